What follows belongs to an exercise in optimizing a design on an open flow for small area and few clock cycles; a production flow would make more cautious choices. In this exercise RTL edits were held to simulation tests only and were not proved equivalent to the original. The runs stand in the order in which they began. Some may have run side by side, so a run need not build on the results above it, and the first need not be the original design. The series may have gaps, and a smaller design here may also do less where the tests do not look. No activity file was given, so power comes from the tool's default toggle rates.

==> flow/design.v <==
module ks_ecc_enc (
    input  wire [7:0] d,
    output wire [4:0] k
);
    wire k0 = d[0] ^ d[1] ^ d[3] ^ d[4] ^ d[6];
    wire k1 = d[0] ^ d[2] ^ d[3] ^ d[5] ^ d[6];
    wire k2 = d[1] ^ d[2] ^ d[3] ^ d[7];
    wire k3 = d[4] ^ d[5] ^ d[6] ^ d[7];
    wire k4 = ^{d, k3, k2, k1, k0};
    assign k = {k4, k3, k2, k1, k0};
endmodule
module ks_ecc_dec (
    input  wire [7:0] d,
    input  wire [4:0] k,
    output reg  [7:0] q,
    output reg        ce,
    output reg        ue,
    output reg  [3:0] bit_no
);
    wire [4:0] kr;
    ks_ecc_enc u_enc (.d(d), .k(kr));
    wire [3:0] s = kr[3:0] ^ k[3:0];
    wire       e = ^{d, k};
    always @* begin
        q      = d;
        ce     = 1'b0;
        ue     = 1'b0;
        bit_no = 4'd0;
        if (s == 4'd0) begin
            if (e) begin
                ce     = 1'b1;
                bit_no = 4'd12;
            end
        end else if (!e) begin
            ue = 1'b1;
        end else begin
            ce = 1'b1;
            case (s)
                4'd1:  bit_no = 4'd8;
                4'd2:  bit_no = 4'd9;
                4'd3:  begin bit_no = 4'd0;  q[0] = ~d[0]; end
                4'd4:  bit_no = 4'd10;
                4'd5:  begin bit_no = 4'd1;  q[1] = ~d[1]; end
                4'd6:  begin bit_no = 4'd2;  q[2] = ~d[2]; end
                4'd7:  begin bit_no = 4'd3;  q[3] = ~d[3]; end
                4'd8:  bit_no = 4'd11;
                4'd9:  begin bit_no = 4'd4;  q[4] = ~d[4]; end
                4'd10: begin bit_no = 4'd5;  q[5] = ~d[5]; end
                4'd11: begin bit_no = 4'd6;  q[6] = ~d[6]; end
                4'd12: begin bit_no = 4'd7;  q[7] = ~d[7]; end
                default: begin ce = 1'b0; ue = 1'b1; end
            endcase
        end
        if (ue)
            q = 8'd0;
    end
endmodule
module ks_shim_tracker (
    input  wire        clk,
    input  wire        rst_n,
    input  wire        clr,
    input  wire        ev_valid,
    input  wire [15:0] ev_word,
    input  wire [3:0]  ev_byte,
    input  wire [3:0]  ev_bit,
    output reg         prom_valid,
    output reg  [15:0] prom_word
);
    localparam N = 16;
    reg          v   [0:N-1];
    reg          two [0:N-1];    
    reg  [23:0]  key [0:N-1];    
    wire [23:0] ev_key = {ev_word, ev_byte, ev_bit};
    reg        hit;
    reg  [3:0] hit_idx;
    reg        full;
    reg  [3:0] free_idx;
    reg        have_one;
    reg  [3:0] one_idx;
    integer i;
    always @* begin
        hit      = 1'b0;
        hit_idx  = 4'd0;
        full     = 1'b1;
        free_idx = 4'd0;
        have_one = 1'b0;
        one_idx  = 4'd0;
        for (i = N - 1; i >= 0; i = i - 1) begin
            if (v[i] && key[i] == ev_key) begin
                hit     = 1'b1;
                hit_idx = i[3:0];
            end
            if (!v[i]) begin
                full     = 1'b0;
                free_idx = i[3:0];
            end
            if (v[i] && !two[i]) begin
                have_one = 1'b1;
                one_idx  = i[3:0];
            end
        end
    end
    wire       promote = ev_valid && hit && two[hit_idx];
    wire       bump    = ev_valid && hit && !two[hit_idx];
    wire       evict   = ev_valid && !hit && full;
    wire       remove  = promote || evict;
    wire [3:0] rm_idx  = promote ? hit_idx : (have_one ? one_idx : 4'd0);
    wire       append  = ev_valid && !hit;
    always @(posedge clk) begin
        if (!rst_n || clr) begin
            for (i = 0; i < N; i = i + 1)
                v[i] <= 1'b0;
        end else if (remove) begin
            for (i = 0; i < N; i = i + 1) begin
                if (i >= rm_idx) begin
                    if (i == N - 1) begin
                        v[i]   <= append;
                        two[i] <= 1'b0;
                        key[i] <= ev_key;
                    end else begin
                        v[i]   <= v[i+1];
                        two[i] <= two[i+1];
                        key[i] <= key[i+1];
                    end
                end
            end
        end else if (bump) begin
            two[hit_idx] <= 1'b1;
        end else if (append) begin
            v[free_idx]   <= 1'b1;
            two[free_idx] <= 1'b0;
            key[free_idx] <= ev_key;
        end
    end
    always @(posedge clk) begin
        if (!rst_n) begin
            prom_valid <= 1'b0;
        end else begin
            prom_valid <= promote;
        end
        if (promote)
            prom_word <= ev_word;
    end
endmodule
module ks_shim_ecc (
    input  wire         clk,
    input  wire         rst_n,
    input  wire         req_valid,
    output wire         req_ready,
    input  wire         req_op,
    input  wire [15:0]  req_word,
    input  wire [127:0] req_data,
    input  wire [79:0]  req_chk,
    output reg          resp_valid,
    output reg  [127:0] resp_data,
    output reg  [15:0]  resp_ce,
    output reg  [15:0]  resp_ue,
    output wire         prom_valid,
    output wire [15:0]  prom_word,
    input  wire [127:0] enc_data,
    output wire [79:0]  enc_chk
);
    genvar g;
    generate
        for (g = 0; g < 16; g = g + 1) begin : g_enc
            ks_ecc_enc u_enc (.d(enc_data[8*g +: 8]), .k(enc_chk[5*g +: 5]));
        end
    endgenerate
    wire [127:0] dec_data;
    wire [15:0]  dec_ce;
    wire [15:0]  dec_ue;
    wire [63:0]  dec_bit;
    generate
        for (g = 0; g < 16; g = g + 1) begin : g_dec
            ks_ecc_dec u_dec (
                .d      (req_data[8*g +: 8]),
                .k      (req_chk[5*g +: 5]),
                .q      (dec_data[8*g +: 8]),
                .ce     (dec_ce[g]),
                .ue     (dec_ue[g]),
                .bit_no (dec_bit[4*g +: 4])
            );
        end
    endgenerate
    reg  [15:0] pend;
    reg  [63:0] pend_bit;
    reg  [15:0] pend_word;
    assign req_ready = (pend == 16'd0);
    wire accept  = req_valid && req_ready;
    wire do_read = accept && !req_op;
    wire do_wipe = accept && req_op;
    reg  [3:0] ev_byte;
    integer j;
    always @* begin
        ev_byte = 4'd0;
        for (j = 15; j >= 0; j = j - 1)
            if (pend[j])
                ev_byte = j[3:0];
    end
    wire ev_valid = (pend != 16'd0);
    always @(posedge clk) begin
        if (!rst_n) begin
            pend       <= 16'd0;
            resp_valid <= 1'b0;
        end else begin
            resp_valid <= do_read;
            if (do_read)
                pend <= dec_ce;
            else if (ev_valid)
                pend[ev_byte] <= 1'b0;
        end
        if (do_read) begin
            pend_bit  <= dec_bit;
            pend_word <= req_word;
            resp_data <= dec_data;
            resp_ce   <= dec_ce;
            resp_ue   <= dec_ue;
        end
    end
    ks_shim_tracker u_trk (
        .clk        (clk),
        .rst_n      (rst_n),
        .clr        (do_wipe),
        .ev_valid   (ev_valid),
        .ev_word    (pend_word),
        .ev_byte    (ev_byte),
        .ev_bit     (pend_bit[4*ev_byte +: 4]),
        .prom_valid (prom_valid),
        .prom_word  (prom_word)
    );
endmodule
==> flow/run.sh <==
#!/bin/bash
# synth_recipe.tcl (not shown) runs the flow's synth.tcl, then flattens the netlist and writes it again
# the make line also repeats each setting of config.mk as NAME=value (left out here)
make -C /OpenROAD-flow-scripts/flow DESIGN_CONFIG=/design/flow/config.mk WORK_HOME=/design/flow/orfs CLKGATE_MAP_FILE= SYNTH_SCRIPT=/design/flow/synth_recipe.tcl finish
==> flow/config.mk <==
export PLATFORM = sky130hd
export DESIGN_NAME = ks_shim_ecc
export DESIGN_NICKNAME = ks_shim_ecc
export VERILOG_FILES = /design/flow/design.v
export SDC_FILE = /design/flow/constraint.sdc
export NUM_CORES = 4
export LEC_CHECK = 0
export CAP_MARGIN = 20
export CORE_MARGIN = 2
export CORE_UTILIZATION = 40
export SLEW_MARGIN = 20
==> flow/constraint.sdc <==
create_clock -name core_clock -period 10.0 [get_ports {clk}]
set_input_delay 2.0000 -clock core_clock [delete_from_list [all_inputs] [get_ports {clk}]]
set_output_delay 2.0000 -clock core_clock [all_outputs]
set_load 0.01 [all_outputs]
==> results.toml, run 1 <==
[outcome]
status = "timing/DRC/antenna clean"

[route]
drc = 0
avgRoutedWirePerCell_um = 23.4
vias = 38000
drtPass1Iterations = 6
wl_mm = 157
ant_nets = 0
drt_iter0_markers = 3840
via_per_inst = 5.67

[clock_network]
cts_sinks = 690
clockBufferDepth = 3
ctsResizeCount = 0
clockRootBuffer = "clkbuf_16"
cts_setup_buffers = 0
cts_tree = "done"
cts.htree.levels = 3
cts_buffers = 82
clk_latency_ns = 0.66
clkSlewWorstSetupHoldPaths_ns = 0.06
cts_hold_buffers = 0

[synthesis]
async_reset_ff_share_pct = 0
syn-num-nets = 5015
synth-edff-count = 656
synth_seq_cells = 690
syn_area_per_cell_um2 = 9.99
synth-seq-area-share_pct = 43.8
synthCells = 4655
yosys_warnings = 3
synth_cell_types = 114
yosys_most_used_dff = "edfxtp_1"
synth_area_um2 = 46500

[global_route]
grt_pass1_vias = 36500
grt_pass1_wl_mm = 233
antenna_found_initial = 3
grt_overflow = 0
grt_start_max_net_pins = 171
track_usage_pct = 25.7

[die]
placementRows = 125
die_h_um = 345
num_io_pins = 615
start_util_pct = 40.2
dieArea_um2 = 119000
fp.dieW_um = 345
core-area_um2 = 116000

[timing]
max_freq_ghz = 0.113
post-route-min-period_ns = 8.84
tns_ns = 0
slew_headroom_pct = 24.0
rsz0062_at_grt = "false"
tightest_slew_ns = 1.11
fin_ws_ns = 1.16
hold_viol = 0
fin_crit_sh_pct = 88.4
finClkSkew_ns = 0.0285
setup_viol = 0
drv_slew = 0

[worst_setup_path]
worstSetupPathType = "reg2reg"
crit_path_start_kind = "register"
reg2reg_slack_ns = 1.16
crit_arrival_ns = 9.18
ff2ff_path_depth = 20
critPathCaptureType = "register"
rr_endpoint = "u_trk.key[2][12]$_DFFE_PP_"
worstPathMaxFanout = 39
crit_required_ns = 10.34
rr_startpoint = "pend[5]$_SDFFE_PN0P_"

[pwr]
leakage_nw = 19.0
ir_worst_vdd_mv = 0.544
powerDensity_nw_per_um2 = 388

[worst_hold_path]
hold_class = "reg2reg"
min_path_cells = 2
hold_end = "u_trk.key[5][4]$_DFFE_PP_"
min_from = "u_trk.key[6][4]$_DFFE_PP_"

[layout]
layout_commonest_cell = "edfxtp_1"
layout-drive-gt1-share_pct = 10.6
syn_to_final_growth_pct = 21.7
fin_nets = 5481
layout_common_cells = "edfxtp_1, xnor2_1, clkdlybuf4s50_1"
postLayoutCoreUtil_pct = 48.9

[place]
dp_hpwl_mm = 120
place.gp.congestion = 0.953
io_buffers = 614
place_ws_ns = 1.11

[job]
cap_viol_max_count = 0
[final cells by class]
cell class              count  area [um^2]
clock buffers             106         2340
well taps                1524         1910
clock inverters            44          520
flip-flops and latches    690        20400
fillers                 10700        59200
repair buffers            695         6780
multi-input cells        3580        24300
diodes                      3         7.51
inverters                  72          270
[worst max-delay path by stage]
stage                         start                          to  slack, ns  depth (start not counted)
6_report       pend[5]$_SDFFE_PN0P_  u_trk.key[2][12]$_DFFE_PP_       1.16                         20
2_1_floorplan             req_valid       pend[10]$_SDFFE_PN0P_       0.02                          5
4_1_cts        pend[5]$_SDFFE_PN0P_   u_trk.key[5][7]$_DFFE_PP_       1.09                         19
3_3_place_gp   pend[5]$_SDFFE_PN0P_  u_trk.key[5][17]$_DFFE_PP_       1.41                         19
3_5_place_dp   pend[5]$_SDFFE_PN0P_  u_trk.key[5][23]$_DFFE_PP_       1.11                         19
5_1_grt        pend[5]$_SDFFE_PN0P_  u_trk.key[2][12]$_DFFE_PP_       0.60                         20
[layer usage]
metal	global-route usage (%)	vias to the layer above	routed length (um)	part of all wire, %
met1	34.9	18500	67400	43
met2	42.1	1523	73900	47
met3	4.18	237	10600	6.8
met5	0	-	0	0
met4	8.04	0	5100	3.3
li1	-	17800	-	-
[registers in the layout (all words and copies together), names as in the netlist]
signal and count:
u_trk.prom_word 16, pend_word 16, u_trk.prom_valid 1, u_trk.v 16
u_trk.two 16, pend_bit 64, u_trk.key 384, resp_ce 16
pend 16, resp_data 128, resp_ue 16, resp_valid 1
[cells by family after synthesis]
| logic type | Yosys count | synth area share (%) |
|---|---|---|
| simple gates | 1403 | 14.7 |
| compound gates | 977 | 13.4 |
| xor+xnor | 914 | 17.2 |
| flops | 690 | 43.8 |
| buf+inv | 385 | 3.97 |
| mux | 280 | 6.71 |
| fa+ha+maj | 6 | 0.151 |
[synth_stat cells (all sizes together) (20+ instances only)]
cell	number	share of area (%)
a2111oi	22	0.50
a211oi	27	0.45
a21oi	221	2.4
a22oi	23	0.37
and2	27	0.36
buf	132	1.9
clkbuf	181	1.5
dfxtp	34	1.5
edfxtp	656	42
inv	72	0.58
mux2	238	5.8
mux2i	41	0.89
nand2	551	4.5
nand2b	66	0.89
nand3	75	0.82
nand4	59	0.79
nor2	293	2.4
nor2b	23	0.31
nor3	80	0.87
nor4	54	0.85
nor4b	25	0.50
o211ai	31	0.54
o21ai	354	3.8
o22ai	28	0.38
o31ai	83	1.4
o41ai	33	0.64
or2	27	0.36
or3	25	0.34
or4	20	0.33
xnor2	628	12
xor2	286	5.4
[power breakdown]
group | switching (mW) | internal [mW] | leakage, nW
sequential | 0.462 | 4.27 | 6.26
clock | 1.29 | 1.92 | 1.38
combinational | 9.16 | 4.86 | 11.4
[critical path, cell delays in order (launching register included)]
cell and delay (ns):
dfxtp_1 0.40, or3_1 0.46, o211ai_2 0.29, nand2_1 0.44, inv_2 0.73, a311oi_1 0.27
a311oi_4 0.81, buf_4 0.37, xnor2_1 0.18, or3b_4 0.19, a2bb2o_4 0.24, nor3b_1 0.59
and3_1 0.51, mux2i_1 0.24, mux2_2 0.17, o21a_1 0.18, o21a_1 0.75, mux2_4 0.41
nor4_2 0.47, or2_1 0.46, buf_4 0.33
[through the flow]
stage                     std cells  instance area (um^2)  power (mW)  hold WS [ns]
after detailed placement       6561                 53700        18.6         0.562
after floorplan                4655                 46500        13.5         0.439
after global placement         6561                 53700        18.5         0.550
final                          6714                 56600        22.0         0.566
after CTS                      6711                 56500        21.9         0.573
after global routing           6714                 56600        23.3         0.598
Testbench counts, summed over its fixed seeds: cycles 36,789.
==> inputs of run 2 (changes only) <==
==> flow/design.v (replaced) <==
module ks_shim_ecc (
    input  wire         clk,
    input  wire         rst_n,
    input  wire         req_valid,
    output wire         req_ready,
    input  wire         req_op,
    input  wire [15:0]  req_word,
    input  wire [127:0] req_data,
    input  wire [79:0]  req_chk,
    output reg          resp_valid,
    output reg  [127:0] resp_data,
    output reg  [15:0]  resp_ce,
    output reg  [15:0]  resp_ue,
    output wire         prom_valid,
    output wire [15:0]  prom_word,
    input  wire [127:0] enc_data,
    output wire [79:0]  enc_chk
);
    genvar g;
    integer i;
    function [3:0] chk4;
        input [7:0] d;
        begin
            chk4[0] = d[0] ^ d[1] ^ d[3] ^ d[4] ^ d[6];
            chk4[1] = d[0] ^ d[2] ^ d[3] ^ d[5] ^ d[6];
            chk4[2] = d[1] ^ d[2] ^ d[3] ^ d[7];
            chk4[3] = d[4] ^ d[5] ^ d[6] ^ d[7];
        end
    endfunction
    generate
        for (g = 0; g < 16; g = g + 1) begin : g_enc
            wire [7:0] d = enc_data[8*g +: 8];
            assign enc_chk[5*g +: 4] = chk4(d);
            assign enc_chk[5*g + 4]  = d[0] ^ d[1] ^ d[2] ^ d[4] ^ d[5] ^ d[7];
        end
    endgenerate
    wire [127:0] dec_q;
    wire [15:0]  dec_ce;
    wire [15:0]  dec_ue;
    wire [63:0]  dec_s;
    generate
        for (g = 0; g < 16; g = g + 1) begin : g_dec
            wire [7:0] d = req_data[8*g +: 8];
            wire [4:0] k = req_chk[5*g +: 5];
            wire [3:0] s = chk4(d) ^ k[3:0];
            wire       e = ^{d, k};
            wire       big = s[3] & s[2] & (s[1] | s[0]);    
            wire       ce = e & ~big;
            wire       ue = e ? big : (s != 4'd0);
            wire [7:0] flip = {s == 4'd12, s == 4'd11, s == 4'd10, s == 4'd9,
                               s == 4'd7,  s == 4'd6,  s == 4'd5,  s == 4'd3};
            assign dec_q[8*g +: 8] = ue ? 8'd0 : (d ^ flip);
            assign dec_ce[g] = ce;
            assign dec_ue[g] = ue;
            assign dec_s[4*g +: 4] = s;
        end
    endgenerate
    reg         sv;
    reg  [15:0] s_word;
    reg  [3:0]  s_byte;
    reg  [3:0]  s_syn;
    reg  [4:0]  p_cnt;
    reg         p_acc;
    reg  [15:0] p_word;
    reg  [3:0]  ptr;
    wire        is_read = req_valid && !req_op;
    wire        blocked = p_acc && (p_cnt[4:1] != 4'd0);
    reg  [15:0] rem;
    reg  [3:0]  first_idx, last_idx;
    reg         have_first;
    reg  [15:0] first_oh, last_oh;
    always @* begin
        for (i = 0; i < 16; i = i + 1)
            rem[i] = dec_ce[i] && (i >= ptr) && is_read;
        first_idx = 4'd0;
        last_idx  = 4'd0;
        first_oh  = 16'd0;
        last_oh   = 16'd0;
        for (i = 15; i >= 0; i = i - 1)
            if (rem[i]) first_idx = i[3:0];
        for (i = 0; i < 16; i = i + 1)
            if (rem[i]) last_idx = i[3:0];
        first_oh[first_idx] = 1'b1;
        last_oh[last_idx]   = 1'b1;
        have_first = (rem != 16'd0);
    end
    wire rem_none = !have_first;
    wire rem_one  = have_first && (first_idx == last_idx);
    wire rem_le2  = ((rem & ~first_oh & ~last_oh) == 16'd0);
    wire avail = !sv && !blocked;
    assign req_ready = rem_none || (avail && rem_le2) || (sv && !blocked && rem_one);
    wire accept      = req_valid && req_ready;
    wire accept_read = accept && !req_op;
    wire do_wipe     = accept && req_op;
    wire in_ev    = avail && have_first;
    wire ev_valid = sv || in_ev;
    wire [15:0] ev_word = sv ? s_word : req_word;
    wire [3:0]  ev_byte = sv ? s_byte : first_idx;
    wire [3:0]  ev_syn  = sv ? s_syn  : dec_s[4*first_idx +: 4];
    wire store_ld = accept_read && ((avail && !rem_one && !rem_none) || (sv && rem_one));
    reg          v   [0:15];
    reg          two [0:15];
    reg  [23:0]  key [0:15];
    wire [23:0] ev_key = {ev_word, ev_byte, ev_syn};
    reg  [15:0] hit_v;
    reg         hit, hit_two;
    reg         full;
    reg  [15:0] x;
    reg  [15:0] sx;      
    always @* begin
        full = 1'b1;
        for (i = 0; i < 16; i = i + 1) begin
            hit_v[i] = v[i] && (key[i] == ev_key);
            if (!v[i]) full = 1'b0;
        end
        hit = (hit_v != 16'd0);
        hit_two = 1'b0;
        for (i = 0; i < 16; i = i + 1) begin
            if (hit_v[i] && two[i]) hit_two = 1'b1;
            x[i] = !v[i] || (full && !two[i]);
        end
        sx[15] = x[15];
        for (i = 14; i >= 0; i = i - 1)
            sx[i] = sx[i+1] || x[i];
    end
    wire promote = ev_valid && hit && hit_two;
    wire bump    = ev_valid && hit && !hit_two;
    wire insert  = ev_valid && !hit;
    wire no_x    = !sx[0];
    always @(posedge clk) begin
        for (i = 0; i < 16; i = i + 1) begin
            if (insert && (sx[i] || no_x)) begin
                if (i == 0) begin
                    v[i]   <= 1'b1;
                    two[i] <= 1'b0;
                    key[i] <= ev_key;
                end else begin
                    v[i]   <= v[i-1];
                    two[i] <= two[i-1];
                    key[i] <= key[i-1];
                end
            end else begin
                if (promote && hit_v[i]) v[i] <= 1'b0;
                if (bump && hit_v[i])    two[i] <= 1'b1;
            end
            if (!rst_n || do_wipe)
                v[i] <= 1'b0;
        end
    end
    always @(posedge clk) begin
        resp_data <= dec_q;
        resp_ce   <= dec_ce;
        resp_ue   <= dec_ue;
        if (!rst_n) begin
            resp_valid <= 1'b0;
            sv         <= 1'b0;
            ptr        <= 4'd0;
            p_cnt      <= 5'd0;
            p_acc      <= 1'b0;
        end else begin
            resp_valid <= accept_read;
            sv         <= store_ld;
            if (accept || !req_valid)
                ptr <= 4'd0;
            else if (in_ev)
                ptr <= first_idx + 4'd1;
            p_cnt <= p_cnt - {4'd0, prom_valid} + {4'd0, promote};
            p_acc <= !(in_ev && !accept);
        end
        if (store_ld) begin
            s_word <= req_word;
            s_byte <= last_idx;
            s_syn  <= dec_s[4*last_idx +: 4];
        end
        if (promote)
            p_word <= ev_word;
    end
    assign prom_valid = p_acc && (p_cnt != 5'd0);
    assign prom_word  = p_word;
endmodule
==> run 2 against run 1 <==
Effect of this change:
- combinational power down 27%
- non-clock buffer count increased by 210
- largest power group unchanged
- total power down 15%
- sequential power increased by 17%
==> results.toml, run 2 <==
[clock_network]
cts_buffers = 74
cts.htree.levels = 3
cts_hold_buffers = 0
cts_tree = "done"
clockRootBuffer = "clkbuf_16"
clockBufferDepth = 3
clk_latency_ns = 0.66
cts_sinks = 628
clkSlewWorstSetupHoldPaths_ns = 0.06

[synthesis]
synthTopCellsByArea = "edfxtp_1, xnor2_1, dfxtp_1"
synth-seq-area-share_pct = 44.5
synth_compound_area_share_pct = 13.5
synthCells = 3505
syn-num-nets = 3878
yosys_most_used_dff = "edfxtp_1"
synth_top_area_cell = "edfxtp_1"
ys_top_cells_by_count = "xnor2_1, edfxtp_1, xor2_1, nor2_1, nand2_1"
yosys.area_share.xor_xnor_pct = 26.6
synth_comb_area_leader = "XOR/XNOR gates"
yosys_warnings = 4
synth.top_cell.area_share_pct = 34.5
synth_cell_types = 139
synth_seq_cells = 628
yosys.area_share.simple_pct = 11.4
synth.most_common_cell = "xnor2_1"
synth-adder-area-share_pct = 0.629
synth_mux_area_share_pct = 1.22
async_reset_ff_share_pct = 0
synth-edff-count = 439
synth_area_um2 = 38200
syn_area_per_cell_um2 = 10.9

[global_route]
track_usage_pct = 26.9
grt_start_max_net_pins = 57
grt_overflow = 0
antenna_found_initial = 6
grt_pass1_vias = 30800
grt_pass1_wl_mm = 199

[timing]
max_freq_ghz = 0.102
post-route-min-period_ns = 9.78
slew_headroom_pct = 21.8
tightest_slew_ns = 1.16
finClkSkew_ns = 0.0270
setup_viol = 0
hold_viol = 0
tns_ns = 0
fin_ws_ns = 0.225
fin_crit_sh_pct = 97.8
drv_slew = 0

[die]
die_h_um = 313
start_util_pct = 40.3
fp.dieW_um = 313
core-area_um2 = 94700
placementRows = 113
num_io_pins = 615
dieArea_um2 = 97900

[worst_setup_path]
crit_required_ns = 8.00
crit_family = "simple AND/OR/NAND/NOR gates"
path_cells = "clkdlybuf4s50_1, xnor2_1, xnor3_1, a2111oi_2, nor3_2, and3_1, nor3_4, buf_4, o211a_4, nor4_4, nand3_1, a21oi_1, nand2_1, a32oi_1, a31oi_1, or4_1, nor4_1, a211o_1, clkdlybuf4s50_1"
path_common_cell = "clkdlybuf4s50_1"
crit_arrival_ns = 7.78
crit_buf_inv = 3
critPathMaxStageDelay_ns = 0.63
crit_path_start_kind = "input pin"
cp_slowest_cell = "clkdlybuf4s50_1"
worstSetupPathType = "in2out"
critPathCaptureType = "output pin"
worstPathMaxFanout = 6

[layout]
fillerInstances = 8458
top_regs = "key (384), resp_data (128)"
top_register = "key"
fin_nets = 4748
layout_common_cells = "clkdlybuf4s50_1, xnor2_1, edfxtp_1"
multiInputGateArea_um2 = 20800
syn_to_final_growth_pct = 32.8
seqCellArea_um2 = 17000
layout-drive-gt1-share_pct = 13.3
layout_commonest_cell = "clkdlybuf4s50_1"
instances_no_fill = 5702
largest_reg_flops = 384

[pwr]
leakage_nw = 18.6
p_total_mw = 18.6
powerDensity_nw_per_um2 = 366
ir_worst_vdd_mv = 0.212

[route]
wl_mm = 135
drc = 0
via_per_inst = 5.49
drtPass1Iterations = 6
ant_nets = 0
drt_iter0_markers = 2417
avgRoutedWirePerCell_um = 23.7
vias = 31300

[place]
place_ws_ns = -0.0173
place_inst = 5559
place.gp.congestion = 1.01
dp_hpwl_mm = 111
io_buffers = 614

[worst_hold_path]
hold_class = "reg2reg"

[outcome]
status = "timing/DRC/antenna clean"

[job]
cap_viol_max_count = 0
[run 2: cell count changes after synthesis, moves of 37 or more]
| cell | previous run | this run |
|---|---|---|
| nand2_1 | 550 | 225 |
| xor2_1 | 286 | 340 |
| mux2_2 | 236 | 5 |
| o31ai_1 | 79 | 42 |
| buf_4 | 85 | 6 |
| o21ai_0 | 344 | 135 |
| xnor3_1 | 0 | 53 |
| nand2b_1 | 66 | 21 |
| xnor2_1 | 628 | 586 |
| clkbuf_1 | 181 | 69 |
| dfxtp_1 | 34 | 189 |
| edfxtp_1 | 656 | 439 |
[run 2: kinds of logic after synthesis]
kind of cell / Yosys count
adder cells (fa/ha/maj): 19
AO/OA/AOI/OAI: 714
XOR/XNOR: 1019
buffers and inverters: 207
flip-flops: 628
multiplexers: 39
AND/OR/NAND/NOR: 879
[run 2: through the flow]
step | hold WS [ns] | instance area, um^2 | utilization [%]
floorplan | 0.426 | 38200 | -
global placement | 0.449 | 47900 | 50.5
detailed placement | 0.454 | 47900 | 50.5
CTS | 0.462 | 50400 | 53.2
global route | 0.470 | 50700 | 53.5
finish | 0.464 | 50700 | 53.5
[run 2: what timing repair did]
action | CTS | global route
setup buffers | 0 | 5
gates resized for setup | 3 | 43
endpoints found under the hold margin | 0 | 0
setup endpoints to repair | 1 | 1
pin swaps | 0 | 8
[run 2: area by class of cell]
cell class	instances	area share, %
repair buffers	905	16.8
flip-flops and latches	628	33.5
clock inverters	34	0.896
diodes	5	0.0247
clock buffers	99	3.99
well taps	1265	3.12
inverters	96	0.716
multi-input cells	2670	41.0
[run 2: final timing paths]
check / start / to / slack (ns) / depth (start not counted)
worst max-delay path: req_data[0] / req_ready / 0.22 / 19
worst min-delay path: key[2][4]$_DFFE_PP_ / key[3][4]$_DFFE_PP_ / 0.46 / 0
worst max register to register: ptr[2]$_SDFFE_PP0P_ / p_cnt[4]$_SDFF_PN0_ / 2.55 / 29
worst min register to register: key[2][4]$_DFFE_PP_ / key[3][4]$_DFFE_PP_ / 0.46 / 0
[run 2: worst reg2reg max path, delay by kind of cell, from the launching register on]
family / cells / cell delay (ns)
adder cells (fa/ha/maj): 3 / 0.87
AND/OR/NAND/NOR: 11 / 2.20
AO/OA/AOI/OAI: 8 / 2.57
XOR/XNOR: 1 / 0.14
flip-flops: 1 / 0.78
buffers and inverters: 6 / 0.80
[run 2: metal layers]
layer  GRT usage, %  wire length (um)
met1           36.8             58200
met3           4.12             10000
met4           6.80              3110
met2           44.8             64100
met5              0                22
[run 2: power by group]
group          switching, mW  internal (mW)
combinational           5.97           4.26
sequential             0.865           4.68
clock                   1.14           1.64
total                   7.98           10.6
Testbench counts for the RTL of run 2, summed over its fixed seeds: cycles 24,630.
==> inputs of run 3 (changes only) <==
--- a/flow/design.v
+++ b/flow/design.v
@@ -18,20 +18,17 @@
 );
     genvar g;
     integer i;
-    function [3:0] chk4;
-        input [7:0] d;
-        begin
-            chk4[0] = d[0] ^ d[1] ^ d[3] ^ d[4] ^ d[6];
-            chk4[1] = d[0] ^ d[2] ^ d[3] ^ d[5] ^ d[6];
-            chk4[2] = d[1] ^ d[2] ^ d[3] ^ d[7];
-            chk4[3] = d[4] ^ d[5] ^ d[6] ^ d[7];
-        end
-    endfunction
     generate
         for (g = 0; g < 16; g = g + 1) begin : g_enc
             wire [7:0] d = enc_data[8*g +: 8];
-            assign enc_chk[5*g +: 4] = chk4(d);
-            assign enc_chk[5*g + 4]  = d[0] ^ d[1] ^ d[2] ^ d[4] ^ d[5] ^ d[7];
+            wire a = d[0] ^ d[3] ^ d[6];
+            wire b = d[1] ^ d[2];
+            wire c = d[4] ^ d[5];
+            assign enc_chk[5*g+0] = a ^ d[1] ^ d[4];
+            assign enc_chk[5*g+1] = a ^ d[2] ^ d[5];
+            assign enc_chk[5*g+2] = b ^ d[3] ^ d[7];
+            assign enc_chk[5*g+3] = c ^ d[6] ^ d[7];
+            assign enc_chk[5*g+4] = b ^ c ^ d[0] ^ d[7];
         end
     endgenerate
     wire [127:0] dec_q;
@@ -42,14 +39,23 @@
         for (g = 0; g < 16; g = g + 1) begin : g_dec
             wire [7:0] d = req_data[8*g +: 8];
             wire [4:0] k = req_chk[5*g +: 5];
-            wire [3:0] s = chk4(d) ^ k[3:0];
-            wire       e = ^{d, k};
-            wire       big = s[3] & s[2] & (s[1] | s[0]);    
+            wire a  = d[0] ^ d[3] ^ d[6];
+            wire b  = d[1] ^ d[2];
+            wire c  = d[4] ^ d[5];
+            wire s0 = (a ^ d[1]) ^ (d[4] ^ k[0]);
+            wire s1 = (a ^ d[2]) ^ (d[5] ^ k[1]);
+            wire s2 = (b ^ d[3]) ^ (d[7] ^ k[2]);
+            wire s3 = (c ^ d[6]) ^ (d[7] ^ k[3]);
+            wire [3:0] s = {s3, s2, s1, s0};
+            wire       e = ((a ^ b) ^ (c ^ d[7])) ^ ((k[0] ^ k[1]) ^ (k[2] ^ k[3])) ^ k[4];
+            wire       big = s3 & s2 & (s1 | s0);    
             wire       ce = e & ~big;
             wire       ue = e ? big : (s != 4'd0);
-            wire [7:0] flip = {s == 4'd12, s == 4'd11, s == 4'd10, s == 4'd9,
-                               s == 4'd7,  s == 4'd6,  s == 4'd5,  s == 4'd3};
-            assign dec_q[8*g +: 8] = ue ? 8'd0 : (d ^ flip);
+            wire [3:0] lo = {s1 & s0, s1 & ~s0, ~s1 & s0, ~s1 & ~s0};
+            wire [3:0] hi = {s3 & s2, s3 & ~s2, ~s3 & s2, ~s3 & ~s2};
+            wire [7:0] flip = {hi[3] & lo[0], hi[2] & lo[3], hi[2] & lo[2], hi[2] & lo[1],
+                               hi[1] & lo[3], hi[1] & lo[2], hi[1] & lo[1], hi[0] & lo[3]};
+            assign dec_q[8*g +: 8] = ~((d ~^ flip) | {8{ue}});
             assign dec_ce[g] = ce;
             assign dec_ue[g] = ue;
             assign dec_s[4*g +: 4] = s;
@@ -68,27 +74,46 @@
     reg  [15:0] rem;
     reg  [3:0]  first_idx, last_idx;
     reg         have_first;
-    reg  [15:0] first_oh, last_oh;
     always @* begin
         for (i = 0; i < 16; i = i + 1)
             rem[i] = dec_ce[i] && (i >= ptr) && is_read;
         first_idx = 4'd0;
         last_idx  = 4'd0;
-        first_oh  = 16'd0;
-        last_oh   = 16'd0;
         for (i = 15; i >= 0; i = i - 1)
             if (rem[i]) first_idx = i[3:0];
         for (i = 0; i < 16; i = i + 1)
             if (rem[i]) last_idx = i[3:0];
-        first_oh[first_idx] = 1'b1;
-        last_oh[last_idx]   = 1'b1;
         have_first = (rem != 16'd0);
     end
-    wire rem_none = !have_first;
-    wire rem_one  = have_first && (first_idx == last_idx);
-    wire rem_le2  = ((rem & ~first_oh & ~last_oh) == 16'd0);
+    function [1:0] sat_add;
+        input [1:0] a, b;
+        begin
+            sat_add[1] = a[1] | b[1] | (a[0] & b[0]);
+            sat_add[0] = (a[1] & (b[1] | b[0])) | (b[1] & a[0]) | (a[0] ^ b[0]);
+        end
+    endfunction
+    wire [15:0] c1 = rem;
+    wire [15:0] c2;
+    wire [7:0]  c4;
+    wire [3:0]  c8;
+    wire [1:0]  rem_cnt;
+    generate
+        for (g = 0; g < 8; g = g + 1) begin : g_c2
+            assign c2[2*g +: 2] = {c1[2*g] & c1[2*g+1], c1[2*g] ^ c1[2*g+1]};
+        end
+        for (g = 0; g < 4; g = g + 1) begin : g_c4
+            assign c4[2*g +: 2] = sat_add(c2[4*g +: 2], c2[4*g+2 +: 2]);
+        end
+        for (g = 0; g < 2; g = g + 1) begin : g_c8
+            assign c8[2*g +: 2] = sat_add(c4[4*g +: 2], c4[4*g+2 +: 2]);
+        end
+    endgenerate
+    assign rem_cnt = sat_add(c8[1:0], c8[3:2]);
+    wire rem_none = (rem_cnt == 2'd0);
+    wire rem_one  = (rem_cnt == 2'd1);
+    wire rem_two  = (rem_cnt == 2'd2);
     wire avail = !sv && !blocked;
-    assign req_ready = rem_none || (avail && rem_le2) || (sv && !blocked && rem_one);
+    assign req_ready = rem_none || (rem_one && !blocked) || (rem_two && avail);
     wire accept      = req_valid && req_ready;
     wire accept_read = accept && !req_op;
     wire do_wipe     = accept && req_op;
@@ -97,7 +122,7 @@
     wire [15:0] ev_word = sv ? s_word : req_word;
     wire [3:0]  ev_byte = sv ? s_byte : first_idx;
     wire [3:0]  ev_syn  = sv ? s_syn  : dec_s[4*first_idx +: 4];
-    wire store_ld = accept_read && ((avail && !rem_one && !rem_none) || (sv && rem_one));
+    wire store_ld = accept_read && ((avail && rem_two) || (sv && rem_one));
     reg          v   [0:15];
     reg          two [0:15];
     reg  [23:0]  key [0:15];
==> flow/flow/run.sh (new file) <==
#!/bin/bash
# Standard ORFS layout, except that synthesis maps with an area-oriented ABC
# script (flow/abc_area.script, selected through ABC_AREA=1) instead of the
# delay-oriented default.  Everything else is standard.sh.
set -euo pipefail
rm -rf scripts_mod
cp -r "$FLOW_HOME/scripts" scripts_mod
cp flow/abc_area.script scripts_mod/abc_area.script
bash standard.sh SCRIPTS_DIR="$PWD/scripts_mod" ABC_AREA=1 finish > flow.log 2>&1
==> flow/flow/abc_area.script (new file) <==
strash
&get -n
&st
&syn2
&dch -f
&nf -R 1000 -p
&st
&dch -f
&nf -R 1000 -p
&put
topo
==> flow/standard.sh (new file) <==
#!/bin/bash
# synth_recipe.tcl (not shown) runs the flow's synth.tcl, then flattens the netlist and writes it again
# the make line also repeats each setting of config.mk as NAME=value (left out here)
make -C /OpenROAD-flow-scripts/flow DESIGN_CONFIG=/design/flow/config.mk WORK_HOME=/design/flow/orfs CLKGATE_MAP_FILE= SYNTH_SCRIPT=/design/flow/synth_recipe.tcl "${@:-finish}"
removed: flow/run.sh
==> run 3 against run 2 <==
Effect of this change:
- routed wire length decreased by 19%
- cell count decreased by 14%
- total power decreased by 12%
- register-to-register slack improved by 0.35 ns
- die area decreased by 14%
- clock-buffer cell count unchanged
- critical path type unchanged
- largest power group unchanged
==> results.toml, run 3 <==
[outcome]
status = "timing/DRC/antenna clean"

[global_route]
antenna_found_initial = 6
track_usage_pct = 25.7
grt_overflow = 0
grt_pass1_vias = 25600
grt_start_max_net_pins = 34
grt_pass1_wl_mm = 162

[job]
cap_viol_max_count = 0

[layout]
syn_to_final_growth_pct = 34.7
fin_nets = 4159
top_register = "key"
layout_common_cells = "clkdlybuf4s50_1, xnor2_1, edfxtp_1"
largest_reg_flops = 384
top_regs = "key (384), resp_data (128)"
layout_commonest_cell = "clkdlybuf4s50_1"
fillerInstances = 7016
layout-drive-gt1-share_pct = 8.26

[worst_setup_path]
worstPathMaxFanout = 6
rr_endpoint = "p_cnt[4]$_SDFF_PN0_"
critPathCaptureType = "output pin"
reg2reg_slack_ns = 2.90
rr_startpoint = "sv$_SDFF_PN0_"
ff2ff_path_depth = 28
worstSetupPathType = "in2out"
crit_required_ns = 8.00
crit_arrival_ns = 7.65
crit_path_start_kind = "input pin"

[die]
dieArea_um2 = 83800
fp.dieW_um = 289
start_util_pct = 40.5
num_io_pins = 615
placementRows = 104
core-area_um2 = 80500
die_h_um = 289

[synthesis]
yosys_most_used_dff = "edfxtp_1"
synthTopCellsByArea = "edfxtp_1, xnor2_1, dfxtp_1"
synth_area_um2 = 32600
async_reset_ff_share_pct = 0
synth.most_common_cell = "xnor2_1"
synth_top_area_cell = "edfxtp_1"
synth.top_cell.area_share_pct = 40.5
synth-seq-area-share_pct = 52.1
yosys_warnings = 4
synthCells = 2922
synth_seq_cells = 628
syn_area_per_cell_um2 = 11.2
synth_cell_types = 53
syn-num-nets = 3313
ys_top_cells_by_count = "xnor2_1, edfxtp_1, xor2_1, nor2_1, dfxtp_1"
synth-edff-count = 439

[route]
vias = 25700
wl_mm = 110
drc = 0
via_per_inst = 5.25
avgRoutedWirePerCell_um = 22.6
drtPass1Iterations = 5
drt_iter0_markers = 2023
ant_nets = 0

[place]
place_ws_ns = -0.00533
io_buffers = 614
place.gp.congestion = 0.947
dp_hpwl_mm = 88.3

[timing]
post-route-min-period_ns = 9.65
setup_viol = 0
fin_ws_ns = 0.348
hold_viol = 0
max_freq_ghz = 0.104
tightest_slew_ns = 1.08
slew_headroom_pct = 26.2
finClkSkew_ns = 0.0171
fin_crit_sh_pct = 96.5
rsz0062_at_grt = "false"
drv_slew = 0

[pwr]
leakage_nw = 15.3
p_total_mw = 16.4
powerDensity_nw_per_um2 = 373
ir_worst_vdd_mv = 0.254

[worst_hold_path]
min_from = "key[4][6]$_DFFE_PP_"
hold_class = "reg2reg"
hold_end = "key[5][6]$_DFFE_PP_"
min_path_cells = 0

[clock_network]
cts_buffers = 72
cts_sinks = 628
clk_latency_ns = 0.62
clockBufferDepth = 3
clkSlewWorstSetupHoldPaths_ns = 0.06
clockRootBuffer = "clkbuf_16"
cts_hold_buffers = 0
cts_tree = "done"
cts.htree.levels = 3
-- run 3: changes by cell type after synthesis, sizes merged, moves of 23 or more --
cell / delta
inv: -95
xnor2: -91
nor4: -35
o31ai: -40
a221oi: +23
nand3: -44
nand2: -46
clkbuf: -69
a21oi: -28
xnor3: -53
buf: -42
clkinv: +94
nor2: +52
-- run 3: how the worst max path moves through the flow --
stage / endpoint / from / cells after the start / slack (ns)
floorplan: v[12]$_SDFFE_PP0P_ / req_data[45] / 27 / 0.10
global placement: p_cnt[4]$_SDFF_PN0_ / req_data[120] / 42 / 0.03
detailed placement: p_cnt[4]$_SDFF_PN0_ / req_data[120] / 43 / -0.005
CTS: req_ready / req_data[29] / 20 / 0.26
global route: p_cnt[4]$_SDFF_PN0_ / req_data[120] / 45 / 0.004
finish: req_ready / req_data[29] / 20 / 0.35
-- run 3: final cells by class --
cell class / instances / area, um^2 / area share, %
clock buffers: 99 / 1940 / 4.43
repair buffers: 772 / 7380 / 16.8
flip-flops and latches: 628 / 17000 / 38.6
diodes: 4 / 10.0 / 0.0228
clock inverters: 31 / 363 / 0.826
multi-input cells: 2199 / 15600 / 35.4
well taps: 1060 / 1330 / 3.02
inverters: 95 / 358 / 0.815
-- run 3: stage by stage --
step	std cells	TNS, ns	instance area [um^2]	util [%]	hold slack (ns)
floorplan	2922	0	32600	-	0.435
global placement	4751	0	41600	51.6	0.452
detailed placement	4751	-0.00533	41600	51.6	0.456
CTS	4881	0	43900	54.5	0.469
global route	4888	0	43900	54.5	0.477
finish	4888	0	43900	54.5	0.469
-- run 3: critical path, stage by stage --
cell and delay (ns):
clkdlybuf4s50_1 0.59, xor2_1 0.26, xnor2_1 0.15, xnor2_1 0.43, clkinv_1 0.20, nand2_1 0.16
a21oi_1 0.09, or3_1 0.50, ha_1 0.32, ha_1 0.29, a21o_1 0.17, a21o_1 0.15
ha_1 0.26, a221o_1 0.29, ha_1 0.29, a21oi_1 0.11, o21ai_0 0.20, o31a_1 0.30
a21oi_2 0.23, clkdlybuf4s50_1 0.67
-- run 3: metal layers --
layer	up-vias	routed length (um)	GRT usage, %
met1	12300	45300	32.9
met3	167	7990	5.91
li1	12200	-	-
met2	962	54000	43.3
met4	2	2980	7.76
met5	-	10	0
-- run 3: repair_timing --
item,CTS,global route
resized for setup,0,3
endpoints found under the hold margin,0,0
endpoints found under the setup margin,0,2
setup buffers,0,3
-- run 3: logic make-up after synthesis --
| family | count (synthesis) | share of synthesized area, % |
|---|---|---|
| AOI/OAI and AO/OA | 500 | 9.49 |
| xor gates and xnor gates | 837 | 22.5 |
| DFF | 628 | 52.1 |
| buffers and inverters | 95 | 1.09 |
| and+or+nand+nor | 767 | 10.8 |
| adders and majority gates | 35 | 1.37 |
| muxes | 60 | 2.70 |
-- run 3: where the power goes --
part / switching, mW / total, mW / internal [mW] / leakage (nW)
sequential: 0.916 / 5.79 / 4.87 / 5.95
clock: 1.09 / 2.64 / 1.55 / 1.12
combinational: 4.68 / 7.94 / 3.26 / 8.27
Testbench counts for the RTL of run 3, summed over its fixed seeds: cycles 24,630.
==> inputs of run 4 (changes only) <==
--- a/flow/design.v
+++ b/flow/design.v
@@ -62,12 +62,11 @@
         end
     endgenerate
     reg         sv;
-    reg  [15:0] s_word;
+    reg  [15:0] w_last;      
     reg  [3:0]  s_byte;
     reg  [3:0]  s_syn;
     reg  [4:0]  p_cnt;
     reg         p_acc;
-    reg  [15:0] p_word;
     reg  [3:0]  ptr;
     wire        is_read = req_valid && !req_op;
     wire        blocked = p_acc && (p_cnt[4:1] != 4'd0);
@@ -113,13 +112,12 @@
     wire rem_one  = (rem_cnt == 2'd1);
     wire rem_two  = (rem_cnt == 2'd2);
     wire avail = !sv && !blocked;
-    assign req_ready = rem_none || (rem_one && !blocked) || (rem_two && avail);
     wire accept      = req_valid && req_ready;
     wire accept_read = accept && !req_op;
     wire do_wipe     = accept && req_op;
     wire in_ev    = avail && have_first;
     wire ev_valid = sv || in_ev;
-    wire [15:0] ev_word = sv ? s_word : req_word;
+    wire [15:0] ev_word = sv ? w_last : req_word;
     wire [3:0]  ev_byte = sv ? s_byte : first_idx;
     wire [3:0]  ev_syn  = sv ? s_syn  : dec_s[4*first_idx +: 4];
     wire store_ld = accept_read && ((avail && rem_two) || (sv && rem_one));
@@ -152,6 +150,8 @@
     wire bump    = ev_valid && hit && !hit_two;
     wire insert  = ev_valid && !hit;
     wire no_x    = !sx[0];
+    assign req_ready = rem_none || (rem_one && !blocked && !(sv && promote)) ||
+                       (rem_two && avail);
     always @(posedge clk) begin
         for (i = 0; i < 16; i = i + 1) begin
             if (insert && (sx[i] || no_x)) begin
@@ -192,14 +192,13 @@
             p_cnt <= p_cnt - {4'd0, prom_valid} + {4'd0, promote};
             p_acc <= !(in_ev && !accept);
         end
+        if (store_ld || in_ev)
+            w_last <= req_word;
         if (store_ld) begin
-            s_word <= req_word;
             s_byte <= last_idx;
             s_syn  <= dec_s[4*last_idx +: 4];
         end
-        if (promote)
-            p_word <= ev_word;
     end
     assign prom_valid = p_acc && (p_cnt != 5'd0);
-    assign prom_word  = p_word;
+    assign prom_word  = w_last;
 endmodule
==> run 4 against run 3 <==
Effect of this change:
- combinational power up 16%
- final area is 5.5% higher
- synthesized cell count up 0.99%
- critical path depth grew 17
- core utilization grew 3.9 points
- via count increased by 3.0%
- hold slack lost 0.013 ns
- area after synthesis fell by 1.4%
- still clean on timing, DRC and antenna
- critical endpoint unchanged
- flip-flop and latch count shrank 16
- routed wire length shrank 4.9%
- global-route usage decreased by 0.98 points
- largest power group unchanged
- clock-buffer cell count down 4
==> results.toml, run 4 <==
[global_route]
grt_start_max_net_pins = 30
antenna_found_initial = 3
grt_overflow = 0
grt_pass1_wl_mm = 157
grt_pass1_vias = 26900
track_usage_pct = 24.7

[synthesis]
yosys_warnings = 4
synth_seq_cells = 612
synth_top_area_cell = "edfxtp_1"
synth_area_um2 = 32100
ys_top_cells_by_count = "xnor2_1, edfxtp_1, nor2_1, xor2_1, dfxtp_1"
synth.top_cell.area_share_pct = 39.5
synthCells = 2951
async_reset_ff_share_pct = 0
synthTopCellsByArea = "edfxtp_1, xnor2_1, dfxtp_1"
synth_cell_types = 55
synth-edff-count = 423
synth-seq-area-share_pct = 51.3
yosys_most_used_dff = "edfxtp_1"
synth.most_common_cell = "xnor2_1"
syn_area_per_cell_um2 = 10.9
syn-num-nets = 3342

[clock_network]
cts_tree = "done"
cts_buffers = 71
cts_sinks = 612
clk_latency_ns = 0.63
clkSlewWorstSetupHoldPaths_ns = 0.06
clockRootBuffer = "clkbuf_16"
cts.htree.levels = 3
clockBufferDepth = 3
cts_hold_buffers = 0

[route]
drc = 0
wl_mm = 105
vias = 26400
via_per_inst = 5.08
drtPass1Iterations = 5
avgRoutedWirePerCell_um = 20.1
ant_nets = 0
drt_iter0_markers = 1590

[timing]
hold_viol = 0
max_freq_ghz = 0.102
setup_viol = 0
fin_hold_ws_ns = 0.456
fin_ws_ns = 0.234
slew_headroom_pct = 27.5
post-route-min-period_ns = 9.77
tightest_slew_ns = 1.08
fin_crit_sh_pct = 97.7
finClkSkew_ns = 0.0211
drv_slew = 0

[worst_hold_path]
hold_end = "key[5][19]$_DFFE_PP_"
min_path_cells = 0
hold_class = "reg2reg"
min_from = "key[4][19]$_DFFE_PP_"

[pwr]
ir_worst_vdd_mv = 0.311
leakage_nw = 17.0
powerDensity_nw_per_um2 = 378

[worst_setup_path]
crit_buf_inv = 10
reg2reg_slack_ns = 2.75
worstPathMaxFanout = 7
rr_endpoint = "p_cnt[4]$_SDFF_PN0_"
crit_required_ns = 8.00
ff2ff_path_depth = 34
path_common_cell = "buf_4"
worstSetupPathType = "in2out"
crit_path_start_kind = "input pin"
cp_slowest_cell = "mux4_2"
crit_family = "compound AO/OA/AOI/OAI gates"
critPathCaptureType = "output pin"
critPathMaxStageDelay_ns = 0.51
rr_startpoint = "sv$_SDFF_PN0_"
crit_arrival_ns = 7.77

[die]
start_util_pct = 40.5
die_h_um = 287
dieArea_um2 = 82600
core-area_um2 = 79300
placementRows = 103
fp.dieW_um = 287
num_io_pins = 615

[layout]
top_regs = "key (384), resp_data (128)"
fin_nets = 4488
syn_to_final_growth_pct = 44.2
fillerInstances = 6793
layout_commonest_cell = "clkdlybuf4s50_1"
top_register = "key"
largest_reg_flops = 384
layout_common_cells = "clkdlybuf4s50_1, xnor2_1, buf_4"
layout-drive-gt1-share_pct = 16.2

[place]
dp_hpwl_mm = 84.3
io_buffers = 614
place.gp.congestion = 0.910
place_ws_ns = -0.953

[outcome]
status = "timing/DRC/antenna clean"

[job]
cap_viol_max_count = 0
run 4: changes by cell type in the layout (fill, tap and decap cells not counted), moves of 13 or more:
cell / delta
mux4_2: -15
edfxtp_1: -16
buf_4: +287
xor2_1: -21
a21oi_2: +13
nand3_1: -13
nor2_1: +21
clkdlybuf4s50_1: -13
run 4: power breakdown:
part	total [mW]	internal [mW]	switching (mW)	leakage, nW
sequential	5.68	4.82	0.858	5.82
combinational	9.22	4.11	5.10	10.0
clock	2.59	1.50	1.09	1.12
total	17.5	10.4	7.05	17.0
run 4: layout make-up:
class / instances / area [um^2] / share of cell area (%)
sequential: 612 / 16500 / 35.6
tap: 1050 / 1310 / 2.84
clock inverter: 34 / 400 / 0.864
multi-input combinational: 2243 / 16000 / 34.5
inverter: 97 / 368 / 0.794
timing repair buffer: 1072 / 9850 / 21.2
antenna: 1 / 2.50 / 0.00540
clock buffer: 95 / 1920 / 4.14
run 4: logic make-up after synthesis:
kind of cell / synth area share, %
muxes: 1.72
and+or+nand+nor: 11.1
buffers and inverters: 1.13
adders and majority gates: 1.42
xor gates and xnor gates: 22.9
DFF: 51.3
AOI/OAI and AO/OA: 10.4
run 4: repair_timing:
action,CTS,global route
setup buffers,3,16
pin swaps,14,35
endpoints found under the setup margin,1,1
resized for setup,29,63
cloned,2,3
run 4: worst max path at each step:
stage / from / endpoint / slack, ns / cells past startpoint
global route: req_data[115] / req_ready / -0.1 / 37
detailed placement: req_data[119] / req_ready / -0.95 / 34
finish: req_data[115] / req_ready / 0.23 / 37
CTS: req_data[112] / req_ready / 0.003 / 36
floorplan: req_data[126] / req_ready / 0.001 / 31
global placement: req_data[119] / req_ready / -0.85 / 34
run 4: layer usage:
layer / global-route usage (%) / share of wire, % / up-vias
li1: - / - / 12900
met5: 0 / 0.038 / -
met2: 45.3 / 52 / 754
met3: 5.65 / 6.0 / 161
met1: 28.7 / 39 / 12700
met4: 7.02 / 2.7 / 6
run 4: metrics by stage:
step | area [um^2] | power [mW] | instances | TNS (ns) | util [%]
global placement | 43400 | 14.2 | 5050 | -0.849 | 54.7
CTS | 45900 | 17.2 | 5184 | 0 | 57.9
detailed placement | 43400 | 14.3 | 5050 | -0.953 | 54.7
finish | 46300 | 17.5 | 5204 | 0 | 58.5
global route | 46300 | 18.5 | 5203 | -0.0975 | 58.5
floorplan | 32200 | 10.0 | 2951 | 0 | -
Testbench counts for the RTL of run 4, summed over its fixed seeds: cycles 24,708.
==> inputs of run 5 (changes only) <==
--- a/flow/design.v
+++ b/flow/design.v
@@ -62,11 +62,12 @@
         end
     endgenerate
     reg         sv;
-    reg  [15:0] w_last;      
+    reg  [15:0] s_word;
     reg  [3:0]  s_byte;
     reg  [3:0]  s_syn;
     reg  [4:0]  p_cnt;
     reg         p_acc;
+    reg  [15:0] p_word;
     reg  [3:0]  ptr;
     wire        is_read = req_valid && !req_op;
     wire        blocked = p_acc && (p_cnt[4:1] != 4'd0);
@@ -112,12 +113,13 @@
     wire rem_one  = (rem_cnt == 2'd1);
     wire rem_two  = (rem_cnt == 2'd2);
     wire avail = !sv && !blocked;
+    assign req_ready = rem_none || (rem_one && !blocked) || (rem_two && avail);
     wire accept      = req_valid && req_ready;
     wire accept_read = accept && !req_op;
     wire do_wipe     = accept && req_op;
     wire in_ev    = avail && have_first;
     wire ev_valid = sv || in_ev;
-    wire [15:0] ev_word = sv ? w_last : req_word;
+    wire [15:0] ev_word = sv ? s_word : req_word;
     wire [3:0]  ev_byte = sv ? s_byte : first_idx;
     wire [3:0]  ev_syn  = sv ? s_syn  : dec_s[4*first_idx +: 4];
     wire store_ld = accept_read && ((avail && rem_two) || (sv && rem_one));
@@ -150,8 +152,6 @@
     wire bump    = ev_valid && hit && !hit_two;
     wire insert  = ev_valid && !hit;
     wire no_x    = !sx[0];
-    assign req_ready = rem_none || (rem_one && !blocked && !(sv && promote)) ||
-                       (rem_two && avail);
     always @(posedge clk) begin
         for (i = 0; i < 16; i = i + 1) begin
             if (insert && (sx[i] || no_x)) begin
@@ -192,13 +192,14 @@
             p_cnt <= p_cnt - {4'd0, prom_valid} + {4'd0, promote};
             p_acc <= !(in_ev && !accept);
         end
-        if (store_ld || in_ev)
-            w_last <= req_word;
         if (store_ld) begin
+            s_word <= req_word;
             s_byte <= last_idx;
             s_syn  <= dec_s[4*last_idx +: 4];
         end
+        if (promote)
+            p_word <= ev_word;
     end
     assign prom_valid = p_acc && (p_cnt != 5'd0);
-    assign prom_word  = w_last;
+    assign prom_word  = p_word;
 endmodule
==> flow/flow/run.sh (replaced) <==
#!/bin/bash
# Standard ORFS layout, except that synthesis maps with an area-oriented ABC
# script (flow/abc_area.script, selected through ABC_AREA=1) instead of the
# delay-oriented default, and without the half/full-adder extraction pass.
# Everything else is standard.sh.
set -euo pipefail
rm -rf scripts_mod
cp -r "$FLOW_HOME/scripts" scripts_mod
cp flow/abc_area.script scripts_mod/abc_area.script
bash standard.sh SCRIPTS_DIR="$PWD/scripts_mod" ABC_AREA=1 ADDER_MAP_FILE= finish > flow.log 2>&1
--- a/flow/config.mk
+++ b/flow/config.mk
@@ -8,4 +8,7 @@
 export CAP_MARGIN = 20
 export CORE_MARGIN = 2
 export CORE_UTILIZATION = 40
+export CTS_BUF_LIST = sky130_fd_sc_hd__clkbuf_8
+export CTS_CLUSTER_DIAMETER = 60
+export CTS_CLUSTER_SIZE = 15
 export SLEW_MARGIN = 20
==> run 5 against run 4 <==
Effect of this change:
- still clean
- clock power is 35% lower
- clock-buffer cell count is 32 lower
- via count shrank 4.3%
- register-to-register slack better by 0.29 ns
- core utilization shrank 5.3 points
- clock skew is 0.033 ns higher
- worst setup slack better by 0.54 ns
- total power down 20%
- critical endpoint is now p_cnt[4]$_SDFF_PN0_
- highest routed layer unchanged
==> results.toml, run 5 <==
[route]
via_per_inst = 5.26
wl_mm = 107
drtPass1Iterations = 6
ant_nets = 0
drc = 0
avgRoutedWirePerCell_um = 22.3
vias = 25300
drt_iter0_markers = 1943

[timing]
rsz0062_at_grt = "false"
fin_crit_sh_pct = 92.3
finClkSkew_ns = 0.0541
drv_slew = 0
slew_headroom_pct = 34.8
post-route-min-period_ns = 9.23
tns_ns = 0
setup_viol = 0
tightest_slew_ns = 0.957
max_freq_ghz = 0.108
hold_viol = 0

[clock_network]
cts_tree = "done"
cts_hold_buffers = 0
clkSlewWorstSetupHoldPaths_ns = 0.10
cts.htree.levels = 2
clockRootBuffer = "clkbuf_8"
cts_buffers = 59
clockBufferDepth = 3
clk_latency_ns = 0.73
cts_sinks = 628

[pwr]
leakage_nw = 14.5
p_seq_share_pct = 40.3
p_int_mw = 8.09
p_clk_share_pct = 12.1
comb_power_share_pct = 47.6
powerDensity_nw_per_um2 = 330
ir_worst_vdd_mv = 0.232
p_sw_mw = 5.82
power.share.switching_pct = 41.9

[worst_hold_path]
min_from = "key[8][3]$_DFFE_PP_"
hold_end = "key[9][3]$_DFFE_PP_"
min_path_cells = 0
hold_class = "reg2reg"

[synthesis]
ys_top_cells_by_count = "xnor2_1, edfxtp_1, xor2_1, nor2_1, nand2_1"
synthTopCellsByArea = "edfxtp_1, xnor2_1, dfxtp_1"
synth_seq_cells = 628
synth_cell_types = 52
yosys_warnings = 4
synth.most_common_cell = "xnor2_1"
syn-num-nets = 3263
async_reset_ff_share_pct = 0
synth.top_cell.area_share_pct = 41.0
synth-seq-area-share_pct = 52.8
syn_area_per_cell_um2 = 11.1
yosys_most_used_dff = "edfxtp_1"
synth-edff-count = 439
synth_area_um2 = 32200
synth_top_area_cell = "edfxtp_1"
synthCells = 2907

[worst_setup_path]
critPathMaxStageDelay_ns = 0.55
crit_path_start_kind = "input pin"
worstPathMaxFanout = 19
rr_startpoint = "ptr[1]$_SDFFE_PP0P_"
rr_endpoint = "p_cnt[4]$_SDFF_PN0_"
worstSetupPathType = "in2reg"
path_common_cell = "o21ai_0"
crit_required_ns = 10.66
critPathCaptureType = "register"
ff2ff_path_depth = 32
crit_arrival_ns = 9.89
reg2reg_slack_ns = 3.04
cp_slowest_cell = "clkdlybuf4s50_1"

[die]
dieArea_um2 = 82700
die_h_um = 288
num_io_pins = 615
core-area_um2 = 79300
placementRows = 103
fp.dieW_um = 288
start_util_pct = 40.6

[job]
cap_viol_max_count = 0

[place]
place_inst = 4689
place.gp.congestion = 0.947
io_buffers = 614
dp_hpwl_mm = 86.0

[layout]
layout-drive-gt1-share_pct = 6.92
top_regs = "key (384), resp_data (128)"
syn_to_final_growth_pct = 31.0
layout_common_cells = "clkdlybuf4s50_1, xnor2_1, edfxtp_1"
layout_commonest_cell = "clkdlybuf4s50_1"
top_register = "key"
postLayoutCoreUtil_pct = 53.2
largest_reg_flops = 384
instances_no_fill = 4805
fin_nets = 4057

[global_route]
grt_overflow = 0
grt_pass1_vias = 25100
grt_pass1_wl_mm = 158
grt_start_max_net_pins = 28
track_usage_pct = 25.3
antenna_found_initial = 15

[outcome]
status = "timing/DRC/antenna clean"
run 5: what timing repair did:
item | in CTS | in global routing
gates resized for setup | 0 | 1
setup buffers | 0 | 0
setup endpoints to repair | 0 | 1
run 5: cell type report:
class | count | area [um^2]
clock inverters | 39 | 382
fillers | 7078 | 37100
flip-flops and latches | 628 | 17000
multi-input cells | 2212 | 15200
diodes | 13 | 32.5
repair buffers | 733 | 7060
inverters | 67 | 259
well taps | 1050 | 1310
clock buffers | 63 | 867
run 5: how the worst max path moves through the flow:
stage                  startpoint              endpoint  slack [ns]
CTS                  req_data[75]   p_cnt[4]$_SDFF_PN0_        0.84
global placement     req_data[75]   p_cnt[4]$_SDFF_PN0_        0.35
global route        req_data[108]   p_cnt[4]$_SDFF_PN0_        0.01
detailed placement   req_data[75]   p_cnt[4]$_SDFF_PN0_        0.08
floorplan           req_data[105]  key[10][0]$_DFFE_PP_        0.01
finish              req_data[108]   p_cnt[4]$_SDFF_PN0_        0.77
run 5: power by group through the flow:
stage / Clock, mW / Combinational, mW / Sequential (mW)
detailed placement: 0 / 6.57 / 5.64
global route: 1.82 / 7.18 / 5.74
finish: 1.68 / 6.62 / 5.61
floorplan: 0 / 3.71 / 5.45
CTS: 1.73 / 6.61 / 5.60
global placement: 0 / 6.55 / 5.64
run 5: per-stage QoR:
step	area, um^2	hold slack, ns	power [mW]	setup WS [ns]
2_1_floorplan	32200	0.428	9.16	0.0110
3_3_place_gp	40800	0.447	12.2	0.352
3_5_place_dp	40800	0.456	12.2	0.0806
4_1_cts	42100	0.468	13.9	0.838
5_1_grt	42100	0.472	14.7	0.0113
6_report	42100	0.468	13.9	0.771
run 5: worst max-delay path, delay by kind of cell:
family / cells / cell delay, ns
xor gates and xnor gates: 5 / 0.87
buffers and inverters: 3 / 0.74
and+or+nand+nor: 12 / 2.33
AOI/OAI and AO/OA: 19 / 3.93
run 5: layer usage:
metal	global-route usage [%]	share of wire, %	vias to the layer above
met2	43.0	49	955
li1	-	-	12000
met4	9.78	3.7	4
met3	6.56	7.6	193
met1	30.8	40	12100
met5	0	0.022	-
run 5: cells by family after synthesis:
kind of cell	share of synthesized area, %
XOR/XNOR	23.7
multiplexers	1.61
AO/OA/AOI/OAI	10.2
AND/OR/NAND/NOR	10.9
buffers and inverters	0.782
flip-flops	52.8
Testbench counts for the RTL of run 5, summed over its fixed seeds: cycles 24,630.
==> inputs of run 6 (changes only) <==
--- a/flow/design.v
+++ b/flow/design.v
@@ -113,20 +113,27 @@
     wire rem_one  = (rem_cnt == 2'd1);
     wire rem_two  = (rem_cnt == 2'd2);
     wire avail = !sv && !blocked;
-    assign req_ready = rem_none || (rem_one && !blocked) || (rem_two && avail);
+    assign req_ready = (rem_none && !(req_op && sv)) || (rem_one && !blocked) ||
+                       (rem_two && avail);
     wire accept      = req_valid && req_ready;
     wire accept_read = accept && !req_op;
     wire do_wipe     = accept && req_op;
     wire in_ev    = avail && have_first;
-    wire ev_valid = sv || in_ev;
-    wire [15:0] ev_word = sv ? s_word : req_word;
-    wire [3:0]  ev_byte = sv ? s_byte : first_idx;
-    wire [3:0]  ev_syn  = sv ? s_syn  : dec_s[4*first_idx +: 4];
+    wire sel_v    = sv || in_ev;
+    wire [15:0] sel_word = sv ? s_word : req_word;
+    wire [3:0]  sel_byte = sv ? s_byte : first_idx;
+    wire [3:0]  sel_syn  = sv ? s_syn  : dec_s[4*first_idx +: 4];
+    reg         e_v;
+    reg         e_acc;
+    reg  [15:0] e_word;
+    reg  [3:0]  e_byte;
+    reg  [3:0]  e_syn;
+    wire        ev_valid = e_v;
     wire store_ld = accept_read && ((avail && rem_two) || (sv && rem_one));
     reg          v   [0:15];
     reg          two [0:15];
     reg  [23:0]  key [0:15];
-    wire [23:0] ev_key = {ev_word, ev_byte, ev_syn};
+    wire [23:0] ev_key = {e_word, e_byte, e_syn};
     reg  [15:0] hit_v;
     reg         hit, hit_two;
     reg         full;
@@ -179,26 +186,32 @@
         if (!rst_n) begin
             resp_valid <= 1'b0;
             sv         <= 1'b0;
+            e_v        <= 1'b0;
             ptr        <= 4'd0;
             p_cnt      <= 5'd0;
             p_acc      <= 1'b0;
         end else begin
             resp_valid <= accept_read;
             sv         <= store_ld;
+            e_v        <= sel_v;
             if (accept || !req_valid)
                 ptr <= 4'd0;
             else if (in_ev)
                 ptr <= first_idx + 4'd1;
             p_cnt <= p_cnt - {4'd0, prom_valid} + {4'd0, promote};
-            p_acc <= !(in_ev && !accept);
+            p_acc <= !(e_v && !e_acc && !accept_read);
         end
         if (store_ld) begin
             s_word <= req_word;
             s_byte <= last_idx;
             s_syn  <= dec_s[4*last_idx +: 4];
         end
+        e_acc  <= sv || accept;
+        e_word <= sel_word;
+        e_byte <= sel_byte;
+        e_syn  <= sel_syn;
         if (promote)
-            p_word <= ev_word;
+            p_word <= e_word;
     end
     assign prom_valid = p_acc && (p_cnt != 5'd0);
     assign prom_word  = p_word;
==> run 6 against run 5 <==
Effect of this change:
- still clean on timing, DRC and antenna
- synthesized cell count grew 0.83%
- non-clock buffer count shrank 49
- hold slack lost 0.020 ns
==> results.toml, run 6 <==
[synthesis]
synth_mux_area_share_pct = 1.61
synth_cell_types = 57
synth-adder-area-share_pct = 0
synth_area_um2 = 32800
synth_compound_area_share_pct = 11.8
syn-num-nets = 3287
yosys.area_share.simple_pct = 10.5
syn_area_per_cell_um2 = 11.2
async_reset_ff_share_pct = 0
synthTopCellsByArea = "edfxtp_1, dfxtp_1, xnor2_1"
ys_top_cells_by_count = "xnor2_1, edfxtp_1, xor2_1, nor2_1, dfxtp_1"
synth-edff-count = 439
synth_comb_area_leader = "XOR/XNOR gates"
synth_top_area_cell = "edfxtp_1"
yosys_warnings = 4
yosys.area_share.xor_xnor_pct = 21.2
synth.top_cell.area_share_pct = 40.2
synth-seq-area-share_pct = 53.3
synthCells = 2931
synth_seq_cells = 654
yosys_most_used_dff = "edfxtp_1"
synth.most_common_cell = "xnor2_1"

[timing]
tns_ns = 0
slew_headroom_pct = 25.3
drv_slew = 0
finClkSkew_ns = 0.0354
rsz0062_at_grt = "false"
post-route-min-period_ns = 9.31
hold_viol = 0
max_freq_ghz = 0.107
setup_viol = 0
tightest_slew_ns = 1.12
fin_hold_ws_ns = 0.448
fin_crit_sh_pct = 93.1

[layout]
top_regs = "key (384), resp_data (128)"
layout_commonest_cell = "clkdlybuf4s50_1"
postLayoutCoreUtil_pct = 51.6
fin_nets = 4032
fillerInstances = 7437
largest_reg_flops = 384
syn_to_final_growth_pct = 28.4
layout_common_cells = "clkdlybuf4s50_1, xnor2_1, edfxtp_1"
seqCellArea_um2 = 17500
layout-drive-gt1-share_pct = 4.64
top_register = "key"
multiInputGateArea_um2 = 14800

[route]
avgRoutedWirePerCell_um = 24.4
ant_nets = 0
via_per_inst = 5.45
wl_mm = 117
drc = 0
vias = 26200
drt_iter0_markers = 2124
drtPass1Iterations = 5

[clock_network]
cts_sinks = 654
clk_latency_ns = 0.75
cts_tree = "done"
cts_buffers = 59
ctsResizeCount = 0
clockBufferDepth = 3
clkSlewWorstSetupHoldPaths_ns = 0.09
cts_setup_buffers = 0
cts_hold_buffers = 0
cts.htree.levels = 2
clockRootBuffer = "clkbuf_8"

[global_route]
grt_pass1_vias = 26000
grt_pass1_wl_mm = 171
grt_start_max_net_pins = 58
grt_overflow = 0
antenna_found_initial = 9
track_usage_pct = 27.0

[place]
io_buffers = 614
place.gp.congestion = 0.916
dp_hpwl_mm = 89.9

[worst_setup_path]
critPathCaptureType = "output pin"
crit_required_ns = 8.00
crit_path_start_kind = "input pin"
path_cells = "clkdlybuf4s50_1, xor2_1, xnor2_1, xnor2_1, or2_0, nand2_1, a21oi_1, nand2_1, nor2_1, nor2b_1, nor2_1, xor2_1, o21ai_0, or2_0, nand2b_1, nand2b_1, o21ai_0, clkdlybuf4s50_1"
crit_arrival_ns = 7.31
crit_family = "simple AND/OR/NAND/NOR gates"
cp_slowest_cell = "xnor2_1"
critPathMaxStageDelay_ns = 0.77
worstPathMaxFanout = 11
crit_buf_inv = 2
worstSetupPathType = "in2out"

[job]
cap_viol_max_count = 0

[worst_hold_path]
hold_class = "reg2reg"

[die]
die_h_um = 291
core-area_um2 = 81700
fp.dieW_um = 291
start_util_pct = 40.2
dieArea_um2 = 84400
placementRows = 105
num_io_pins = 615

[outcome]
status = "timing/DRC/antenna clean"

[pwr]
leakage_nw = 14.3
ir_worst_vdd_mv = 0.145
powerDensity_nw_per_um2 = 294
[run 6: cell types whose count changed in the layout (fill, tap and decap cells not counted), moves of 27 or more]
cell       before  now
o2bb2ai_1       0   47
xnor2_1       494  443
clkinv_1       63  145
o22ai_1        35   96
o21ai_0       169  129
nor2_1        294  250
a21oi_1       138   86
a22o_1          1   47
nand2_1       191  164
buf_4         117   69
[run 6: path summary, 6_finish.rpt]
kind,end,cells past startpoint,from,slack [ns]
worst min register to register,e_syn[0]$_DFF_P_,2,s_syn[0]$_DFFE_PP_,0.45
worst max-delay path,req_ready,18,req_data[109],0.69
worst min-delay path,e_syn[0]$_DFF_P_,2,s_syn[0]$_DFFE_PP_,0.45
worst max register to register,p_cnt[4]$_SDFF_PN0_,20,e_word[12]$_DFF_P_,3.73
[run 6: final cells by class]
type	instances	share of cell area (%)
diodes	6	0.0356
inverters	144	1.28
repair buffers	684	15.8
flip-flops and latches	654	41.5
clock buffers	62	2.02
multi-input cells	2133	35.2
well taps	1070	3.17
clock inverters	50	0.991
[run 6: cells by family after synthesis]
group | Yosys count
DFF | 654
buffers and inverters | 144
AOI/OAI and AO/OA | 573
xor gates and xnor gates | 795
and+or+nand+nor | 727
muxes | 38
[run 6: metrics by stage]
step,setup slack (ns),cell area [um^2],power [mW],std cells
after global placement,0.939,40800,10.6,4684
final,0.692,42200,12.4,4803
after global routing,0.320,42200,13.0,4800
after detailed placement,0.822,40900,10.6,4685
after floorplan,0.644,32800,7.89,2931
after CTS,0.764,42100,12.4,4797
[run 6: where the power goes]
part	switching (mW)	internal, mW	total (mW)	leakage, nW
Sequential	0.816	4.35	5.17	5.97
Combinational	3.25	2.21	5.46	7.65
Clock	1.02	0.733	1.75	0.719
[run 6: tightest hold or removal path: stages, from the launching register on]
cell and delay, ns:
edfxtp_1 0.33, nand2_1 0.04, o21ai_0 0.05
[run 6: metal layers]
metal	up-vias	wire (um)	global-route usage (%)
met4	4	5030	10.6
li1	12200	-	-
met5	-	33	0
met1	12600	45600	32.6
met2	1152	57400	46.9
met3	276	9220	5.90
Testbench counts for the RTL of run 6, summed over its fixed seeds: cycles 24,634.
==> inputs of run 7 (changes only) <==
==> flow/design.v: back to that of run 3 <==
--- a/flow/config.mk
+++ b/flow/config.mk
@@ -7,7 +7,7 @@
 export LEC_CHECK = 0
 export CAP_MARGIN = 20
 export CORE_MARGIN = 2
-export CORE_UTILIZATION = 40
+export CORE_UTILIZATION = 55
 export CTS_BUF_LIST = sky130_fd_sc_hd__clkbuf_8
 export CTS_CLUSTER_DIAMETER = 60
 export CTS_CLUSTER_SIZE = 15
==> run 7 against run 6 <==
Effect of this change:
- synthesized cell count decreased by 0.82%
- highest routed layer unchanged
- area after synthesis decreased by 2.0%
- clock power decreased by 15%
- hold slack improved by 0.017 ns
- register-to-register slack got worse by 0.62 ns
- via count decreased by 0.84%
- core utilization increased by 20 points
- sequential share of layout area decreased by 0.53 points
- fmax increased by 0.83%
- die area decreased by 28%
- first-iteration DRC count decreased by 7.4%
- flip-flop and latch count decreased by 26
==> results.toml, run 7 <==
[clock_network]
cts_tree = "done"
clockRootBuffer = "clkbuf_8"
cts_sinks = 628
cts_hold_buffers = 0
cts_buffers = 54
clk_latency_ns = 0.71
clkSlewWorstSetupHoldPaths_ns = 0.10
cts.htree.levels = 2
clockBufferDepth = 3

[worst_setup_path]
reg2reg_slack_ns = 3.11
crit_required_ns = 10.63
path_common_cell = "o21ai_0"
ff2ff_path_depth = 28
rr_endpoint = "p_cnt[4]$_SDFF_PN0_"
cp_slowest_cell = "and2_0"
worstPathMaxFanout = 11
crit_family = "simple AND/OR/NAND/NOR gates"
worstSetupPathType = "in2reg"
critPathCaptureType = "register"
rr_startpoint = "ptr[3]$_SDFFE_PP0P_"
crit_arrival_ns = 9.86
crit_buf_inv = 4
critPathMaxStageDelay_ns = 0.58
crit_path_start_kind = "input pin"

[global_route]
grt_pass1_wl_mm = 153
grt_overflow = 0
grt_pass1_vias = 26300
antenna_found_initial = 6
grt_start_max_net_pins = 31
track_usage_pct = 32.9

[worst_hold_path]
hold_class = "reg2reg"
hold_end = "key[2][4]$_DFFE_PP_"
min_path_cells = 0
min_from = "key[1][4]$_DFFE_PP_"

[synthesis]
yosys.area_share.simple_pct = 10.9
ys_top_cells_by_count = "xnor2_1, edfxtp_1, xor2_1, nor2_1, nand2_1"
yosys.area_share.xor_xnor_pct = 23.7
synth_cell_types = 52
syn_area_per_cell_um2 = 11.1
yosys_warnings = 4
synth_top_area_cell = "edfxtp_1"
synth-adder-area-share_pct = 0
synthTopCellsByArea = "edfxtp_1, xnor2_1, dfxtp_1"
syn-num-nets = 3263
synth_comb_area_leader = "XOR/XNOR gates"
synth_seq_cells = 628
async_reset_ff_share_pct = 0
synthCells = 2907
synth_compound_area_share_pct = 10.2
synth.top_cell.area_share_pct = 41.0
synth_area_um2 = 32200
yosys_most_used_dff = "edfxtp_1"
synth_mux_area_share_pct = 1.61
synth.most_common_cell = "xnor2_1"
synth-edff-count = 439
synth-seq-area-share_pct = 52.8

[die]
start_util_pct = 55.6
die_h_um = 246
num_io_pins = 615
fp.dieW_um = 246
placementRows = 88
core-area_um2 = 57800
dieArea_um2 = 60400

[job]
cap_viol_max_count = 0

[layout]
syn_to_final_growth_pct = 28.8
top_regs = "key (384), resp_data (128)"
instances_no_fill = 4509
layout_commonest_cell = "clkdlybuf4s50_1"
top_register = "key"
layout-drive-gt1-share_pct = 6.52
fin_nets = 4052
largest_reg_flops = 384
layout_common_cells = "clkdlybuf4s50_1, xnor2_1, edfxtp_1"

[pwr]
powerDensity_nw_per_um2 = 334
leakage_nw = 14.5
ir_worst_vdd_mv = 0.270

[place]
place_ws_ns = -0.0362
io_buffers = 614
dp_hpwl_mm = 79.7
place_inst = 4391
place.gp.congestion = 0.954

[timing]
fin_crit_sh_pct = 92.3
hold_viol = 0
slew_headroom_pct = 24.8
tightest_slew_ns = 1.13
rsz0062_at_grt = "false"
drv_slew = 0
finClkSkew_ns = 0.0387
setup_viol = 0
fin_ws_ns = 0.769
max_freq_ghz = 0.108
post-route-min-period_ns = 9.23

[route]
drt_iter0_markers = 1967
wl_mm = 102
via_per_inst = 5.76
avgRoutedWirePerCell_um = 22.5
vias = 26000
ant_nets = 0
drtPass1Iterations = 7
drc = 0

[outcome]
status = "timing/DRC/antenna clean"
## run 7: cell count changes after synthesis, moves of 40 or more
cell / previous run / this run
a21oi_1: 86 / 147
a22o_1: 47 / 1
clkinv_1: 144 / 67
xnor2_1: 443 / 495
nor2_1: 251 / 300
o22ai_1: 96 / 35
o2bb2ai_1: 47 / 0
o21ai_0: 130 / 170
## run 7: where the power goes
part	internal, mW	total [mW]	leakage (nW)	switching [mW]
clock	0.564	1.48	0.629	0.912
combinational	2.79	6.71	7.83	3.92
sequential	4.72	5.64	6.00	0.921
## run 7: how the worst max path moves through the flow
stage                   from                     to  cells past startpoint
2_1_floorplan  req_data[105]   key[10][0]$_DFFE_PP_                     30
3_3_place_gp   req_data[105]  key[12][20]$_DFFE_PP_                     34
3_5_place_dp   req_data[105]  key[12][10]$_DFFE_PP_                     34
4_1_cts        req_data[105]  key[12][22]$_DFFE_PP_                     34
5_1_grt        req_data[105]    p_cnt[4]$_SDFF_PN0_                     40
6_report       req_data[105]    p_cnt[4]$_SDFF_PN0_                     38
## run 7: timing repair
action,4_1_cts,5_1_grt
setup endpoints to repair,0,99
setup buffers,0,13
resized for setup,0,1
## run 7: logic make-up after synthesis
group                     Yosys count
muxes                              39
xor gates and xnor gates          871
DFF                               628
and+or+nand+nor                   771
AOI/OAI and AO/OA                 531
buffers and inverters              67
## run 7: routing by layer
layer	routed length, um	vias up	global-route usage (%)
li1	-	12000	-
met3	8970	195	7.64
met1	38300	12500	40.1
met4	3290	6	11.0
met5	36	-	0
met2	51100	1275	57.2
## run 7: area by class of cell
cell class                      count  area [um^2]
Clock buffer                       55          757
Inverter                           67          259
Tap cell                          765          957
Clock inverter                     46          287
Timing Repair Buffer              733         7070
Antenna cell                        3         7.51
Fill cell                        4233        16400
Sequential cell                   628        17000
Multi-Input combinational cell   2212        15100
## run 7: through the flow
step	hold WS [ns]	utilization (%)	TNS, ns	power [mW]	cell area, um^2
after global routing	0.468	71.7	0	14.6	41400
final	0.466	71.7	0	13.8	41400
after CTS	0.476	71.4	0	13.6	41300
after global placement	0.449	69.6	0	11.9	40200
after floorplan	0.428	-	0	9.16	32200
after detailed placement	0.455	69.6	-0.572	12.1	40200
Testbench counts for the RTL of run 7, summed over its fixed seeds: cycles 24,630.
==> inputs of run 8 (changes only) <==
--- a/flow/design.v
+++ b/flow/design.v
@@ -47,7 +47,7 @@
             wire s2 = (b ^ d[3]) ^ (d[7] ^ k[2]);
             wire s3 = (c ^ d[6]) ^ (d[7] ^ k[3]);
             wire [3:0] s = {s3, s2, s1, s0};
-            wire       e = ((a ^ b) ^ (c ^ d[7])) ^ ((k[0] ^ k[1]) ^ (k[2] ^ k[3])) ^ k[4];
+            wire       e = (s2 ^ s3) ^ ((d[0] ^ d[7]) ^ (k[0] ^ k[1]) ^ k[4]);
             wire       big = s3 & s2 & (s1 | s0);    
             wire       ce = e & ~big;
             wire       ue = e ? big : (s != 4'd0);
==> flow/flow/abc_area.script (replaced) <==
strash
&get -n
&st
&syn2
&dch -f
&nf -R 1000 -p
&st
&dch -f
&nf -R 1000 -p
&put
mfs3 -a
topo
==> flow/config.mk (replaced) <==
export PLATFORM = sky130hd
export DESIGN_NAME = ks_shim_ecc
export DESIGN_NICKNAME = ks_shim_ecc
export VERILOG_FILES = /design/flow/design.v
export SDC_FILE = /design/flow/constraint.sdc
export NUM_CORES = 4
export LEC_CHECK = 0
export CAP_MARGIN = 0
export CORE_MARGIN = 2
export CORE_UTILIZATION = 40
export CTS_BUF_LIST = sky130_fd_sc_hd__clkbuf_8
export CTS_CLUSTER_DIAMETER = 60
export CTS_CLUSTER_SIZE = 15
export SLEW_MARGIN = 0
==> run 8 against run 7 <==
Effect of this change:
- fmax fell by 1.0%
- clock power rose by 14%
- cell count rose by 7.3%
- flip-flop and latch count did not move
- critical path type unchanged
- sequential power rose by 0.7%
- highest routed layer is now met4
==> results.toml, run 8 <==
[synthesis]
ys_top_cells_by_count = "xnor2_1, edfxtp_1, xor2_1, nor2_1, nand2_1"
synth-edff-count = 439
async_reset_ff_share_pct = 0
yosys_warnings = 4
synth.most_common_cell = "xnor2_1"
synth_comb_area_leader = "XOR/XNOR gates"
synth_cell_types = 53
yosys.area_share.simple_pct = 11.5
synth-seq-area-share_pct = 53.0
synth.top_cell.area_share_pct = 41.2
synthCells = 2948
syn_area_per_cell_um2 = 10.9
synth_area_um2 = 32000
synth_seq_cells = 628
synth_mux_area_share_pct = 1.01
yosys.area_share.xor_xnor_pct = 22.7
yosys_most_used_dff = "edfxtp_1"
synth_top_area_cell = "edfxtp_1"
syn-num-nets = 3304
synth-adder-area-share_pct = 0
synthTopCellsByArea = "edfxtp_1, xnor2_1, dfxtp_1"
synth_compound_area_share_pct = 10.9

[worst_setup_path]
rr_endpoint = "v[12]$_SDFFE_PP0P_"
crit_required_ns = 10.58
reg2reg_slack_ns = 3.24
worstPathMaxFanout = 28
crit_path_start_kind = "input pin"
path_common_cell = "nor2_1"
worstSetupPathType = "in2reg"
critPathCaptureType = "register"
ff2ff_path_depth = 27
critPathMaxStageDelay_ns = 0.65
rr_startpoint = "ptr[3]$_SDFFE_PP0P_"
cp_slowest_cell = "nor3_1"
crit_arrival_ns = 9.90

[timing]
finClkSkew_ns = 0.0461
post-route-min-period_ns = 9.32
hold_viol = 0
setup_viol = 0
tightest_slew_ns = 1.27
tns_ns = 0
slew_headroom_pct = 15.4
fin_crit_sh_pct = 93.2
rsz0062_at_grt = "false"
max_freq_ghz = 0.107
drv_slew = 0

[route]
via_per_inst = 5.20
wl_mm = 104
drt_iter0_markers = 1518
drc = 0
ant_nets = 0
vias = 25200
avgRoutedWirePerCell_um = 21.4
drtPass1Iterations = 5

[place]
place.gp.congestion = 0.937
io_buffers = 614
dp_hpwl_mm = 83.0
place_inst = 4728

[die]
dieArea_um2 = 82300
core-area_um2 = 79100
placementRows = 103
num_io_pins = 615
die_h_um = 287
fp.dieW_um = 287
start_util_pct = 40.5

[job]
cap_viol_max_count = 0

[worst_hold_path]
hold_end = "key[2][8]$_DFFE_PP_"
hold_class = "reg2reg"
min_path_cells = 0
min_from = "key[1][8]$_DFFE_PP_"

[pwr]
powerDensity_nw_per_um2 = 341
ir_worst_vdd_mv = 0.300
leakage_nw = 14.6

[layout]
layout-drive-gt1-share_pct = 6.11
layout_commonest_cell = "clkdlybuf4s50_1"
top_register = "key"
layout_common_cells = "clkdlybuf4s50_1, xnor2_1, edfxtp_1"
instances_no_fill = 4840
fillerInstances = 7191
top_regs = "key (384), resp_data (128)"
fin_nets = 4092
syn_to_final_growth_pct = 31.1
largest_reg_flops = 384

[clock_network]
cts.htree.levels = 2
cts_setup_buffers = 0
clk_latency_ns = 0.72
clockRootBuffer = "clkbuf_8"
cts_hold_buffers = 0
clockBufferDepth = 3
clkSlewWorstSetupHoldPaths_ns = 0.11
cts_tree = "done"
cts_buffers = 56
ctsResizeCount = 0
cts_sinks = 628

[global_route]
grt_start_max_net_pins = 57
track_usage_pct = 24.4
antenna_found_initial = 5
grt_pass1_wl_mm = 153
grt_pass1_vias = 25100
grt_overflow = 0

[outcome]
status = "timing/DRC/antenna clean"
[run 8: kinds of logic after synthesis]
kind of cell	count (synthesis)
XOR/XNOR	828
buffers and inverters	78
flip-flops	628
AND/OR/NAND/NOR	812
AO/OA/AOI/OAI	570
multiplexers	32
[run 8: per-layer routing]
layer / track usage, % / share of wire (%)
met1: 28.8 / 39
met5: 0 / 0
met2: 43.9 / 51
met4: 8.28 / 3.4
met3: 5.03 / 6.0
[run 8: report_power, final]
part	leakage (nW)	internal (mW)	switching (mW)	total (mW)
clock network	0.702	0.726	0.949	1.68
logic	7.93	2.79	4.16	6.94
registers	5.97	4.80	0.879	5.68
[run 8: critical path, delay by kind of cell]
kind                      cells  cell delay [ns]
buffers and inverters         7             2.20
AOI/OAI and AO/OA            12             2.38
xor gates and xnor gates      4             0.82
and+or+nand+nor              14             2.46
[run 8: stage by stage]
step	cell area [um^2]	setup slack [ns]	total power, mW	util (%)	hold WS, ns
2_1_floorplan	32000	0.173	9.37	-	0.435
3_3_place_gp	40700	0.214	12.6	51.5	0.438
3_5_place_dp	40700	0.0794	12.7	51.5	0.443
4_1_cts	42000	0.808	14.4	53.0	0.462
5_1_grt	42000	0.0517	15.2	53.1	0.474
6_report	42000	0.676	14.3	53.1	0.464
[run 8: area by class of cell]
cell class                      instances  area (um^2)  share of cell area, %
Sequential cell                       628        17000                   40.4
Tap cell                             1050         1310                   3.13
Multi-Input combinational cell       2242        15000                   35.8
Clock buffer                           59          812                   1.93
Antenna cell                            7         17.5                 0.0417
Inverter                               78          294                  0.700
Timing Repair Buffer                  730         7140                   17.0
Clock inverter                         46          417                  0.992
[run 8: how the worst max path moves through the flow]
stage,from,end,slack [ns],cells after the start
2_1_floorplan,req_data[105],p_cnt[4]$_SDFF_PN0_,0.17,39
3_3_place_gp,req_data[105],v[8]$_SDFFE_PP0P_,0.21,37
3_5_place_dp,req_data[105],v[14]$_SDFFE_PP0P_,0.08,37
4_1_cts,req_data[105],v[14]$_SDFFE_PP0P_,0.81,37
5_1_grt,req_data[105],v[2]$_SDFFE_PP0P_,0.05,37
6_report,req_data[105],v[12]$_SDFFE_PP0P_,0.68,37
Testbench counts for the RTL of run 8, summed over its fixed seeds: cycles 24,630.
==> inputs of run 9 (changes only) <==
--- a/flow/config.mk
+++ b/flow/config.mk
@@ -7,7 +7,7 @@
 export LEC_CHECK = 0
 export CAP_MARGIN = 0
 export CORE_MARGIN = 2
-export CORE_UTILIZATION = 40
+export CORE_UTILIZATION = 60
 export CTS_BUF_LIST = sky130_fd_sc_hd__clkbuf_8
 export CTS_CLUSTER_DIAMETER = 60
 export CTS_CLUSTER_SIZE = 15
==> run 9 against run 8 <==
Effect of this change:
- core utilization grew 26 points
- flip-flop and latch count did not move
- fmax shrank 2.9%
- synthesized cell count unchanged
- first-iteration DRC count grew 120%
- worst setup slack got worse by 0.28 ns
- via count is 11% higher
- area after synthesis did not move
- sequential share of layout area up 0.52 points
- global-route usage increased by 16 points
- clock power shrank 15%
- cell count decreased by 6.9%
- critical endpoint is now v[8]$_SDFFE_PP0P_
==> results.toml, run 9 <==
[outcome]
status = "timing/DRC/antenna clean"

[pwr]
p_clk_share_pct = 9.8
powerDensity_nw_per_um2 = 353
ir_worst_vdd_mv = 0.258
p_seq_share_pct = 39.4
comb_power_share_pct = 50.9
p_int_mw = 8.22
leakage_nw = 14.6
power.share.switching_pct = 43.8
p_sw_mw = 6.40

[timing]
post-route-min-period_ns = 9.60
setup_viol = 0
tns_ns = 0
max_freq_ghz = 0.104
drv_slew = 0
finClkSkew_ns = 0.0609
fin_crit_sh_pct = 96.0
fin_hold_ws_ns = 0.443
hold_viol = 0
tightest_slew_ns = 1.40
slew_headroom_pct = 5.93

[synthesis]
ys_top_cells_by_count = "xnor2_1, edfxtp_1, xor2_1, nor2_1, nand2_1"
synth_seq_cells = 628
syn-num-nets = 3304
syn_area_per_cell_um2 = 10.9
synthTopCellsByArea = "edfxtp_1, xnor2_1, dfxtp_1"
synth_top_area_cell = "edfxtp_1"
async_reset_ff_share_pct = 0
yosys_most_used_dff = "edfxtp_1"
synth-edff-count = 439
synthCells = 2948
synth_cell_types = 53
synth_area_um2 = 32000
yosys_warnings = 4
synth.most_common_cell = "xnor2_1"
synth-seq-area-share_pct = 53.0
synth.top_cell.area_share_pct = 41.2

[die]
fp.dieW_um = 235
die_h_um = 235
core-area_um2 = 52700
placementRows = 84
start_util_pct = 60.8
dieArea_um2 = 55200
num_io_pins = 615

[job]
cap_viol_max_count = 0

[place]
dp_hpwl_mm = 93.1
io_buffers = 614
place.gp.congestion = 1.05
place_inst = 4390

[worst_setup_path]
critPathMaxStageDelay_ns = 0.72
crit_path_start_kind = "input pin"
crit_arrival_ns = 10.19
path_common_cell = "o21ai_0"
crit_required_ns = 10.59
cp_slowest_cell = "xor2_1"
worstSetupPathType = "in2reg"
critPathCaptureType = "register"
worstPathMaxFanout = 28

[clock_network]
cts_tree = "done"
clockRootBuffer = "clkbuf_8"
cts.htree.levels = 2
cts_sinks = 628
clkSlewWorstSetupHoldPaths_ns = 0.10
clk_latency_ns = 0.73
cts_buffers = 52
cts_hold_buffers = 0
clockBufferDepth = 3

[global_route]
grt_overflow = 0
grt_pass1_wl_mm = 170
grt_pass1_vias = 27900
antenna_found_initial = 28
grt_start_max_net_pins = 36
track_usage_pct = 40.8

[layout]
largest_reg_flops = 384
top_regs = "key (384), resp_data (128)"
fin_nets = 4112
postLayoutCoreUtil_pct = 78.7
layout_common_cells = "clkdlybuf4s50_1, xnor2_1, edfxtp_1"
layout_commonest_cell = "clkdlybuf4s50_1"
top_register = "key"
layout-drive-gt1-share_pct = 6.32
instances_no_fill = 4507
syn_to_final_growth_pct = 29.5

[route]
wl_mm = 116
vias = 27800
drc = 0
drtPass1Iterations = 6
avgRoutedWirePerCell_um = 25.8
ant_nets = 0
via_per_inst = 6.17
drt_iter0_markers = 3364

[worst_hold_path]
hold_class = "reg2reg"
[run 9: power by group through the flow]
stage                     logic [mW]  registers, mW  clock network, mW
after global routing            7.84           5.84               1.52
after floorplan                 3.84           5.54                  0
after CTS                       7.23           5.70               1.43
final                           7.44           5.76               1.43
after detailed placement        7.18           5.75                  0
after global placement          6.87           5.63                  0
[run 9: worst max-delay path: cells and delay by family]
kind | cells | cell delay (ns)
buf+inv | 4 | 1.64
simple gates | 10 | 2.58
xor+xnor | 3 | 1.13
compound gates | 14 | 2.84
[run 9: kinds of logic after synthesis]
kind of cell           count (synthesis)  share of synthesized area, %
AND/OR/NAND/NOR                      812                          11.5
flip-flops                           628                          53.0
AO/OA/AOI/OAI                        570                          10.9
XOR/XNOR                             828                          22.7
buffers and inverters                 78                         0.914
multiplexers                          32                          1.01
[run 9: layer usage]
metal  wire [um]  global-route usage, %
met4        6010                   19.4
met1       41300                   50.9
met2       54500                   66.4
met5          54                      0
met3       14400                   10.5
[run 9: final cells by class]
class | count | area [um^2]
flip-flops and latches | 628 | 17000
multi-input cells | 2242 | 14900
fillers | 3141 | 11200
repair buffers | 754 | 7330
well taps | 688 | 861
clock buffers | 53 | 729
inverters | 78 | 294
clock inverters | 42 | 263
diodes | 22 | 55.1
[run 9: repair_timing]
item                       4_1_cts  5_1_grt
setup endpoints to repair        0        2
setup buffers                    0        0
resized for setup                0        3
[run 9: worst paths after layout]
check                                           end                start  depth (start not counted)  slack, ns
worst max-delay path              v[8]$_SDFFE_PP0P_         req_data[55]                         31       0.40
worst min-delay path            key[6][2]$_DFFE_PP_  key[5][2]$_DFFE_PP_                          0       0.44
worst max register to register    v[8]$_SDFFE_PP0P_        sv$_SDFF_PN0_                         24       2.33
worst min register to register  key[6][2]$_DFFE_PP_  key[5][2]$_DFFE_PP_                          0       0.44
[run 9: stage by stage]
step | power (mW) | setup slack (ns) | instance area [um^2]
2_1_floorplan | 9.37 | 0.173 | 32000
3_3_place_gp | 12.5 | 0.374 | 40400
3_5_place_dp | 12.9 | 0.0702 | 40400
4_1_cts | 14.4 | 0.746 | 41400
5_1_grt | 15.2 | -0.00862 | 41400
6_report | 14.6 | 0.396 | 41400
==> inputs of run 10 (changes only) <==
==> flow/flow/abc_area.script (replaced) <==
strash
&get -n
&st
&syn2
&dch -f
&nf -R 1000 -p
&st
&dch -f
&nf -R 1000 -p
&put
topo
==> flow/config.mk (replaced) <==
export PLATFORM = sky130hd
export DESIGN_NAME = ks_shim_ecc
export DESIGN_NICKNAME = ks_shim_ecc
export VERILOG_FILES = /design/flow/design.v
export SDC_FILE = /design/flow/constraint.sdc
export NUM_CORES = 4
export LEC_CHECK = 0
export CAP_MARGIN = 20
export CORE_MARGIN = 2
export CORE_UTILIZATION = 55
export CTS_BUF_LIST = sky130_fd_sc_hd__clkbuf_8
export CTS_CLUSTER_DIAMETER = 60
export CTS_CLUSTER_SIZE = 15
export SLEW_MARGIN = 20
==> run 10 against run 9 <==
Effect of this change:
- critical endpoint is now key[7][1]$_DFFE_PP_
- cell count grew 1.8%
- still clean on timing, DRC and antenna
- clock-buffer cell count grew 4
- sequential power shrank 4.3%
==> results.toml, run 10 <==
[global_route]
grt_pass1_wl_mm = 152
track_usage_pct = 32.5
grt_start_max_net_pins = 60
grt_overflow = 0
antenna_found_initial = 7
grt_pass1_vias = 26200

[worst_setup_path]
worstPathMaxFanout = 24
worstSetupPathType = "in2reg"
critPathMaxStageDelay_ns = 0.73
crit_buf_inv = 5
crit_required_ns = 10.16
crit_arrival_ns = 9.48
critPathCaptureType = "register"
cp_slowest_cell = "clkinv_1"
crit_family = "compound AO/OA/AOI/OAI gates"
crit_path_start_kind = "input pin"

[timing]
drv_slew = 0
fin_hold_ws_ns = 0.449
fin_crit_sh_pct = 93.2
tightest_slew_ns = 1.12
hold_viol = 0
max_freq_ghz = 0.107
tns_ns = 0
post-route-min-period_ns = 9.32
finClkSkew_ns = 0.0501
slew_headroom_pct = 23.9
rsz0062_at_grt = "false"
setup_viol = 0

[synthesis]
synth_top_area_cell = "edfxtp_1"
yosys_warnings = 4
syn-num-nets = 3335
synthTopCellsByArea = "edfxtp_1, xnor2_1, dfxtp_1"
synth_area_um2 = 32200
synthCells = 2979
synth_seq_cells = 628
synth.top_cell.area_share_pct = 40.9
synth_cell_types = 51
synth.most_common_cell = "xnor2_1"
async_reset_ff_share_pct = 0
syn_area_per_cell_um2 = 10.8
ys_top_cells_by_count = "xnor2_1, edfxtp_1, xor2_1, nor2_1, nand2_1"
synth-edff-count = 439
synth-seq-area-share_pct = 52.7
yosys_most_used_dff = "edfxtp_1"

[layout]
syn_to_final_growth_pct = 29.3
postLayoutCellArea_um2 = 41600
top_register = "key"
fillerInstances = 4241
largest_reg_flops = 384
top_regs = "key (384), resp_data (128)"
layout_commonest_cell = "clkdlybuf4s50_1"
fin_nets = 4131
layout_common_cells = "clkdlybuf4s50_1, xnor2_1, edfxtp_1"
layout-drive-gt1-share_pct = 6.33
postLayoutCoreUtil_pct = 72.0

[die]
placementRows = 88
fp.dieW_um = 246
num_io_pins = 615
dieArea_um2 = 60500
start_util_pct = 55.7
core-area_um2 = 57800
die_h_um = 246

[route]
wl_mm = 101
via_per_inst = 5.70
ant_nets = 0
vias = 26200
avgRoutedWirePerCell_um = 22.1
drtPass1Iterations = 6
drc = 0
drt_iter0_markers = 2039

[clock_network]
cts_setup_buffers = 0
cts_buffers = 55
cts.htree.levels = 2
clkSlewWorstSetupHoldPaths_ns = 0.11
clk_latency_ns = 0.72
cts_tree = "done"
cts_sinks = 628
clockRootBuffer = "clkbuf_8"
clockBufferDepth = 3

[place]
dp_hpwl_mm = 79.4
io_buffers = 614
place.gp.congestion = 1.00
placed_area_um2 = 40500

[pwr]
p_total_mw = 13.0
leakage_nw = 14.6
powerDensity_nw_per_um2 = 311
ir_worst_vdd_mv = 0.235

[worst_hold_path]
hold_class = "reg2reg"

[outcome]
status = "timing/DRC/antenna clean"

[job]
cap_viol_max_count = 0
-- run 10: where the power goes --
| part | switching (mW) | internal [mW] | leakage (nW) | total, mW |
|---|---|---|---|---|
| Combinational | 3.45 | 2.41 | 7.94 | 5.86 |
| Sequential | 0.881 | 4.63 | 5.99 | 5.51 |
| Clock | 0.936 | 0.662 | 0.676 | 1.60 |
| Total | 5.27 | 7.70 | 14.6 | 13.0 |
-- run 10: final timing paths --
path	from	endpoint	slack, ns	depth (start not counted)
hold reg to reg	key[7][1]$_DFFE_PP_	key[8][1]$_DFFE_PP_	0.45	0
setup reg to reg	sv$_SDFF_PN0_	key[7][1]$_DFFE_PP_	2.54	20
hold / removal	key[7][1]$_DFFE_PP_	key[8][1]$_DFFE_PP_	0.45	0
setup / recovery	req_data[105]	key[7][1]$_DFFE_PP_	0.68	33
-- run 10: through the flow --
| stage | setup slack, ns | cells |
|---|---|---|
| after CTS | 0.609 | 4586 |
| after detailed placement | -0.112 | 4483 |
| after floorplan | 0.0876 | 2979 |
| after global routing | 0.00457 | 4590 |
| after global placement | 0.152 | 4483 |
| final | 0.678 | 4590 |
-- run 10: kinds of logic after synthesis --
family	share of synthesized area, %
compound gates	10.9
xor+xnor	22.9
buf+inv	0.664
flops	52.7
mux	1.00
simple gates	11.9
-- run 10: what timing repair did --
action | CTS | global route
hold endpoints to repair | 0 | 0
gates resized for setup | 0 | 5
setup endpoints to repair | 0 | 120
hold buffers | 0 | 0
-- run 10: layout make-up --
type                            count  area (um^2)  share of cell area, %
Timing Repair Buffer              739         7150                   17.2
Antenna cell                        4         10.0                 0.0240
Clock buffer                       57          785                   1.88
Multi-Input combinational cell   2294        15200                   36.4
Sequential cell                   628        17000                   40.7
Inverter                           57          234                  0.562
Clock inverter                     46          384                  0.922
Tap cell                          765          957                   2.30
-- run 10: per-layer routing --
layer | vias up | share of wire (%) | routed length (um) | track usage [%]
li1 | 12200 | - | - | -
met1 | 12500 | 39 | 39100 | 40.5
met2 | 1257 | 49 | 50000 | 56.1
met3 | 229 | 8.6 | 8760 | 7.07
met4 | 6 | 3.3 | 3370 | 10.3
met5 | - | 0.039 | 39 | 0
-- run 10: worst register-to-register path: stages, from the launching register on --
cell and delay (ns):
dfxtp_2 0.80, buf_4 0.39, mux2i_2 0.88, o22ai_1 0.27, nor2_1 0.15, o2111ai_1 0.13
nor4_1 0.25, o2111ai_1 0.16, a2111oi_0 0.71, o2111ai_1 0.22, a21oi_1 0.18, o21ai_0 0.11
a221oi_1 0.25, o21ai_0 0.14, or4_1 0.64, nor4b_1 0.20, nand4_1 0.13, or2_0 0.20
clkinv_2 0.19, nand2_1 0.18, clkinv_1 0.73

-- port drivers added, routing unchanged --
The flow's constraints put no driver on any port. The routed layouts listed below were extracted and timed again, unchanged, in two steps.
Step 1, drivers: a clkbuf_16 drives clk and a buf_2 each remaining input, both assumed.
Step 2 times the ports against the registers' clock, not the clock port: input delays grow and output delays shrink by t, the midpoint of the rising clock arrivals with the driver on.
a / b / c = ideal / step 1 / step 2; a / b = the first two.
| run | t (ns) | setup slack, ns | latest minus earliest clock arrival (ns) | worst data-port slew with drivers (ns) |
|---|---|---|---|---|
| run 1 | 0.714 | 1.158 / 1.158 / 1.158 | 0.028 / 0.029 | 0.11 |
| run 2 | 0.706 | 0.225 / 0.175 / 0.062 | 0.028 / 0.028 | 0.13 |
| run 3 | 0.679 | 0.348 / 0.320 / -0.068 | 0.017 / 0.017 | 0.12 |
| run 4 | 0.693 | 0.234 / 0.176 / 0.176 | 0.022 / 0.022 | 0.11 |
| run 5 | 0.769 | 0.771 / 0.772 / 0.023 | 0.054 / 0.054 | 0.19 |
| run 6 | 0.797 | 0.692 / 0.650 / 0.650 | 0.035 / 0.036 | 0.14 |
| run 7 | 0.742 | 0.769 / 0.785 / 0.043 | 0.050 / 0.050 | 0.10 |
| run 8 | 0.764 | 0.676 / 0.719 / -0.044 | 0.057 / 0.057 | 0.12 |
| run 9 | 0.758 | 0.396 / 0.396 / -0.362 | 0.065 / 0.065 | 0.15 |
| run 10 | 0.758 | 0.678 / 0.713 / -0.045 | 0.054 / 0.054 | 0.11 |
Met with ideal ports but missed after step 2: setup timing in run 3, run 8, run 9 and run 10. The setup slack of run 9, which loses most, moves by 0.000 ns with the drivers and by -0.758 ns with both steps.
